This is an optimization exercise on Yosys and OpenROAD, whose aim is small area, not a production implementation. Where RTL was checked, it was by simulation tests only, not by an equivalence proof against the original. Runs are listed by start time; runs that overlapped did not see each other's results, and the first one shown may already differ from the original design. The series may have gaps, and a smaller design here may also do less where the tests do not look. For run 9, only the layout was checked, not whether the RTL still works. No driver is modelled on the clock port, so clocking that relies on it looks cheaper here than on a real chip.

## run.sh

```bash
#!/bin/bash
# synth_recipe.tcl (not shown) runs the flow's synth.tcl, then flattens the netlist and writes it again
# the make line also repeats each setting of config.mk as NAME=value (left out here)
make -C /OpenROAD-flow-scripts/flow DESIGN_CONFIG=/design/flow/config.mk WORK_HOME=/design/flow/orfs CLKGATE_MAP_FILE= SYNTH_SCRIPT=/design/flow/synth_recipe.tcl finish
```

## config.mk

```make
export PLATFORM = sky130hd
export DESIGN_NAME = ecc_block
export DESIGN_NICKNAME = ecc_block
export VERILOG_FILES = /design/flow/design.v
export SDC_FILE = /design/flow/constraint.sdc
export NUM_CORES = 4
export LEC_CHECK = 0
export CAP_MARGIN = 20
export CORE_AREA = 5 5 555 555
export DIE_AREA = 0 0 560 560
export SLEW_MARGIN = 20
```

## constraint.sdc

```tcl
create_clock -name core_clock -period 20.0 [get_ports {clk}]
set_input_delay 4.0000 -clock core_clock [delete_from_list [all_inputs] [get_ports {clk}]]
set_output_delay 4.0000 -clock core_clock [all_outputs]
set_load 0.01 [all_outputs]
```

## design.v

```verilog
module ecc_lane (
    input  wire [31:0] d,      
    input  wire [6:0]  c,      
    input  wire        v,      
    output reg  [2:0]  cls,    
    output reg  [31:0] data,   
    output wire [6:0]  chk,    
    output wire [6:0]  syn     
);
    localparam [2:0] CLS_OK         = 3'd0;
    localparam [2:0] CLS_DATA1      = 3'd1;
    localparam [2:0] CLS_CHECK1     = 3'd2;
    localparam [2:0] CLS_VBIT       = 3'd3;
    localparam [2:0] CLS_UNWRITTEN  = 3'd4;
    localparam [2:0] CLS_UNWRITTEN1 = 3'd5;
    localparam [2:0] CLS_POISON     = 3'd6;
    localparam [2:0] CLS_UE         = 3'd7;
    function [6:0] column;
        input integer bit_index;
        begin
            case (bit_index)
                0:  column = 7'h07;  1:  column = 7'h0B;  2:  column = 7'h13;  3:  column = 7'h23;
                4:  column = 7'h43;  5:  column = 7'h0D;  6:  column = 7'h15;  7:  column = 7'h25;
                8:  column = 7'h45;  9:  column = 7'h19;  10: column = 7'h29;  11: column = 7'h49;
                12: column = 7'h31;  13: column = 7'h51;  14: column = 7'h61;  15: column = 7'h0E;
                16: column = 7'h16;  17: column = 7'h26;  18: column = 7'h46;  19: column = 7'h1A;
                20: column = 7'h2A;  21: column = 7'h4A;  22: column = 7'h32;  23: column = 7'h52;
                24: column = 7'h62;  25: column = 7'h1C;  26: column = 7'h2C;  27: column = 7'h4C;
                28: column = 7'h34;  29: column = 7'h54;  30: column = 7'h64;  31: column = 7'h38;
                default: column = 7'h00;
            endcase
        end
    endfunction
    function [6:0] check_bits;
        input [31:0] word;
        integer i;
        begin
            check_bits = 7'h00;
            for (i = 0; i < 32; i = i + 1)
                if (word[i])
                    check_bits = check_bits ^ column(i);
        end
    endfunction
    function [5:0] weight;
        input [31:0] word;
        integer i;
        begin
            weight = 6'd0;
            for (i = 0; i < 32; i = i + 1)
                weight = weight + {5'd0, word[i]};
        end
    endfunction
    assign syn = c ^ check_bits(d);
    reg [31:0] flip;
    integer k;
    always @* begin
        flip = 32'h0;
        for (k = 0; k < 32; k = k + 1)
            if (syn == column(k))
                flip[k] = 1'b1;
    end
    wire syn_zero    = (syn == 7'h00);
    wire syn_data    = (flip != 32'h0);
    wire syn_check   = (weight({25'd0, syn}) == 6'd1);
    wire correctable = syn_zero || syn_data || syn_check;
    wire is_marker   = (d == 32'h0) && (c == 7'h7F);
    wire near_marker = ((d == 32'h0) && (weight({25'd0, c ^ 7'h7F}) == 6'd1)) ||
                       ((c == 7'h7F) && (weight(d) == 6'd1));
    wire [31:0] corrected = d ^ flip;
    always @* begin
        if (v) begin
            if (is_marker) begin
                cls  = CLS_POISON;
                data = 32'h0;
            end else if (syn_zero) begin
                cls  = CLS_OK;
                data = d;
            end else if (syn_data) begin
                cls  = CLS_DATA1;
                data = corrected;
            end else if (syn_check) begin
                cls  = CLS_CHECK1;
                data = d;
            end else begin
                cls  = CLS_UE;
                data = 32'h0;
            end
        end else begin
            if (is_marker) begin
                cls  = CLS_UNWRITTEN;
                data = 32'h0;
            end else if (near_marker) begin
                cls  = CLS_UNWRITTEN1;
                data = 32'h0;
            end else if (correctable) begin
                cls  = CLS_VBIT;
                data = corrected;
            end else begin
                cls  = CLS_UE;
                data = 32'h0;
            end
        end
    end
    assign chk = check_bits(data);
endmodule
module ecc_block (
    input  wire           clk,
    input  wire           rst,          
    input  wire           in_valid,
    input  wire [511:0]   in_d,         
    input  wire [111:0]   in_c,         
    input  wire [15:0]    in_v,         
    output reg            out_valid,
    output reg  [47:0]    out_cls,      
    output reg  [511:0]   out_d,        
    output reg  [111:0]   out_c,        
    output reg  [111:0]   out_syn,      
    output reg  [4:0]     out_ce_cnt,   
    output reg  [4:0]     out_ue_cnt    
);
    localparam integer LANES = 16;
    reg           s1_valid;
    reg [511:0]   s1_d;
    reg [111:0]   s1_c;
    reg [15:0]    s1_v;
    always @(posedge clk) begin
        if (rst)
            s1_valid <= 1'b0;
        else
            s1_valid <= in_valid;
        s1_d <= in_d;
        s1_c <= in_c;
        s1_v <= in_v;
    end
    wire [47:0]  lane_cls;
    wire [511:0] lane_d;
    wire [111:0] lane_c;
    wire [111:0] lane_syn;
    genvar g;
    generate
        for (g = 0; g < LANES; g = g + 1) begin : lane
            ecc_lane u_lane (
                .d    (s1_d[32*g +: 32]),
                .c    (s1_c[7*g +: 7]),
                .v    (s1_v[g]),
                .cls  (lane_cls[3*g +: 3]),
                .data (lane_d[32*g +: 32]),
                .chk  (lane_c[7*g +: 7]),
                .syn  (lane_syn[7*g +: 7])
            );
        end
    endgenerate
    reg [4:0] ce_cnt;
    reg [4:0] ue_cnt;
    reg [2:0] cl;
    integer i;
    always @* begin
        ce_cnt = 5'd0;
        ue_cnt = 5'd0;
        for (i = 0; i < LANES; i = i + 1) begin
            cl = lane_cls[3*i +: 3];
            if (cl == 3'd1 || cl == 3'd2 || cl == 3'd3 || cl == 3'd5)
                ce_cnt = ce_cnt + 5'd1;
            if (cl == 3'd7)
                ue_cnt = ue_cnt + 5'd1;
        end
    end
    always @(posedge clk) begin
        if (rst)
            out_valid <= 1'b0;
        else
            out_valid <= s1_valid;
        out_cls    <= lane_cls;
        out_d      <= lane_d;
        out_c      <= lane_c;
        out_syn    <= lane_syn;
        out_ce_cnt <= ce_cnt;
        out_ue_cnt <= ue_cnt;
    end
endmodule
```

==> flow_summary.yaml, run 1 <==
clock_tree:
  h-tree-depth: 4
  postCtsHoldBufs: 0
  cts.reportedPaths.clkPinSlew_ns: 0.06
  clk_path_buf_depth: 4
  cts_inserted_buffers: 169
  cts-root-buf: "clkbuf_16"
  post_cts_resized: 0
  postCtsSetupBuffers: 0
  cts_tree: "done"
  clkLatencyLatePin_ns: 0.85
  cts_sinks: 1436
final_layout:
  area_delta_synth_final_pct: 26.5
  regArea_sq_mm: 0.0287
  finalNonFillerCells: 15545
  post-route-util_pct: 39.0
  multiInputGateArea_sq_mm: 0.0587
  fin_area_sq_mm: 0.118
  drive_gt1_share_pct: 4.33
  nets: 12916
  fill_cells: 30136
die:
  start_util_pct: 30.8
  fp.dieH_microns: 560
  fp.dieArea_sq_mm: 0.314
  io_pins: 1438
  core_sq_mm: 0.302
  die_x_microns: 560
  num_rows: 202
routing:
  final_antenna_net_count: 0
  drc: 0
  wl_microns: 386000
  dr.pass1.iters: 8
  num_vias: 77732
  routedWlPerCell_microns: 24.8
  viasPerCell: 5.00
  initialDrtViolationCount: 6999
placement:
  gp_congestion: 0.985
  dp.cells: 15210
  dp_hpwl_microns: 321000
  io_buffers: 1437
  placedInstanceArea_sq_mm: 0.112
synthesis:
  yosys_warnings: 2
  syn_area_per_cell_sq_um: 9.28
  synthCells: 10023
  synthTopCellsByArea: "dfxtp_1 31%, xnor2_1 17%, fa_1 10%"
  async_reset_ff_share_pct: 0
  synth_seq_area_share_pct: 30.9
  synth_flop_cell: "dfxtp_1"
  synth_edf_count: 0
  netlist_area_sq_mm: 0.0930
  synth_top_area_share_pct: 30.9
  synth.distinct_cells: 103
  ys_ff_latch: 1436
  syn-num-nets: 11535
  synth_top_area_cell: "dfxtp_1"
global_route:
  track_usage_pct: 23.6
  grt_pass1_vias: 75982
  grt-ovfl-total: 0
  grt_pass1_wl_microns: 551000
  grt_antenna_before_repair: 80
  grt_start_max_net_pins: 51
run_status:
  status: "complete, no violations"
timing:
  rsz0062_at_grt: "false"
  finalSetupViolCount: 0
  finalCritPeriodShare_pct: 77.3
  fmax_mhz: 64.7
  fin_crit_ns: 15.45
  hold_viol: 0
  slew_violations: 0
  worstMarginPinSlew_ns: 1.18
  finalClockSkew_ns: 0.0441
  slew_headroom_pct: 20.5
  tns_ns: 0
critical_path:
  startpoint: "s1_d[33]"
  r2r_slack_ns: 4.55
  critPathSlowestCell: "or4b_2"
  worst-r2r-cell-count: 62
  crit_path_max_fanout: 5
  path_common_cell: "ha_1"
  cp.required_ns: 20.74
  path_class: "flip-flop to flip-flop"
  rr_endpoint: "out_ce_cnt[4]"
  startpoint_type: "flip-flop"
  cp_slowest_stage_delay_ns: 0.58
  crit_end: "out_ce_cnt[4]"
  rr_startpoint: "s1_d[33]"
  cp_data_arrival_time_ns: 16.19
  crit_path_end_kind: "flip-flop"
min_path:
  whs_path_depth: 1
  hold_path_class: "flip-flop to flip-flop"
run:
  cap_viol_max_count: 0
## logic make-up after synthesis
group / synth area share, %
XOR/XNOR: 24.5
buffers and inverters: 6.25
flip-flops: 30.9
multiplexers: 0.637
AND/OR/NAND/NOR: 11.8
AO/OA/AOI/OAI: 10.4
adder cells (fa/ha/maj): 15.6
## area by class of cell
cell class | instances | share of cell area (%)
Inverter | 1237 | 3.94
Multi-Input combinational cell | 7048 | 49.8
Timing Repair Buffer | 1512 | 12.7
Tap cell | 3978 | 4.23
Clock inverter | 75 | 0.764
Sequential cell | 1436 | 24.4
Clock buffer | 227 | 4.04
Antenna cell | 32 | 0.0680
## sequential cells by signal, summed over array words and instances (netlist names)
register / flops
out_c: 112
out_cls: 48
out_d: 512
s1_valid: 1
s1_d: 512
out_ue_cnt: 5
s1_v: 16
out_syn: 112
s1_c: 112
out_ce_cnt: 5
out_valid: 1
## placed cells by master (no fill, tap or decap), types with 19 or more instances in the layout
| master | Yosys | layout |
|---|---|---|
| o22ai_1 | 32 | 32 |
| nand2b_1 | 61 | 61 |
| a21oi_1 | 371 | 369 |
| a211oi_1 | 37 | 36 |
| clkdlybuf4s50_1 | 0 | 1437 |
| nand4_1 | 108 | 108 |
| buf_4 | 2 | 73 |
| xnor2_1 | 1766 | 1766 |
| nor4_1 | 167 | 167 |
| nand2_1 | 545 | 545 |
| diode_2 | 0 | 32 |
| o31a_1 | 56 | 56 |
| ha_1 | 389 | 389 |
| clkbuf_8 | 0 | 25 |
| xnor3_1 | 138 | 138 |
| nand3_1 | 245 | 245 |
| or2_2 | 31 | 31 |
| o21ai_0 | 501 | 500 |
| mux2_2 | 25 | 25 |
| nor2_1 | 545 | 544 |
| and2_1 | 61 | 61 |
| a31oi_1 | 121 | 121 |
| inv_1 | 1212 | 1212 |
| a21o_1 | 55 | 55 |
| clkinv_2 | 0 | 20 |
| dfxtp_1 | 1436 | 1436 |
| and3_1 | 72 | 72 |
| nor2b_1 | 53 | 51 |
| nor3_1 | 209 | 207 |
| mux2i_1 | 30 | 30 |
| clkbuf_1 | 257 | 30 |
| fa_1 | 480 | 480 |
| o41ai_1 | 27 | 19 |
| o31ai_1 | 131 | 128 |
| clkbuf_16 | 0 | 172 |
| xor2_1 | 373 | 373 |
| or3_1 | 52 | 52 |
## layer usage
layer	track usage, %	wire, microns
met5	0	335
met4	9.41	18600
met3	5.60	33400
met2	38.8	177000
met1	29.7	156000
## per-stage QoR
step | setup WS [ns] | hold slack [ns]
after global placement | 4.49 | 0.422
after floorplan | 5.46 | 0.414
final | 4.55 | 0.435
after global routing | 3.32 | 0.472
after CTS | 4.33 | 0.440
after detailed placement | 4.36 | 0.426
## cell usage after synthesis, drive strengths merged, types with 26 or more instances
| library cell | number |
|---|---|
| xnor2 | 1776 |
| dfxtp | 1436 |
| inv | 1225 |
| nand2 | 546 |
| nor2 | 546 |
| o21ai | 510 |
| fa | 480 |
| ha | 389 |
| xor2 | 380 |
| a21oi | 371 |
| clkbuf | 258 |
| nand3 | 246 |
| nor3 | 210 |
| nor4 | 170 |
| xnor3 | 147 |
| o31ai | 131 |
| a31oi | 122 |
| nand4 | 108 |
| and3 | 72 |
| and2 | 66 |
| nand2b | 61 |
| o31a | 56 |
| a21o | 55 |
| nor2b | 53 |
| or3 | 52 |
| buf | 44 |
| a211oi | 37 |
| o22ai | 32 |
| or2 | 31 |
| mux2i | 30 |
| o41ai | 27 |
| mux2 | 26 |
## how the worst min path moves through the flow
| stage | slack (ns) | start | to |
|---|---|---|---|
| after floorplan | 0.41 | s1_valid | out_valid |
| after global placement | 0.42 | s1_valid | out_valid |
| after detailed placement | 0.43 | s1_valid | out_valid |
| after CTS | 0.44 | s1_valid | out_valid |
| after global routing | 0.47 | s1_valid | out_valid |
| final | 0.43 | s1_valid | out_valid |
## worst max-delay path: cells and delay by family (launching register included)
kind	cells	cell delay, ns
adders and majority gates	23	8.14
and+or+nand+nor	12	2.50
muxes	8	2.08
AOI/OAI and AO/OA	9	1.57
buffers and inverters	9	0.52
DFF	1	0.43
xor gates and xnor gates	1	0.13
Power of run 1 is not shown: default switching activity piles up to over one toggle a cycle in this logic, so the estimate is an artifact.
==> run 2: changes to the inputs <==
==> design.v (replaced) <==
module ecc_lane (
    input  wire [31:0] d,      
    input  wire [6:0]  c,      
    input  wire        v,      
    output wire [2:0]  cls,    
    output wire [31:0] data,   
    output wire [6:0]  chk,    
    output wire [6:0]  syn,    
    output wire        ce,     
    output wire        ue      
);
    wire [6:0] cb;
    wire x32 = d[17] ^ d[20];
    wire x33 = d[2] ^ d[16];
    wire x34 = d[6] ^ d[25];
    wire x35 = d[21] ^ d[27];
    wire x36 = d[8] ^ d[11];
    wire x37 = d[0] ^ d[5];
    wire x38 = d[7] ^ d[12];
    wire x39 = d[4] ^ x36;
    wire x40 = d[18] ^ d[30];
    wire x41 = d[28] ^ d[31];
    wire x42 = d[3] ^ x38;
    wire x43 = d[10] ^ d[26];
    wire x44 = d[15] ^ d[19];
    wire x45 = d[13] ^ d[14];
    wire x46 = d[1] ^ d[9];
    wire x47 = d[23] ^ d[24];
    wire x48 = d[29] ^ x40;
    wire x49 = d[22] ^ x33;
    wire x50 = x39 ^ x45;
    assign cb[0] = d[2] ^ d[6] ^ d[10] ^ x37 ^ x42 ^ x46 ^ x50;
    assign cb[1] = d[0] ^ d[1] ^ d[3] ^ d[4] ^ d[18] ^ d[21] ^ x32 ^ x44 ^ x47 ^ x49;
    assign cb[2] = d[7] ^ d[8] ^ d[15] ^ d[16] ^ d[17] ^ d[26] ^ d[27] ^ d[28] ^ x34 ^ x37 ^ x48;
    assign cb[3] = d[5] ^ d[11] ^ d[20] ^ d[25] ^ d[31] ^ x35 ^ x43 ^ x44 ^ x46;
    assign cb[4] = d[9] ^ d[12] ^ d[13] ^ d[19] ^ d[23] ^ d[29] ^ x34 ^ x41 ^ x49;
    assign cb[5] = d[14] ^ d[22] ^ d[24] ^ d[30] ^ x32 ^ x41 ^ x42 ^ x43;
    assign cb[6] = x35 ^ x47 ^ x48 ^ x50;
    wire [6:0] s = c ^ cb;
    assign syn = s;
    wire [1:0] wl = {1'b0, s[0]} + {1'b0, s[1]} + {1'b0, s[2]};
    wire [2:0] wh = {2'b0, s[3]} + {2'b0, s[4]} + {2'b0, s[5]} + {2'b0, s[6]};
    wire [2:0] w  = {1'b0, wl} + wh;
    wire s_zero  = (s == 7'h00);
    wire s_one   = (w == 3'd1);
    wire s_six   = (w == 3'd6);
    wire s_odd   = w[0];
    wire hit     = (w == 3'd3) && !(s[2:0] == 3'b000 && s[6]);
    wire corr    = s_zero || s_one || hit;
    wire c_ones  = &c;
    wire inv     = !v && c_ones && !s_odd;
    wire [6:0] sd = s ^ {7{inv}};
    wire [7:0]  lo;
    wire [15:0] hi;
    genvar i;
    generate
        for (i = 0; i < 8; i = i + 1) begin : g_lo
            assign lo[i] = (sd[2:0] == i);
        end
        for (i = 0; i < 16; i = i + 1) begin : g_hi
            assign hi[i] = (sd[6:3] == i);
        end
    endgenerate
    localparam [223:0] COLS = {
        7'h38, 7'h64, 7'h54, 7'h34, 7'h4C, 7'h2C, 7'h1C, 7'h62,
        7'h52, 7'h32, 7'h4A, 7'h2A, 7'h1A, 7'h46, 7'h26, 7'h16,
        7'h0E, 7'h61, 7'h51, 7'h31, 7'h49, 7'h29, 7'h19, 7'h45,
        7'h25, 7'h15, 7'h0D, 7'h43, 7'h23, 7'h13, 7'h0B, 7'h07};
    wire [31:0] flip;
    generate
        for (i = 0; i < 32; i = i + 1) begin : g_flip
            assign flip[i] = lo[COLS[7*i +: 3]] & hi[COLS[7*i+3 +: 4]];
        end
    endgenerate
    wire [31:0] u  = d ^ flip;
    wire        uz = (u == 32'h0);
    assign data = u & {32{corr}};
    assign chk  = (c & {7{hit}}) | (cb & {7{corr && !hit}});
    wire marker = uz && c_ones && (v || s_odd);      
    wire near   = !v && uz && ((c_ones && !s_odd) || s_six);   
    assign cls = corr ? (v ? (s_zero ? 3'd0 : hit ? 3'd1 : 3'd2) : 3'd3)
                      : (marker ? (v ? 3'd6 : 3'd4) : near ? 3'd5 : 3'd7);
    assign ce  = (corr && !(v && s_zero)) || near;
    assign ue  = !corr && !marker && !near;
endmodule
module ecc_block (
    input  wire           clk,
    input  wire           rst,          
    input  wire           in_valid,
    input  wire [511:0]   in_d,         
    input  wire [111:0]   in_c,         
    input  wire [15:0]    in_v,         
    output reg            out_valid,
    output wire [47:0]    out_cls,      
    output wire [511:0]   out_d,        
    output wire [111:0]   out_c,        
    output wire [111:0]   out_syn,      
    output wire [4:0]     out_ce_cnt,   
    output wire [4:0]     out_ue_cnt    
);
    localparam integer LANES = 16;
    reg [511:0]   s1_d;
    reg [111:0]   s1_c;
    reg [15:0]    s1_v;
    always @(posedge clk) begin
        if (rst)
            out_valid <= 1'b0;
        else
            out_valid <= in_valid;
        s1_d <= in_d;
        s1_c <= in_c;
        s1_v <= in_v;
    end
    wire [15:0] ce;
    wire [15:0] ue;
    genvar g;
    generate
        for (g = 0; g < LANES; g = g + 1) begin : lane
            ecc_lane u_lane (
                .d    (s1_d[32*g +: 32]),
                .c    (s1_c[7*g +: 7]),
                .v    (s1_v[g]),
                .cls  (out_cls[3*g +: 3]),
                .data (out_d[32*g +: 32]),
                .chk  (out_c[7*g +: 7]),
                .syn  (out_syn[7*g +: 7]),
                .ce   (ce[g]),
                .ue   (ue[g])
            );
        end
    endgenerate
    reg [4:0] ce_cnt;
    reg [4:0] ue_cnt;
    integer i;
    always @* begin
        ce_cnt = 5'd0;
        ue_cnt = 5'd0;
        for (i = 0; i < LANES; i = i + 1) begin
            ce_cnt = ce_cnt + {4'd0, ce[i]};
            ue_cnt = ue_cnt + {4'd0, ue[i]};
        end
    end
    assign out_ce_cnt = ce_cnt;
    assign out_ue_cnt = ue_cnt;
endmodule
==> run 2 against run 1 <==
- count of clock-buffer cells in the layout fell by 117
- synthesized area is 40% lower
- final cell count decreased by 23%
- via count fell by 26%
- largest cell class unchanged
- highest routed layer unchanged
==> flow_summary.yaml, run 2 <==
routing:
  num_vias: 57241
  initialDrtViolationCount: 6239
  drc: 0
  viasPerCell: 4.79
  dr.pass1.iters: 8
  routedWlPerCell_microns: 27.4
  final_antenna_net_count: 0
  wl_microns: 327000
timing:
  hold_viol: 0
  finalSetupViolCount: 0
  rsz0062_at_grt: "false"
  fin_crit_ns: 16.65
  slew_violations: 0
  finalCritPeriodShare_pct: 83.2
  slew_headroom_pct: 22.2
  fmax_mhz: 60.1
  tns_ns: 0
  hold_ws_ns: 3.65
  worstMarginPinSlew_ns: 1.14
synthesis:
  synth-compound-area-share_pct: 16.2
  synthCells: 6707
  synth_seq_area_share_pct: 23.0
  synth.distinct_cells: 102
  synth_fa_ha_area_share_pct: 3.73
  synth_top_area_share_pct: 23.0
  synth_comb_area_leader: "XOR/XNOR gates"
  async_reset_ff_share_pct: 0
  synth_edf_count: 0
  synthSimpleGateAreaFrac_pct: 20.8
  muxShareOfSynthArea_pct: 0.817
  yosys_warnings: 1
  ys_ff_latch: 641
  syn-num-nets: 7476
  ys_top_cells_by_count: "975 x nor2_1, 816 x xnor2_1, 641 x dfxtp_1"
  synth.most_common_cell: "nor2_1"
  syn_area_per_cell_sq_um: 8.34
  synth_flop_cell: "dfxtp_1"
  synth_xor_area_share_pct: 31.0
  netlist_area_sq_mm: 0.0559
  synthTopCellsByArea: "dfxtp_1 23%, xnor2_1 13%, xnor3_1 11%"
  synth_top_area_cell: "dfxtp_1"
critical_path:
  critPathSlowestCell: "xor2_1"
  path_common_cell: "fa_1"
  startpoint_type: "flip-flop"
  crit_path_max_fanout: 12
  cp.required_ns: 16.00
  path_class: "flip-flop to output pin"
  cp_slowest_stage_delay_ns: 0.71
  crit_path_end_kind: "output pin"
  cp_top_family: "adder cells"
  path_buf_inv: 6
  cp_data_arrival_time_ns: 12.65
clock_tree:
  h-tree-depth: 3
  cts.reportedPaths.clkPinSlew_ns: 0.06
  postCtsHoldBufs: 0
  post_cts_resized: 0
  cts_inserted_buffers: 89
  cts_sinks: 641
  cts-root-buf: "clkbuf_16"
  clk_path_buf_depth: 4
  postCtsSetupBuffers: 0
  cts_tree: "done"
die:
  die_x_microns: 560
  num_rows: 202
  fp.dieH_microns: 560
  fp.dieArea_sq_mm: 0.314
  start_util_pct: 18.5
  io_pins: 1438
  core_sq_mm: 0.302
min_path:
  whs_path_depth: 1
  hold_path_class: "input pin to flip-flop"
  hold_start: "in_d[68]"
  holdPathEnd: "s1_d[68]"
placement:
  dp_hpwl_microns: 277000
  gp_congestion: 1.00
  dp.cells: 11751
  io_buffers: 1437
run_status:
  status: "complete, no violations"
final_layout:
  area_delta_synth_final_pct: 38.2
  fill_cells: 32724
  multiInputGateArea_sq_mm: 0.0407
  layout_commonest_cell: "clkdlybuf4s50_1"
  reg_top3: "s1_d: 512 flops, s1_c: 112 flops, s1_v: 16 flops"
  post-route-util_pct: 25.6
  largest_reg_flops: 512
  nets: 8634
  regArea_sq_mm: 0.0128
  drive_gt1_share_pct: 4.83
  largest_register: "s1_d"
  finalNonFillerCells: 11948
  layout_common_cells: "1,437 x clkdlybuf4s50_1, 964 x nor2_1, 816 x xnor2_1"
global_route:
  grt_pass1_vias: 54305
  track_usage_pct: 19.7
  grt_antenna_before_repair: 58
  grt_start_max_net_pins: 39
  grt-ovfl-total: 0
  grt_pass1_wl_microns: 446000
run:
  cap_viol_max_count: 0
## run 2: logic make-up (layout without fill, tap and decap cells)
logic type / count (synthesis) / count (layout)
compound gates: 1308 / 1308
flops: 641 / 641
fa+ha+maj: 126 / 126
buf+inv: 658 / 1882
xor+xnor: 1465 / 1465
mux: 43 / 43
simple gates: 2466 / 2466
other cells: 0 / 39
## run 2: area by class of cell
| type | count | area share (%) |
|---|---|---|
| tap | 3978 | 6.44 |
| sequential | 641 | 16.6 |
| multi-input combinational | 5408 | 52.6 |
| inverter | 211 | 1.02 |
| clock inverter | 47 | 0.651 |
| timing repair buffer | 1514 | 19.4 |
| antenna | 39 | 0.126 |
| clock buffer | 110 | 3.15 |
## run 2: how the worst max path moves through the flow
stage | startpoint | slack (ns) | depth (start not counted) | to
3_3_place_gp | s1_d[34] | 4.16 | 34 | out_ue_cnt[4]
2_1_floorplan | s1_d[503] | 6.40 | 37 | out_ce_cnt[4]
3_5_place_dp | s1_d[54] | 4.04 | 34 | out_ue_cnt[4]
4_1_cts | s1_d[54] | 3.10 | 34 | out_ue_cnt[4]
5_1_grt | s1_d[54] | 2.52 | 34 | out_ue_cnt[4]
6_report | s1_d[406] | 3.35 | 32 | out_ce_cnt[4]
## run 2: layer usage
metal | global-route usage (%) | vias up | part of all wire, %
li1 | - | 25849 | -
met1 | 24.7 | 27748 | 40
met2 | 32.1 | 3166 | 46
met3 | 4.33 | 458 | 8.8
met4 | 9.05 | 20 | 5.2
met5 | 0 | - | 0.037
## run 2: metrics by stage
step                      setup slack (ns)  cell area [sq um]
after floorplan                       6.40              55900
after global placement                4.16              74200
after detailed placement              4.04              74200
after CTS                             3.10              77200
after global routing                  2.52              77200
final                                 3.35              77300
Power of run 2 is left out for the same reason.
==> run 3: changes to the inputs <==
==> flow/run.sh (new file) <==
#!/bin/bash
# Own layout flow: the standard ORFS flow, with two changes.
#  1. Synthesis is the standard synthesis (synth_recipe.tcl) with a different
#     ABC mapping script (flow/abc.script, area-oriented &nf mapping); the
#     registers, their names and cells are the same.
#  2. Ports are buffered with sky130_fd_sc_hd__buf_1 instead of the cell
#     buffer_ports picks by default.
# Every step's full output goes to a log file in this folder.
set -euo pipefail
W=$PWD

# ORFS scripts with only the ABC script replaced, for synthesis.
rm -rf "$W/scripts_abc"
cp -r "$FLOW_HOME/scripts" "$W/scripts_abc"
cp "$W/flow/abc.script" "$W/scripts_abc/abc_speed.script"
cp "$W/flow/abc.script" "$W/scripts_abc/abc_area.script"

bash "$W/standard.sh" SCRIPTS_DIR="$W/scripts_abc" synth > "$W/synth.log" 2>&1

export BUFFER_PORTS_ARGS="-buffer_cell sky130_fd_sc_hd__buf_1"
bash "$W/standard.sh" > "$W/layout.log" 2>&1
==> flow/abc.script (new file) <==
&get -n
&st
&dch
&nf -R 1000
&put
topo
dnsize -c
==> standard.sh (new file) <==
#!/bin/bash
# synth_recipe.tcl (not shown) runs the flow's synth.tcl, then flattens the netlist and writes it again
# the make line also repeats each setting of config.mk as NAME=value (left out here)
make -C /OpenROAD-flow-scripts/flow DESIGN_CONFIG=/design/flow/config.mk WORK_HOME=/design/flow/orfs CLKGATE_MAP_FILE= SYNTH_SCRIPT=/design/flow/synth_recipe.tcl "${@:-finish}"
removed: run.sh
==> run 3 against run 2 <==
- core utilization shrank 6.8 points
- first-iteration DRC count shrank 26%
- final cell count shrank 9.8%
==> flow_summary.yaml, run 3 <==
synthesis:
  synth_flop_cell: "dfxtp_1"
  synthCells: 5106
  netlist_area_sq_mm: 0.0429
  syn-num-nets: 5875
  synth_top_area_cell: "dfxtp_1"
  ys_top_cells_by_count: "1,242 x xnor2_1, 913 x nor2_1, 667 x xor2_1"
  synth.distinct_cells: 41
  ys_ff_latch: 641
  async_reset_ff_share_pct: 0
  syn_area_per_cell_sq_um: 8.40
  synth_top_area_share_pct: 29.9
  synthTopCellsByArea: "dfxtp_1 30%, xnor2_1 25%, xor2_1 14%"
  yosys_warnings: 1
  synth_seq_area_share_pct: 29.9
  synth_edf_count: 0
  synth.most_common_cell: "xnor2_1"
timing:
  finalSetupViolCount: 0
  slew_headroom_pct: 27.1
  rsz0062_at_grt: "false"
  fmax_mhz: 62.6
  worstMarginPinSlew_ns: 1.09
  fin_crit_ns: 15.98
  slew_violations: 0
  finalCritPeriodShare_pct: 79.9
  hold_viol: 0
  tns_ns: 0
clock_tree:
  cts_sinks: 641
  postCtsHoldBufs: 0
  postCtsSetupBuffers: 0
  clk_path_buf_depth: 4
  cts-root-buf: "clkbuf_16"
  cts_inserted_buffers: 86
  cts.reportedPaths.clkPinSlew_ns: 0.07
  cts_tree: "done"
  post_cts_resized: 0
  h-tree-depth: 3
final_layout:
  layout_common_cells: "1,437 x buf_1, 1,242 x xnor2_1, 902 x nor2_1"
  largest_register: "s1_d"
  largest_reg_flops: 512
  regArea_sq_mm: 0.0128
  nets: 7440
  drive_gt1_share_pct: 3.15
  reg_top3: "s1_d: 512 flops, s1_c: 112 flops, s1_v: 16 flops"
  multiInputGateArea_sq_mm: 0.0296
  layout_commonest_cell: "buf_1"
  area_delta_synth_final_pct: 32.6
  fill_cells: 34505
critical_path:
  path_buf_inv: 5
  cp_slowest_stage_delay_ns: 0.85
  path_class: "flip-flop to output pin"
  startpoint_type: "flip-flop"
  critPathSlowestCell: "nor3_2"
  cp_top_family: "adder cells"
  crit_path_end_kind: "output pin"
  path_common_cell: "fa_1"
  crit_path_max_fanout: 11
  cp.required_ns: 16.00
  cp_data_arrival_time_ns: 11.98
die:
  start_util_pct: 14.2
  core_sq_mm: 0.302
  fp.dieH_microns: 560
  io_pins: 1438
  fp.dieArea_sq_mm: 0.314
  die_x_microns: 560
  num_rows: 202
routing:
  viasPerCell: 4.10
  final_antenna_net_count: 0
  initialDrtViolationCount: 4638
  routedWlPerCell_microns: 29.2
  wl_microns: 315000
  dr.pass1.iters: 6
  num_vias: 44247
  drc: 0
placement:
  dp_hpwl_microns: 283000
  gp_congestion: 1.06
  io_buffers: 1437
global_route:
  grt_pass1_wl_microns: 409000
  grt_antenna_before_repair: 94
  track_usage_pct: 19.1
  grt_start_max_net_pins: 37
  grt-ovfl-total: 0
  grt_pass1_vias: 42969
run:
  cap_viol_max_count: 0
run_status:
  status: "complete, no violations"
min_path:
  hold_path_class: "input pin to flip-flop"
## run 3: changes by cell type after synthesis, moves of 112 or more
cell,change
xor2_1,+351
o22ai_1,-112
clkinv_1,+150
xnor2_1,+426
a21oi_1,-191
inv_1,-183
clkbuf_1,-376
o21ai_0,-155
xnor3_1,-277
## run 3: area by class of cell
class / count / area share [%]
Clock inverter: 49 / 1.18
Clock buffer: 104 / 4.19
Tap cell: 3978 / 8.75
Sequential cell: 641 / 22.6
Antenna cell: 68 / 0.299
Timing Repair Buffer: 1477 / 10.0
Inverter: 164 / 1.08
Multi-Input combinational cell: 4301 / 51.9
## run 3: final timing paths
kind  startpoint            end  slack [ns]  cells after the start
max     s1_d[22]  out_ue_cnt[2]        4.02                     34
min    in_d[362]      s1_d[362]        3.29                      1
## run 3: stage by stage
| step | hold WS [ns] | std cells | instance area (sq um) | setup WS [ns] | util (%) |
|---|---|---|---|---|---|
| floorplan | 4.03 | 5106 | 42900 | 6.16 | - |
| global placement | 4.09 | 10561 | 53700 | 4.59 | 17.8 |
| detailed placement | 4.09 | 10561 | 53700 | 4.70 | 17.8 |
| CTS | 3.18 | 10714 | 56700 | 3.76 | 18.8 |
| global route | 3.22 | 10760 | 56800 | 3.17 | 18.8 |
| finish | 3.29 | 10782 | 56900 | 4.02 | 18.8 |
## run 3: layer usage
| layer | routed length, microns | share of wire, % | GRT usage [%] |
|---|---|---|---|
| met1 | 128000 | 41 | 23.7 |
| met2 | 138000 | 44 | 30.0 |
| met3 | 33900 | 11 | 6.82 |
| met4 | 14400 | 4.6 | 7.48 |
| met5 | 165 | 0.052 | 0 |
## run 3: cells by family after synthesis
| kind of cell | share of synthesized area, % |
|---|---|
| and+or+nand+nor | 20.9 |
| xor gates and xnor gates | 39.0 |
| DFF | 29.9 |
| AOI/OAI and AO/OA | 3.83 |
| buffers and inverters | 1.43 |
| adders and majority gates | 4.86 |
| muxes | 0.0758 |
Power of run 3 is left out for the same reason.
==> run 4: changes to the inputs <==
--- a/design.v
+++ b/design.v
@@ -40,13 +40,6 @@
     assign syn = s;
-    wire [1:0] wl = {1'b0, s[0]} + {1'b0, s[1]} + {1'b0, s[2]};
-    wire [2:0] wh = {2'b0, s[3]} + {2'b0, s[4]} + {2'b0, s[5]} + {2'b0, s[6]};
-    wire [2:0] w  = {1'b0, wl} + wh;
-    wire s_zero  = (s == 7'h00);
-    wire s_one   = (w == 3'd1);
-    wire s_six   = (w == 3'd6);
-    wire s_odd   = w[0];
-    wire hit     = (w == 3'd3) && !(s[2:0] == 3'b000 && s[6]);
-    wire corr    = s_zero || s_one || hit;
-    wire c_ones  = &c;
-    wire inv     = !v && c_ones && !s_odd;
+    wire s_zero = (s == 7'h00);
+    wire s_ones = (s == 7'h7F);
+    wire s_odd  = ^s;
+    wire inv    = !v && !s_odd;
     wire [6:0] sd = s ^ {7{inv}};
@@ -63,2 +56,11 @@
     endgenerate
+    wire lo_w1  = lo[1] | lo[2] | lo[4];
+    wire lo_w2  = lo[3] | lo[5] | lo[6];
+    wire hi_w1  = hi[1] | hi[2] | hi[4] | hi[8];
+    wire hi_w2  = hi[3] | hi[5] | hi[6] | hi[9] | hi[10] | hi[12];
+    wire sd_one = (lo_w1 & hi[0]) | (lo[0] & hi_w1);
+    wire sd_col = (lo_w1 & hi_w2) | (lo_w2 & hi_w1) | (lo[0] & hi[7]) | (lo[7] & hi[0]);
+    wire s_one  = sd_one && !inv;
+    wire hit    = sd_col && !inv;
+    wire corr   = s_zero || s_one || hit;
     localparam [223:0] COLS = {
@@ -78,4 +80,4 @@
     assign chk  = (c & {7{hit}}) | (cb & {7{corr && !hit}});
-    wire marker = uz && c_ones && (v || s_odd);      
-    wire near   = !v && uz && ((c_ones && !s_odd) || s_six);   
+    wire marker = uz && s_ones;
+    wire near   = inv && uz && (sd_one || sd_col);
     assign cls = corr ? (v ? (s_zero ? 3'd0 : hit ? 3'd1 : 3'd2) : 3'd3)
==> flow/run.sh (replaced) <==
#!/bin/bash
# Own layout flow: the standard ORFS flow (standard.sh), with these changes.
#  1. Synthesis is the standard synthesis (synth_recipe.tcl, ORFS synth.tcl)
#     run with a copy of the ORFS scripts in which the ABC mapping script is
#     flow/abc.script (area-oriented &nf mapping) and extract_fa extracts
#     full adders only. Registers, their names and cells are unchanged.
#  2. Ports are buffered with sky130_fd_sc_hd__buf_1.
#  3. CTS uses the buffers in CTS_BUF from flow/cts_bufs and no dummy loads.
# Every step's full output goes to a log file in this folder.
set -euo pipefail
W=$PWD

rm -rf "$W/scripts_syn"
cp -r "$FLOW_HOME/scripts" "$W/scripts_syn"
cp "$W/flow/abc.script" "$W/scripts_syn/abc_speed.script"
cp "$W/flow/abc.script" "$W/scripts_syn/abc_area.script"
sed -i 's/^  extract_fa {\*}\[dont_use_extract_fa_args\]$/  extract_fa -fa/' "$W/scripts_syn/synth.tcl"
grep -q '^  extract_fa -fa$' "$W/scripts_syn/synth.tcl"

bash "$W/standard.sh" SCRIPTS_DIR="$W/scripts_syn" synth > "$W/synth.log" 2>&1

export BUFFER_PORTS_ARGS="-buffer_cell sky130_fd_sc_hd__buf_1"
export CTS_ARGS="-sink_clustering_enable -repair_clock_nets -dont_use_dummy_load $(cat "$W/flow/cts_args")"
bash "$W/standard.sh" > "$W/layout.log" 2>&1
==> flow/cts_args (new file) <==
-buf_list {sky130_fd_sc_hd__clkbuf_4 sky130_fd_sc_hd__clkbuf_8}
--- a/config.mk
+++ b/config.mk
@@ -8,4 +8,4 @@
 export CAP_MARGIN = 20
-export CORE_AREA = 5 5 555 555
-export DIE_AREA = 0 0 560 560
+export CORE_AREA = 5 5 445 445
+export DIE_AREA = 0 0 450 450
 export SLEW_MARGIN = 20
==> run 4 against run 3 <==
- still clean
- synthesized area is 2.1% lower
- critical endpoint unchanged
- highest routed layer unchanged
- core utilization is 8.5 points higher
- flip-flop and latch count stayed put
==> flow_summary.yaml, run 4 <==
routing:
  drc: 0
  initialDrtViolationCount: 3997
  routedWlPerCell_microns: 28.6
  final_antenna_net_count: 0
  dr.pass1.iters: 7
  wl_microns: 266000
  viasPerCell: 4.71
  num_vias: 43872
critical_path:
  crit_path_max_fanout: 37
  critPathSlowestCell: "fa_1"
  path_class: "flip-flop to output pin"
  cp_top_family: "adder cells"
  cp.required_ns: 16.00
  path_common_cell: "xnor2_1"
  crit_path_end_kind: "output pin"
  startpoint_type: "flip-flop"
  cp_slowest_stage_delay_ns: 0.66
  path_buf_inv: 5
  path_depth: 34
  cp_data_arrival_time_ns: 10.90
final_layout:
  area_delta_synth_final_pct: 25.1
  largest_register: "s1_d"
  nets: 7407
  largest_reg_flops: 512
  layout_common_cells: "1,495 x xnor2_1, 1,437 x buf_1, 1,094 x nor2_1"
  finalNonFillerCells: 9305
  layout_commonest_cell: "xnor2_1"
  post-route-util_pct: 27.3
  reg_top3: "s1_d: 512 flops, s1_c: 112 flops, s1_v: 16 flops"
  drive_gt1_share_pct: 2.48
clock_tree:
  cts.reportedPaths.clkPinSlew_ns: 0.06
  cts-root-buf: "clkbuf_8"
  cts_tree: "done"
  cts_inserted_buffers: 118
  postCtsHoldBufs: 0
  clk_path_buf_depth: 3
  h-tree-depth: 3
  post_cts_resized: 0
  cts_sinks: 641
  postCtsSetupBuffers: 0
global_route:
  grt_antenna_before_repair: 66
  grt_pass1_wl_microns: 358000
  grt_start_max_net_pins: 38
  track_usage_pct: 24.9
  grt_pass1_vias: 43558
  grt-ovfl-total: 0
timing:
  hold_viol: 0
  fin_crit_ns: 14.90
  rsz0062_at_grt: "false"
  hold_ws_ns: 3.20
  fmax_mhz: 67.1
  finalCritPeriodShare_pct: 74.5
  worstMarginPinSlew_ns: 1.11
  finalSetupViolCount: 0
  slew_violations: 0
  slew_headroom_pct: 26.0
  tns_ns: 0
synthesis:
  synth_top_area_cell: "xnor2_1"
  synthSimpleGateAreaFrac_pct: 22.3
  netlist_area_sq_mm: 0.0420
  synthCells: 5161
  muxShareOfSynthArea_pct: 0.149
  synth_top_area_share_pct: 31.2
  synth_seq_area_share_pct: 30.5
  synth_edf_count: 0
  synthTopCellsByArea: "xnor2_1 31%, dfxtp_1 31%, xor2_1 10%"
  synth_comb_area_leader: "XOR/XNOR gates"
  syn_area_per_cell_sq_um: 8.14
  yosys_warnings: 1
  async_reset_ff_share_pct: 0
  ys_top_cells_by_count: "1,495 x xnor2_1, 1,103 x nor2_1, 641 x dfxtp_1"
  synth_xor_area_share_pct: 41.2
  syn-num-nets: 5824
  synth-compound-area-share_pct: 3.94
  synth.most_common_cell: "xnor2_1"
  ys_ff_latch: 641
  synth_fa_ha_area_share_pct: 0.953
  synth.distinct_cells: 47
  synth_flop_cell: "dfxtp_1"
die:
  die_x_microns: 450
  start_util_pct: 21.8
  io_pins: 1438
  fp.dieH_microns: 450
  fp.dieArea_sq_mm: 0.203
  num_rows: 161
  core_sq_mm: 0.193
run_status:
  status: "complete, no violations"
run:
  cap_viol_max_count: 0
placement:
  dp.cells: 9149
  dp_hpwl_microns: 237000
  io_buffers: 1437
  gp_congestion: 1.10
min_path:
  hold_path_class: "input pin to flip-flop"
  whs_path_depth: 1
-- run 4: changes by cell type after synthesis, sizes merged, moves of 31 or more --
cell    delta
nand3     +36
a22o      -31
clkinv    -70
xnor2    +253
o21ai     +43
nor2     +190
xor2     -186
fa        -48
nor3      -84
nand2b    -40
ha        -58
-- run 4: kinds of logic (layout without fill, tap and decap cells) --
| group | count (synthesis) | count (layout) |
|---|---|---|
| xor gates and xnor gates | 1977 | 1977 |
| other | 0 | 37 |
| muxes | 6 | 6 |
| adders and majority gates | 20 | 20 |
| DFF | 641 | 641 |
| AOI/OAI and AO/OA | 277 | 277 |
| buffers and inverters | 94 | 1675 |
| and+or+nand+nor | 2146 | 2146 |
-- run 4: worst paths after layout --
kind	start	end	slack, ns
max	s1_d[437]	out_ue_cnt[2]	5.10
min	in_d[327]	s1_d[327]	3.20
-- run 4: area by class of cell --
class                      count  area [sq um]
antenna                       37          92.6
clock buffer                 118          1620
fill                       21427        140000
inverter                      94           353
multi-input combinational   4426         28900
sequential                   641         12800
tap                         2526          3160
timing repair buffer        1463          5610
-- run 4: metal layers --
layer	global-route usage (%)	wire, microns	vias up
met5	0	242	-
met2	40.9	123000	2244
met1	29.0	103000	21226
met4	14.8	18500	38
met3	6.87	21300	561
li1	-	-	19803
-- run 4: through the flow --
step                worst slack, ns  instance area [sq um]
global route                   4.14                  52600
detailed placement             5.78                  50800
CTS                            4.73                  52500
global placement               5.47                  50800
finish                         5.10                  52600
floorplan                      6.35                  42000
Power of run 4 is left out for the same reason.
==> run 5: changes to the inputs <==
--- a/config.mk
+++ b/config.mk
@@ -8,4 +8,4 @@
 export CAP_MARGIN = 20
-export CORE_AREA = 5 5 445 445
-export DIE_AREA = 0 0 450 450
+export CORE_AREA = 5 5 395 395
+export DIE_AREA = 0 0 400 400
 export SLEW_MARGIN = 20
==> run 5 against run 4 <==
- still clean on timing, DRC and antenna
- non-clock buffer count grew 9
- count of clock-buffer cells in the layout shrank 4
- first-iteration DRC count grew 17%
- flip-flop and latch count is the same
- worst hold slack gained 0.010 ns
- design area shrank 1.2%
- wire length shrank 3.1%
- core utilization grew 7.0 points
- fmax shrank 0.48%
- synthesized cell count is the same
- sequential share of layout area grew 0.30 points
==> flow_summary.yaml, run 5 <==
run_status:
  status: "complete, no violations"
clock_tree:
  postCtsSetupBuffers: 0
  cts_sinks: 641
  cts_inserted_buffers: 114
  cts_tree: "done"
  cts.reportedPaths.clkPinSlew_ns: 0.06
  postCtsHoldBufs: 0
  cts-root-buf: "clkbuf_8"
  h-tree-depth: 3
  clk_path_buf_depth: 3
  post_cts_resized: 0
synthesis:
  synth.distinct_cells: 47
  synth_top_area_cell: "xnor2_1"
  async_reset_ff_share_pct: 0
  synth_seq_area_share_pct: 30.5
  syn-num-nets: 5824
  ys_ff_latch: 641
  synthCells: 5161
  synthTopCellsByArea: "xnor2_1 31%, dfxtp_1 31%, xor2_1 10%"
  syn_area_per_cell_sq_um: 8.14
  synth.most_common_cell: "xnor2_1"
  ys_top_cells_by_count: "1,495 x xnor2_1, 1,103 x nor2_1, 641 x dfxtp_1"
  yosys_warnings: 1
  synth_top_area_share_pct: 31.2
  netlist_area_sq_mm: 0.0420
  synth_edf_count: 0
  synth_flop_cell: "dfxtp_1"
critical_path:
  cp.required_ns: 16.00
  path_common_cell: "xnor2_1"
  path_class: "flip-flop to output pin"
  path_buf_inv: 3
  cp_top_family: "simple AND/OR/NAND/NOR gates"
  cp_data_arrival_time_ns: 10.97
  startpoint_type: "flip-flop"
  crit_path_max_fanout: 37
  crit_path_end_kind: "output pin"
  critPathSlowestCell: "nor2_1"
  cp_slowest_stage_delay_ns: 0.76
routing:
  wl_microns: 258000
  routedWlPerCell_microns: 29.2
  num_vias: 44006
  dr.pass1.iters: 6
  final_antenna_net_count: 0
  drc: 0
  initialDrtViolationCount: 4661
  viasPerCell: 4.99
final_layout:
  reg_top3: "s1_d: 512 flops, s1_c: 112 flops, s1_v: 16 flops"
  layout_commonest_cell: "xnor2_1"
  largest_reg_flops: 512
  fill_cells: 16497
  layout_common_cells: "1,495 x xnor2_1, 1,437 x buf_1, 1,093 x nor2_1"
  area_delta_synth_final_pct: 23.6
  drive_gt1_share_pct: 2.53
  nets: 7412
  largest_register: "s1_d"
placement:
  io_buffers: 1437
  gp_congestion: 1.06
  dp_hpwl_microns: 226000
timing:
  finalSetupViolCount: 0
  fin_crit_ns: 14.97
  slew_violations: 0
  hold_viol: 0
  rsz0062_at_grt: "false"
  worstMarginPinSlew_ns: 1.21
  tns_ns: 0
  fmax_mhz: 66.8
  finalCritPeriodShare_pct: 74.9
  slew_headroom_pct: 18.3
die:
  num_rows: 143
  die_x_microns: 400
  start_util_pct: 27.7
  io_pins: 1438
  fp.dieArea_sq_mm: 0.160
  core_sq_mm: 0.152
  fp.dieH_microns: 400
global_route:
  grt_antenna_before_repair: 58
  grt_pass1_vias: 43161
  track_usage_pct: 30.4
  grt_pass1_wl_microns: 341000
  grt_start_max_net_pins: 39
  grt-ovfl-total: 0
run:
  cap_viol_max_count: 0
min_path:
  hold_path_class: "input pin to flip-flop"
-- run 5: cell counts after synthesis --
Identical to the previous run, type by type.
-- run 5: path summary, 6_finish.rpt --
path       from             to  slack (ns)  cells after the start
max   s1_d[245]  out_ce_cnt[2]        5.03                     31
min   in_d[203]      s1_d[203]        3.21                      1
-- run 5: area by class of cell --
class                   count  area, sq um  share of cell area, %
clock buffers             114         1570                   3.02
well taps                2030         2540                   4.89
diodes                     41          103                  0.197
repair buffers           1472         5660                   10.9
flip-flops and latches    641        12800                   24.7
inverters                  94          353                  0.679
multi-input cells        4426        28900                   55.6
-- run 5: through the flow --
step	hold WS, ns	area, sq um	utilization (%)	setup WS (ns)	instances
final	3.21	52000	34.3	5.03	8818
after CTS	3.12	51800	34.2	4.73	8776
after global routing	3.14	51900	34.2	4.51	8796
after floorplan	4.03	42000	-	6.35	5161
after detailed placement	4.09	50300	33.2	5.70	8662
after global placement	4.09	50300	33.2	5.55	8661
-- run 5: cells by family after synthesis --
| logic type | count (synthesis) | share of synthesized area [%] |
|---|---|---|
| compound gates | 277 | 3.94 |
| xor+xnor | 1977 | 41.2 |
| fa+ha+maj | 20 | 0.953 |
| buf+inv | 94 | 0.840 |
| flops | 641 | 30.5 |
| mux | 6 | 0.149 |
| simple gates | 2146 | 22.3 |
-- run 5: routing by layer --
layer / GRT usage [%] / routed length, microns / up-vias / part of all wire, %
met4: 16.8 / 17000 / 38 / 6.6
met2: 48.9 / 116000 / 2448 / 45
met5: 0 / 252 / - / 0.098
met1: 34.7 / 95200 / 21086 / 37
met3: 11.5 / 29100 / 605 / 11
li1: - / - / 19829 / -
Power of run 5 is left out for the same reason.
==> run 6: changes to the inputs <==
==> flow/cts_args (replaced) <==
-buf_list {sky130_fd_sc_hd__clkbuf_16} -sink_clustering_size 30 -sink_clustering_max_diameter 60
==> run 6 against run 5 <==
- core utilization rose by 0.20 points
- wire length is 0.28% lower
- final cell count is 0.54% lower
- design area up 0.59%
- fmax grew 1.2%
- non-clock buffer count unchanged
- count of clock-buffer cells in the layout down 38
- synthesized cell count unchanged
- die area did not move
- global-route usage shrank 0.082 points
- critical path type unchanged
==> flow_summary.yaml, run 6 <==
synthesis:
  netlist_area_sq_mm: 0.0420
  synth_comb_area_leader: "XOR/XNOR gates"
  ys_top_cells_by_count: "1,495 x xnor2_1, 1,103 x nor2_1, 641 x dfxtp_1"
  syn_area_per_cell_sq_um: 8.14
  synth_edf_count: 0
  synthTopCellsByArea: "xnor2_1 31%, dfxtp_1 31%, xor2_1 10%"
  synth_seq_area_share_pct: 30.5
  synth.most_common_cell: "xnor2_1"
  muxShareOfSynthArea_pct: 0.149
  synth_fa_ha_area_share_pct: 0.953
  synth_top_area_share_pct: 31.2
  async_reset_ff_share_pct: 0
  synth_flop_cell: "dfxtp_1"
  synth_xor_area_share_pct: 41.2
  syn-num-nets: 5824
  synth_top_area_cell: "xnor2_1"
  synthSimpleGateAreaFrac_pct: 22.3
  ys_ff_latch: 641
  synth.distinct_cells: 47
  synth-compound-area-share_pct: 3.94
  yosys_warnings: 1
  synthCells: 5161
timing:
  fin_crit_ns: 14.79
  hold_viol: 0
  fin_ws_ns: 5.21
  fmax_mhz: 67.6
  finalCritPeriodShare_pct: 74.0
  slew_violations: 0
  slew_headroom_pct: 21.0
  worstMarginPinSlew_ns: 1.17
  rsz0062_at_grt: "false"
  hold_ws_ns: 3.38
  finalSetupViolCount: 0
  tns_ns: 0
critical_path:
  path_class: "flip-flop to output pin"
  crit_path_end_kind: "output pin"
  path_common_cell: "xnor2_1"
  cp.required_ns: 16.00
  crit_path_max_fanout: 37
  critPathSlowestCell: "nor2_1"
  cp_data_arrival_time_ns: 10.79
  cp_slowest_stage_delay_ns: 0.73
  startpoint_type: "flip-flop"
routing:
  final_antenna_net_count: 0
  num_vias: 43776
  dr.pass1.iters: 6
  initialDrtViolationCount: 4316
  drc: 0
  routedWlPerCell_microns: 29.3
  wl_microns: 257000
  viasPerCell: 4.99
final_layout:
  regArea_sq_mm: 0.0128
  multiInputGateArea_sq_mm: 0.0289
  layout_common_cells: "1,495 x xnor2_1, 1,437 x buf_1, 1,093 x nor2_1"
  area_delta_synth_final_pct: 24.4
  largest_register: "s1_d"
  drive_gt1_share_pct: 1.98
  layout_commonest_cell: "xnor2_1"
  nets: 7374
  reg_top3: "s1_d: 512 flops, s1_c: 112 flops, s1_v: 16 flops"
  largest_reg_flops: 512
  fill_cells: 16460
clock_tree:
  postCtsSetupBuffers: 0
  cts_sinks: 641
  cts.reportedPaths.clkPinSlew_ns: 0.07
  clk_path_buf_depth: 3
  postCtsHoldBufs: 0
  cts_inserted_buffers: 76
  post_cts_resized: 0
  h-tree-depth: 3
  cts_tree: "done"
  cts-root-buf: "clkbuf_16"
global_route:
  track_usage_pct: 30.3
  grt_pass1_wl_microns: 340000
  met1_usage_pct: 34.1
  met2_usage_pct: 48.8
  grt_pass1_vias: 42790
  groute.layer.met3.usage_pct: 12.2
  grt_start_max_net_pins: 39
  busiest_layer: "met2"
  grt-ovfl-total: 0
  grt_antenna_before_repair: 62
die:
  num_rows: 143
  die_x_microns: 400
  fp.dieArea_sq_mm: 0.160
  io_pins: 1438
  start_util_pct: 27.7
  core_sq_mm: 0.152
  fp.dieH_microns: 400
placement:
  gp_congestion: 1.06
  io_buffers: 1437
  pre_cts_ws_ns: 5.70
  dp_hpwl_microns: 226000
run:
  cap_viol_max_count: 0
min_path:
  hold_path_class: "input pin to flip-flop"
run_status:
  status: "complete, no violations"
run 6: cell counts after synthesis:
No cell type changed its count.
run 6: critical path, delay by kind of cell (launching register included):
kind / cells / cell delay, ns
and+or+nand+nor: 10 / 3.02
xor gates and xnor gates: 11 / 3.09
adders and majority gates: 5 / 2.69
AOI/OAI and AO/OA: 2 / 0.23
DFF: 1 / 0.43
buffers and inverters: 3 / 0.63
run 6: final timing paths:
check / cells after the start / end / startpoint / slack (ns)
setup / recovery: 31 / out_ce_cnt[2] / s1_d[228] / 5.21
hold / removal: 1 / s1_c[2] / in_c[2] / 3.38
run 6: kinds of logic (layout without fill, tap and decap cells):
group | Yosys count | after routing
AND/OR/NAND/NOR | 2146 | 2146
XOR/XNOR | 1977 | 1977
flip-flops | 641 | 641
AO/OA/AOI/OAI | 277 | 277
buffers and inverters | 94 | 1642
adder cells (fa/ha/maj) | 20 | 20
multiplexers | 6 | 6
other | 0 | 31
run 6: per-stage QoR:
step	cells	instance area [sq um]	utilization, %
after CTS	8738	52200	34.4
after global placement	8661	50300	33.2
after floorplan	5161	42000	-
final	8770	52300	34.5
after detailed placement	8662	50300	33.2
after global routing	8756	52200	34.5
run 6: layout make-up:
cell class	count	share of cell area, %
antenna	31	0.148
clock buffer	76	3.64
inverter	94	0.675
multi-input combinational	4426	55.3
sequential	641	24.6
tap	2030	4.86
timing repair buffer	1472	10.8
run 6: metal layers:
layer,part of all wire [%],vias up
met2,45,2360
met1,37,21023
met5,0.13,-
li1,-,19752
met4,6.5,46
met3,11,595
Power of run 6 is left out for the same reason.
==> run 7: changes to the inputs <==
==> flow/cts_args (replaced) <==
-buf_list {sky130_fd_sc_hd__clkbuf_8} -sink_clustering_size 18 -sink_clustering_max_diameter 50
==> run 7 against run 6 <==
- still clean
- non-clock buffer count unchanged
- fmax fell by 1.1%
- synthesized area did not move
- via count rose by 0.20%
- design area is 1.3% lower
- critical endpoint unchanged
==> flow_summary.yaml, run 7 <==
synthesis:
  yosys_warnings: 1
  synth_flop_cell: "dfxtp_1"
  ys_top_cells_by_count: "1,495 x xnor2_1, 1,103 x nor2_1, 641 x dfxtp_1"
  netlist_area_sq_mm: 0.0420
  syn_area_per_cell_sq_um: 8.14
  async_reset_ff_share_pct: 0
  synthCells: 5161
  synth.distinct_cells: 47
  synth_edf_count: 0
  syn-num-nets: 5824
  synth.most_common_cell: "xnor2_1"
  ys_ff_latch: 641
  synth_top_area_cell: "xnor2_1"
  synth_top_area_share_pct: 31.2
  synth_seq_area_share_pct: 30.5
  synthTopCellsByArea: "xnor2_1 31%, dfxtp_1 31%, xor2_1 10%"
run:
  cap_viol_max_count: 0
global_route:
  grt-ovfl-total: 0
  grt_pass1_wl_microns: 340000
  grt_antenna_before_repair: 61
  grt_start_max_net_pins: 39
  grt_pass1_vias: 42997
  track_usage_pct: 30.3
timing:
  fin_crit_ns: 14.95
  tns_ns: 0
  hold_viol: 0
  fmax_mhz: 66.9
  rsz0062_at_grt: "false"
  worstMarginPinSlew_ns: 1.09
  slew_violations: 0
  slew_headroom_pct: 26.8
  finalSetupViolCount: 0
  finalCritPeriodShare_pct: 74.8
routing:
  wl_microns: 257000
  drc: 0
  viasPerCell: 4.99
  routedWlPerCell_microns: 29.3
  initialDrtViolationCount: 4636
  final_antenna_net_count: 0
  num_vias: 43862
  dr.pass1.iters: 9
clock_tree:
  postCtsHoldBufs: 0
  cts_tree: "done"
  cts.reportedPaths.clkPinSlew_ns: 0.10
  clk_path_buf_depth: 3
  cts-root-buf: "clkbuf_8"
  cts_sinks: 641
  postCtsSetupBuffers: 0
  post_cts_resized: 0
  cts_inserted_buffers: 89
  h-tree-depth: 3
final_layout:
  finalNonFillerCells: 8785
  reg_top3: "s1_d: 512 flops, s1_c: 112 flops, s1_v: 16 flops"
  area_delta_synth_final_pct: 22.8
  fin_area_sq_mm: 0.0516
  layout_common_cells: "1,495 x xnor2_1, 1,437 x buf_1, 1,093 x nor2_1"
  layout_commonest_cell: "xnor2_1"
  largest_reg_flops: 512
  nets: 7387
  largest_register: "s1_d"
  drive_gt1_share_pct: 2.17
run_status:
  status: "complete, no violations"
die:
  num_rows: 143
  start_util_pct: 27.7
  fp.dieH_microns: 400
  die_x_microns: 400
  io_pins: 1438
  fp.dieArea_sq_mm: 0.160
  core_sq_mm: 0.152
critical_path:
  cp.required_ns: 16.00
  path_buf_inv: 3
  cp_slowest_stage_delay_ns: 0.75
  path_common_cell: "xnor2_1"
  cp_top_family: "XOR/XNOR gates"
  startpoint_type: "flip-flop"
  cp_data_arrival_time_ns: 10.95
  critPathSlowestCell: "nor2_1"
  crit_path_max_fanout: 37
  path_class: "flip-flop to output pin"
  crit_path_end_kind: "output pin"
placement:
  dp.cells: 8662
  io_buffers: 1437
  dp_hpwl_microns: 226000
  gp_congestion: 1.06
  placedInstanceArea_sq_mm: 0.0503
min_path:
  hold_path_class: "input pin to flip-flop"
run 7: final timing paths:
kind                       from       endpoint  slack [ns]  cells past startpoint
worst max-delay path  s1_d[228]  out_ce_cnt[2]        5.05                     31
worst min-delay path  in_d[165]      s1_d[165]        3.24                      1
run 7: cells by family after synthesis:
logic type | after synthesis | synth area share, %
AND/OR/NAND/NOR | 2146 | 22.3
adder cells (fa/ha/maj) | 20 | 0.953
AO/OA/AOI/OAI | 277 | 3.94
buffers and inverters | 94 | 0.840
XOR/XNOR | 1977 | 41.2
multiplexers | 6 | 0.149
flip-flops | 641 | 30.5
run 7: cell type report:
class | count | area, sq um
clock buffer | 89 | 1220
antenna | 33 | 82.6
sequential | 641 | 12800
timing repair buffer | 1472 | 5660
fill | 16568 | 100000
multi-input combinational | 4426 | 28900
tap | 2030 | 2540
inverter | 94 | 353
run 7: metrics by stage:
step	hold slack, ns	setup slack [ns]	utilization [%]
finish	3.24	5.05	34.0
global route	3.14	4.49	34.0
CTS	3.14	4.76	34.0
detailed placement	4.09	5.70	33.2
global placement	4.09	5.55	33.2
floorplan	4.03	6.35	-
run 7: metal layers:
layer	GRT usage, %	up-vias	wire, microns
li1	-	19751	-
met1	34.6	21045	95600
met2	49.0	2399	117000
met3	11.3	617	27900
met4	16.5	50	16500
met5	0.216	-	374
Power of run 7 is left out for the same reason.
==> run 8: changes to the inputs <==
--- a/config.mk
+++ b/config.mk
@@ -7,5 +7,5 @@
 export LEC_CHECK = 0
-export CAP_MARGIN = 20
+export CAP_MARGIN = 0
 export CORE_AREA = 5 5 395 395
 export DIE_AREA = 0 0 400 400
-export SLEW_MARGIN = 20
+export SLEW_MARGIN = 0
==> run 8 against run 7 <==
- critical path depth stayed put
- count of clock-buffer cells in the layout is 1 lower
- synthesized area stayed put
- fmax is 1.1% lower
- first-iteration DRC count is 8.3% lower
- synthesized cell count stayed put
- worst setup slack worse by 0.17 ns
- worst hold slack worse by 0.019 ns
- via count is 0.76% lower
==> flow_summary.yaml, run 8 <==
run_status:
  status: "complete, no violations"
clock_tree:
  h-tree-depth: 3
  cts.reportedPaths.clkPinSlew_ns: 0.10
  cts_tree: "done"
  cts_sinks: 641
  cts_inserted_buffers: 88
  postCtsHoldBufs: 0
  cts-root-buf: "clkbuf_8"
  post_cts_resized: 0
  clk_path_buf_depth: 3
  postCtsSetupBuffers: 0
synthesis:
  synthCells: 5161
  syn_area_per_cell_sq_um: 8.14
  ys_ff_latch: 641
  syn-num-nets: 5824
  synthTopCellsByArea: "xnor2_1 31%, dfxtp_1 31%, xor2_1 10%"
  synth_top_area_share_pct: 31.2
  ys_top_cells_by_count: "1,495 x xnor2_1, 1,103 x nor2_1, 641 x dfxtp_1"
  synth.most_common_cell: "xnor2_1"
  synth.distinct_cells: 47
  yosys_warnings: 1
  async_reset_ff_share_pct: 0
  synth_top_area_cell: "xnor2_1"
  synth_seq_area_share_pct: 30.5
  synth_flop_cell: "dfxtp_1"
  synth_edf_count: 0
  netlist_area_sq_mm: 0.0420
die:
  start_util_pct: 27.7
  core_sq_mm: 0.152
  io_pins: 1438
  die_x_microns: 400
  num_rows: 143
  fp.dieArea_sq_mm: 0.160
  fp.dieH_microns: 400
placement:
  io_buffers: 1437
  pre_cts_ws_ns: 5.69
  dp.cells: 8661
  placedInstanceArea_sq_mm: 0.0503
  dp_hpwl_microns: 226000
  gp_congestion: 1.06
routing:
  routedWlPerCell_microns: 29.3
  num_vias: 43528
  initialDrtViolationCount: 4249
  final_antenna_net_count: 0
  viasPerCell: 4.96
  wl_microns: 257000
  dr.pass1.iters: 6
  drc: 0
timing:
  finalCritPeriodShare_pct: 75.6
  slew_violations: 0
  fin_crit_ns: 15.12
  finalSetupViolCount: 0
  tns_ns: 0
  hold_viol: 0
  slew_headroom_pct: 17.2
  fmax_mhz: 66.1
  worstMarginPinSlew_ns: 1.24
  fin_ws_ns: 4.88
  rsz0062_at_grt: "false"
critical_path:
  cp_data_arrival_time_ns: 11.12
  cp_slowest_stage_delay_ns: 0.82
  path_common_cell: "xnor2_1"
  crit_path_end_kind: "output pin"
  cp_top_family: "XOR/XNOR gates"
  cp.required_ns: 16.00
  path_buf_inv: 5
  critPathSlowestCell: "nor2_1"
  startpoint_type: "flip-flop"
  path_class: "flip-flop to output pin"
  crit_path_max_fanout: 13
final_layout:
  largest_register: "s1_d"
  layout_commonest_cell: "xnor2_1"
  multiInputGateArea_sq_mm: 0.0289
  regArea_sq_mm: 0.0128
  reg_top3: "s1_d: 512 flops, s1_c: 112 flops, s1_v: 16 flops"
  largest_reg_flops: 512
  fill_cells: 16418
  fin_area_sq_mm: 0.0516
  drive_gt1_share_pct: 2.05
  layout_common_cells: "1,495 x xnor2_1, 1,437 x buf_1, 1,096 x nor2_1"
  nets: 7384
  area_delta_synth_final_pct: 22.7
  finalNonFillerCells: 8784
global_route:
  track_usage_pct: 30.2
  grt_start_max_net_pins: 39
  grt_antenna_before_repair: 58
  grt_pass1_wl_microns: 340000
  grt_pass1_vias: 42908
  grt-ovfl-total: 0
min_path:
  hold_path_class: "input pin to flip-flop"
run:
  cap_viol_max_count: 0
-- run 8: cell types whose count changed in the layout (fill, tap and decap cells not counted) --
cell,change
diode_2,+2
a21oi_2,-2
nor2_2,-3
buf_4,-2
clkbuf_8,-1
a21oi_1,+2
nor2_1,+3
-- run 8: cell type report --
cell class	count	area share [%]
diodes	35	0.170
clock buffers	88	2.35
inverters	94	0.684
multi-input cells	4426	56.0
flip-flops and latches	641	24.9
well taps	2030	4.93
repair buffers	1470	10.9
-- run 8: through the flow --
stage	util, %	hold WS (ns)
2_1_floorplan	-	4.03
3_3_place_gp	33.2	4.09
3_5_place_dp	33.2	4.09
4_1_cts	34.0	3.11
5_1_grt	34.0	3.14
6_report	34.0	3.22
-- run 8: cells by family after synthesis --
kind of cell	Yosys count	share of synthesized area, %
muxes	6	0.149
AOI/OAI and AO/OA	277	3.94
xor gates and xnor gates	1977	41.2
DFF	641	30.5
buffers and inverters	94	0.840
adders and majority gates	20	0.953
and+or+nand+nor	2146	22.3
-- run 8: metal layers --
metal	part of all wire (%)	routed length, microns	GRT usage [%]	vias to the layer above
met1	37	94900	34.3	20822
met2	45	117000	48.9	2333
li1	-	-	-	19759
met5	0.083	214	0	-
met3	11	28600	11.7	580
met4	6.5	16700	16.6	34
-- run 8: final timing paths --
check | slack [ns] | start | endpoint | cells after the start
max | 4.88 | s1_d[502] | out_ce_cnt[2] | 31
min | 3.22 | in_c[64] | s1_c[64] | 1
Power of run 8 is left out for the same reason.
==> run 9: changes to the inputs <==
--- a/design.v
+++ b/design.v
@@ -79,3 +79,3 @@
     assign data = u & {32{corr}};
-    assign chk  = (c & {7{hit}}) | (cb & {7{corr && !hit}});
+    assign chk  = s_zero ? c : ((c & {7{hit}}) | (cb & {7{s_one}}));
     wire marker = uz && s_ones;
--- a/flow/run.sh
+++ b/flow/run.sh
@@ -4,9 +4,9 @@
 #     run with a copy of the ORFS scripts in which the ABC mapping script is
-#     flow/abc.script (area-oriented &nf mapping) and extract_fa extracts
-#     full adders only. Registers, their names and cells are unchanged.
+#     flow/abc.script (area-oriented &nf mapping, then mfs3 area recovery) and
+#     extract_fa extracts full adders only. Registers, their names and cells
+#     are unchanged.
 #  2. Ports are buffered with sky130_fd_sc_hd__buf_1.
-#  3. CTS uses the buffers in CTS_BUF from flow/cts_bufs and no dummy loads.
-# Every step's full output goes to a log file in this folder.
 set -euo pipefail
 W=$PWD
+RES=$W/orfs/results/sky130hd/ecc_block/base
 
@@ -23,2 +23,10 @@
 export CTS_ARGS="-sink_clustering_enable -repair_clock_nets -dont_use_dummy_load $(cat "$W/flow/cts_args")"
+bash "$W/standard.sh" cts > "$W/layout_to_cts.log" 2>&1
+
+cp "$RES/4_cts.odb" "$RES/4_cts_orig.odb"
+IN_ODB="$RES/4_cts_orig.odb" IN_SDC="$RES/4_cts.sdc" OUT_ODB="$RES/4_cts.odb" \
+LIB_FILE="$FLOW_HOME/platforms/sky130hd/lib/sky130_fd_sc_hd__tt_025C_1v80.lib" \
+PLATFORM_DIR="$FLOW_HOME/platforms/sky130hd" CLK_SLEW_MAX=0.100 \
+  openroad -no_init -exit "$W/flow/clkdown.tcl" > "$W/clkdown.log" 2>&1
+
 bash "$W/standard.sh" > "$W/layout.log" 2>&1
==> flow/abc.script (replaced) <==
&get -n
&st
&dch
&nf -R 1000
&put
mfs3 -ae
==> flow/clkdown.tcl (new file) <==
# Downsize the clock tree's leaf buffers (those that drive only flip-flop
# clock pins) to the smallest clkbuf whose flip-flop clock-pin slews stay
# at or below the threshold (placement-estimated parasitics).
read_db $::env(IN_ODB)
read_liberty $::env(LIB_FILE)
read_sdc $::env(IN_SDC)
source $::env(PLATFORM_DIR)/setRC.tcl
set_propagated_clock [all_clocks]
estimate_parasitics -placement
set thr $::env(CLK_SLEW_MAX)
set sizes {sky130_fd_sc_hd__clkbuf_1 sky130_fd_sc_hd__clkbuf_2 sky130_fd_sc_hd__clkbuf_4 sky130_fd_sc_hd__clkbuf_8 sky130_fd_sc_hd__clkbuf_16}
proc sink_slew {inst} {
  set worst 0.0
  set out [get_pins -of_objects $inst -filter "direction==output"]
  set net [get_nets -of_objects $out]
  foreach p [get_pins -of_objects $net -filter "direction==input"] {
    set s [get_property $p slew_max]
    if {$s > $worst} { set worst $s }
  }
  return $worst
}
proc leaf_only {inst} {
  set out [get_pins -of_objects $inst -filter "direction==output"]
  set net [get_nets -of_objects $out]
  foreach p [get_pins -of_objects $net -filter "direction==input"] {
    if {[get_property [get_cells -of_objects $p] ref_name] ne "sky130_fd_sc_hd__dfxtp_1"} { return 0 }
  }
  return 1
}
set changed 0
set saved 0.0
foreach inst [get_cells -filter "ref_name=~sky130_fd_sc_hd__clkbuf_*" *] {
  if {![leaf_only $inst]} { continue }
  set orig [get_property $inst ref_name]
  set oi [lsearch $sizes $orig]
  set done 0
  foreach s [lrange $sizes 0 [expr {$oi - 1}]] {
    replace_cell $inst $s
    estimate_parasitics -placement
    if {[sink_slew $inst] <= $thr} { set done 1; break }
  }
  if {!$done} { replace_cell $inst $orig } else {
    incr changed
    puts "downsized [get_full_name $inst] $orig -> [get_property $inst ref_name] slew [sink_slew $inst]"
  }
}
estimate_parasitics -placement
puts "downsized $changed leaf clock buffers"
detailed_placement
check_placement
write_db $::env(OUT_ODB)
--- a/config.mk
+++ b/config.mk
@@ -7,5 +7,5 @@
 export LEC_CHECK = 0
-export CAP_MARGIN = 0
+export CAP_MARGIN = 20
 export CORE_AREA = 5 5 395 395
 export DIE_AREA = 0 0 400 400
-export SLEW_MARGIN = 0
+export SLEW_MARGIN = 20
==> run 9 against run 8 <==
- the run now fails in 1_2_yosys
==> flow_summary.yaml, run 9 <==
run_status:
  failing_step: "1_2_yosys"
  status: "aborted with a tool error"
  run.stop_error: "ERROR: ABC failed with status 6"
synthesis:
  yosys_warnings: 1
==> run 10: changes to the inputs <==
--- a/design.v
+++ b/design.v
@@ -133,15 +133,64 @@
     endgenerate
-    reg [4:0] ce_cnt;
-    reg [4:0] ue_cnt;
-    integer i;
-    always @* begin
-        ce_cnt = 5'd0;
-        ue_cnt = 5'd0;
-        for (i = 0; i < LANES; i = i + 1) begin
-            ce_cnt = ce_cnt + {4'd0, ce[i]};
-            ue_cnt = ue_cnt + {4'd0, ue[i]};
-        end
-    end
-    assign out_ce_cnt = ce_cnt;
-    assign out_ue_cnt = ue_cnt;
+    wire cec_t1 = ce[0] ^ ce[1] ^ ce[2];
+    wire cec_t2 = (ce[0] & ce[1]) | (ce[2] & (ce[0] ^ ce[1]));
+    wire cec_t3 = ce[3] ^ ce[4] ^ ce[5];
+    wire cec_t4 = (ce[3] & ce[4]) | (ce[5] & (ce[3] ^ ce[4]));
+    wire cec_t5 = ce[6] ^ ce[7] ^ ce[8];
+    wire cec_t6 = (ce[6] & ce[7]) | (ce[8] & (ce[6] ^ ce[7]));
+    wire cec_t7 = ce[9] ^ ce[10] ^ ce[11];
+    wire cec_t8 = (ce[9] & ce[10]) | (ce[11] & (ce[9] ^ ce[10]));
+    wire cec_t9 = ce[12] ^ ce[13] ^ ce[14];
+    wire cec_t10 = (ce[12] & ce[13]) | (ce[14] & (ce[12] ^ ce[13]));
+    wire cec_t11 = ce[15] ^ cec_t1 ^ cec_t3;
+    wire cec_t12 = (ce[15] & cec_t1) | (cec_t3 & (ce[15] ^ cec_t1));
+    wire cec_t13 = cec_t5 ^ cec_t7 ^ cec_t9;
+    wire cec_t14 = (cec_t5 & cec_t7) | (cec_t9 & (cec_t5 ^ cec_t7));
+    wire cec_t15 = cec_t11 ^ cec_t13;
+    wire cec_t16 = cec_t11 & cec_t13;
+    wire cec_t17 = cec_t2 ^ cec_t4 ^ cec_t6;
+    wire cec_t18 = (cec_t2 & cec_t4) | (cec_t6 & (cec_t2 ^ cec_t4));
+    wire cec_t19 = cec_t8 ^ cec_t10 ^ cec_t12;
+    wire cec_t20 = (cec_t8 & cec_t10) | (cec_t12 & (cec_t8 ^ cec_t10));
+    wire cec_t21 = cec_t14 ^ cec_t16 ^ cec_t17;
+    wire cec_t22 = (cec_t14 & cec_t16) | (cec_t17 & (cec_t14 ^ cec_t16));
+    wire cec_t23 = cec_t19 ^ cec_t21;
+    wire cec_t24 = cec_t19 & cec_t21;
+    wire cec_t25 = cec_t18 ^ cec_t20 ^ cec_t22;
+    wire cec_t26 = (cec_t18 & cec_t20) | (cec_t22 & (cec_t18 ^ cec_t20));
+    wire cec_t27 = cec_t24 ^ cec_t25;
+    wire cec_t28 = cec_t24 & cec_t25;
+    wire cec_t29 = cec_t26 ^ cec_t28;
+    wire cec_t30 = cec_t26 & cec_t28;
+    wire uec_t1 = ue[0] ^ ue[1] ^ ue[2];
+    wire uec_t2 = (ue[0] & ue[1]) | (ue[2] & (ue[0] ^ ue[1]));
+    wire uec_t3 = ue[3] ^ ue[4] ^ ue[5];
+    wire uec_t4 = (ue[3] & ue[4]) | (ue[5] & (ue[3] ^ ue[4]));
+    wire uec_t5 = ue[6] ^ ue[7] ^ ue[8];
+    wire uec_t6 = (ue[6] & ue[7]) | (ue[8] & (ue[6] ^ ue[7]));
+    wire uec_t7 = ue[9] ^ ue[10] ^ ue[11];
+    wire uec_t8 = (ue[9] & ue[10]) | (ue[11] & (ue[9] ^ ue[10]));
+    wire uec_t9 = ue[12] ^ ue[13] ^ ue[14];
+    wire uec_t10 = (ue[12] & ue[13]) | (ue[14] & (ue[12] ^ ue[13]));
+    wire uec_t11 = ue[15] ^ uec_t1 ^ uec_t3;
+    wire uec_t12 = (ue[15] & uec_t1) | (uec_t3 & (ue[15] ^ uec_t1));
+    wire uec_t13 = uec_t5 ^ uec_t7 ^ uec_t9;
+    wire uec_t14 = (uec_t5 & uec_t7) | (uec_t9 & (uec_t5 ^ uec_t7));
+    wire uec_t15 = uec_t11 ^ uec_t13;
+    wire uec_t16 = uec_t11 & uec_t13;
+    wire uec_t17 = uec_t2 ^ uec_t4 ^ uec_t6;
+    wire uec_t18 = (uec_t2 & uec_t4) | (uec_t6 & (uec_t2 ^ uec_t4));
+    wire uec_t19 = uec_t8 ^ uec_t10 ^ uec_t12;
+    wire uec_t20 = (uec_t8 & uec_t10) | (uec_t12 & (uec_t8 ^ uec_t10));
+    wire uec_t21 = uec_t14 ^ uec_t16 ^ uec_t17;
+    wire uec_t22 = (uec_t14 & uec_t16) | (uec_t17 & (uec_t14 ^ uec_t16));
+    wire uec_t23 = uec_t19 ^ uec_t21;
+    wire uec_t24 = uec_t19 & uec_t21;
+    wire uec_t25 = uec_t18 ^ uec_t20 ^ uec_t22;
+    wire uec_t26 = (uec_t18 & uec_t20) | (uec_t22 & (uec_t18 ^ uec_t20));
+    wire uec_t27 = uec_t24 ^ uec_t25;
+    wire uec_t28 = uec_t24 & uec_t25;
+    wire uec_t29 = uec_t26 ^ uec_t28;
+    wire uec_t30 = uec_t26 & uec_t28;
+    assign out_ce_cnt = {cec_t30, cec_t29, cec_t27, cec_t23, cec_t15};
+    assign out_ue_cnt = {uec_t30, uec_t29, uec_t27, uec_t23, uec_t15};
 endmodule
--- a/flow/run.sh
+++ b/flow/run.sh
@@ -4,5 +4,6 @@
 #     run with a copy of the ORFS scripts in which the ABC mapping script is
-#     flow/abc.script (area-oriented &nf mapping, then mfs3 area recovery) and
-#     extract_fa extracts full adders only. Registers, their names and cells
-#     are unchanged.
+#     flow/abc.script (area-oriented &nf mapping, then mfs3 area recovery),
+#     extract_fa extracts full adders only, and Yosys's synth skips its
+#     interim generic ABC pass (SYNTH_ARGS=-noabc). Registers, their names
+#     and cells are unchanged.
 #  2. Ports are buffered with sky130_fd_sc_hd__buf_1.
@@ -19,3 +20,10 @@
 
-bash "$W/standard.sh" SCRIPTS_DIR="$W/scripts_syn" synth > "$W/synth.log" 2>&1
+# ABC's mfs3 can stop on an internal assertion; then synthesize again with
+# flow/abc_safe.script (the same mapping without mfs3).
+if ! bash "$W/standard.sh" SCRIPTS_DIR="$W/scripts_syn" SYNTH_ARGS=-noabc synth > "$W/synth.log" 2>&1; then
+  bash "$W/standard.sh" clean_synth > "$W/clean_synth.log" 2>&1
+  cp "$W/flow/abc_safe.script" "$W/scripts_syn/abc_speed.script"
+  cp "$W/flow/abc_safe.script" "$W/scripts_syn/abc_area.script"
+  bash "$W/standard.sh" SCRIPTS_DIR="$W/scripts_syn" SYNTH_ARGS=-noabc synth > "$W/synth_safe.log" 2>&1
+fi
 
==> flow/abc.script (replaced) <==
&get -n
&st
&dch
&nf -R 1000
&put
topo
mfs3 -ae
==> flow/abc_safe.script (new file) <==
&get -n
&st
&dch
&nf -R 1000
&put
topo
dnsize -c
--- a/config.mk
+++ b/config.mk
@@ -10,2 +10,3 @@
 export DIE_AREA = 0 0 400 400
+export PLACE_DENSITY = 0.8
 export SLEW_MARGIN = 20
==> run 10 against run 9 <==
- now clean on timing, DRC and antenna
==> flow_summary.yaml, run 10 <==
clock_tree:
  clk_path_buf_depth: 3
  cts.reportedPaths.clkPinSlew_ns: 0.10
  cts_sinks: 641
  post_cts_resized: 0
  postCtsSetupBuffers: 0
  cts_tree: "done"
  postCtsHoldBufs: 0
  cts_inserted_buffers: 93
  cts-root-buf: "clkbuf_8"
  h-tree-depth: 3
synthesis:
  synth_seq_area_share_pct: 31.1
  yosys_warnings: 1
  synthTopCellsByArea: "dfxtp_1 31%, xnor2_1 29%, xor2_1 11%"
  synth_edf_count: 0
  syn_area_per_cell_sq_um: 8.25
  ys_ff_latch: 641
  ys_top_cells_by_count: "1,378 x xnor2_1, 1,169 x nor2_1, 641 x dfxtp_1"
  synthCells: 5000
  async_reset_ff_share_pct: 0
  synth_flop_cell: "dfxtp_1"
  netlist_area_sq_mm: 0.0413
  synth.distinct_cells: 50
  synth_top_area_cell: "dfxtp_1"
  syn-num-nets: 5665
  synth_top_area_share_pct: 31.1
  synth.most_common_cell: "xnor2_1"
critical_path:
  startpoint_type: "flip-flop"
  cp.required_ns: 16.00
  path_class: "flip-flop to output pin"
  startpoint: "s1_d[447]"
  critPathSlowestCell: "nor2_1"
  cp_slowest_stage_delay_ns: 0.68
  crit_path_end_kind: "output pin"
  path_common_cell: "nor2_1"
  crit_path_max_fanout: 36
  cp_data_arrival_time_ns: 10.87
min_path:
  hold_start: "in_c[25]"
  whs_path_depth: 1
  hold_path_class: "input pin to flip-flop"
global_route:
  busiest_layer: "met2"
  grt_antenna_before_repair: 61
  grt_start_max_net_pins: 38
  met2_usage_pct: 44.7
  grt-ovfl-total: 0
  met1_usage_pct: 33.2
  groute.layer.met3.usage_pct: 10.7
  grt_pass1_vias: 42460
  grt_pass1_wl_microns: 326000
  track_usage_pct: 28.7
routing:
  wl_microns: 244000
  drc: 0
  viasPerCell: 4.97
  routedWlPerCell_microns: 28.3
  dr.pass1.iters: 6
  num_vias: 42773
  initialDrtViolationCount: 4522
  final_antenna_net_count: 0
die:
  die_x_microns: 400
  fp.dieArea_sq_mm: 0.160
  core_sq_mm: 0.152
  num_rows: 143
  io_pins: 1438
  fp.dieH_microns: 400
  start_util_pct: 27.2
final_layout:
  largest_register: "s1_d"
  largest_reg_flops: 512
  layout_common_cells: "1,437 x buf_1, 1,378 x xnor2_1, 1,157 x nor2_1"
  regArea_sq_mm: 0.0128
  multiInputGateArea_sq_mm: 0.0283
  reg_top3: "s1_d: 512 flops, s1_c: 112 flops, s1_v: 16 flops"
  fill_cells: 16428
  nets: 7206
  area_delta_synth_final_pct: 21.8
  drive_gt1_share_pct: 1.87
  layout_commonest_cell: "buf_1"
timing:
  slew_violations: 0
  fin_crit_ns: 14.87
  hold_viol: 0
  tns_ns: 0
  fmax_mhz: 67.2
  rsz0062_at_grt: "false"
  hold_ws_ns: 3.24
  fin_ws_ns: 5.13
  slew_headroom_pct: 21.4
  finalCritPeriodShare_pct: 74.4
  finalSetupViolCount: 0
  worstMarginPinSlew_ns: 1.17
run:
  cap_viol_max_count: 0
run_status:
  status: "complete, no violations"
placement:
  gp_congestion: 1.07
  io_buffers: 1437
  pre_cts_ws_ns: 6.00
  dp_hpwl_microns: 214000
run 10: cells by family (layout without fill, tap and decap cells):
logic type	after synthesis	in the layout	synth area share, %
XOR/XNOR	1914	1914	40.7
AO/OA/AOI/OAI	250	250	4.07
multiplexers	5	5	0.121
AND/OR/NAND/NOR	2120	2120	22.4
adder cells (fa/ha/maj)	22	22	1.07
buffers and inverters	47	1586	0.518
flip-flops	641	641	31.1
other	1	37	0.00909
run 10: critical path, delay by kind of cell, from the launching register on:
kind	cells	cell delay, ns
compound gates	3	0.62
xor+xnor	8	2.39
fa+ha+maj	4	1.91
buf+inv	3	0.76
flops	1	0.46
simple gates	15	3.94
run 10: cell type report:
type                       count  area share (%)
inverter                      36           0.269
sequential                   641            25.5
timing repair buffer        1457            11.0
antenna                       36           0.179
multi-input combinational   4312            56.2
tap                         2030            5.05
clock buffer                  93            1.72
run 10: worst paths after layout:
| kind | endpoint |
|---|---|
| worst max-delay path | out_ue_cnt[3] |
| worst min-delay path | s1_c[25] |
run 10: metrics by stage:
| step | instances | util (%) | instance area, sq um |
|---|---|---|---|
| detailed placement | 8476 | 32.5 | 49300 |
| CTS | 8569 | 33.4 | 50600 |
| global placement | 8476 | 32.5 | 49300 |
| global route | 8584 | 33.1 | 50200 |
| floorplan | 5000 | - | 41300 |
| finish | 8605 | 33.2 | 50300 |
run 10: layer usage:
metal / part of all wire (%) / routed length (microns)
met3: 11 / 26500
met4: 7.4 / 18100
met5: 0.15 / 375
met1: 38 / 91900
met2: 44 / 107000
Power of run 10 is left out for the same reason.
==> run 11: changes to the inputs <==
--- a/config.mk
+++ b/config.mk
@@ -10,3 +10,2 @@
 export DIE_AREA = 0 0 400 400
-export PLACE_DENSITY = 0.8
 export SLEW_MARGIN = 20
==> run 11 against run 10 <==
- via count decreased by 1.7%
- final cell count about the same
- worst setup slack got worse by 0.061 ns
- worst hold slack improved by 0.020 ns
- critical path type unchanged
- still clean on timing, DRC and antenna
- core utilization about the same
- critical endpoint unchanged
==> flow_summary.yaml, run 11 <==
final_layout:
  regArea_sq_mm: 0.0128
  largest_reg_flops: 512
  multiInputGateArea_sq_mm: 0.0283
  layout_common_cells: "1,437 x buf_1, 1,378 x xnor2_1, 1,158 x nor2_1"
  area_delta_synth_final_pct: 21.9
  fill_cells: 16605
  drive_gt1_share_pct: 1.86
  reg_top3: "s1_d: 512 flops, s1_c: 112 flops, s1_v: 16 flops"
  layout_commonest_cell: "buf_1"
  largest_register: "s1_d"
  nets: 7209
die:
  fp.dieH_microns: 400
  io_pins: 1438
  num_rows: 143
  core_sq_mm: 0.152
  die_x_microns: 400
  start_util_pct: 27.2
  fp.dieArea_sq_mm: 0.160
synthesis:
  synthCells: 5000
  ys_top_cells_by_count: "1,378 x xnor2_1, 1,169 x nor2_1, 641 x dfxtp_1"
  ys_ff_latch: 641
  syn_area_per_cell_sq_um: 8.25
  synth.most_common_cell: "xnor2_1"
  synth_seq_area_share_pct: 31.1
  yosys_warnings: 1
  async_reset_ff_share_pct: 0
  synth_comb_area_leader: "XOR/XNOR gates"
  synth_edf_count: 0
  synth.distinct_cells: 50
  synth_flop_cell: "dfxtp_1"
  muxShareOfSynthArea_pct: 0.121
  synth-compound-area-share_pct: 4.07
  synth_top_area_share_pct: 31.1
  synthTopCellsByArea: "dfxtp_1 31%, xnor2_1 29%, xor2_1 11%"
  netlist_area_sq_mm: 0.0413
  synthSimpleGateAreaFrac_pct: 22.4
  syn-num-nets: 5665
  synth_xor_area_share_pct: 40.7
  synth_fa_ha_area_share_pct: 1.07
  synth_top_area_cell: "dfxtp_1"
global_route:
  grt-ovfl-total: 0
  track_usage_pct: 27.9
  grt_antenna_before_repair: 63
  grt_pass1_vias: 41762
  grt_start_max_net_pins: 38
  grt_pass1_wl_microns: 319000
min_path:
  hold_start: "in_d[508]"
  hold_path_class: "input pin to flip-flop"
  whs_path_depth: 1
  holdPathEnd: "s1_d[508]"
timing:
  hold_viol: 0
  slew_headroom_pct: 29.0
  rsz0062_at_grt: "false"
  fin_crit_ns: 14.93
  slew_violations: 0
  finalSetupViolCount: 0
  finalCritPeriodShare_pct: 74.7
  fmax_mhz: 67.0
  worstMarginPinSlew_ns: 1.06
  tns_ns: 0
  hold_ws_ns: 3.26
routing:
  drc: 0
  viasPerCell: 4.88
  final_antenna_net_count: 0
  num_vias: 42061
  routedWlPerCell_microns: 27.5
  dr.pass1.iters: 8
  initialDrtViolationCount: 3954
  wl_microns: 237000
critical_path:
  cp_data_arrival_time_ns: 10.93
  crit_path_max_fanout: 37
  path_class: "flip-flop to output pin"
  cp_slowest_stage_delay_ns: 0.64
  crit_path_end_kind: "output pin"
  cp.required_ns: 16.00
  critPathSlowestCell: "nor2_1"
  path_common_cell: "xnor2_1"
  startpoint_type: "flip-flop"
clock_tree:
  cts_sinks: 641
  cts-root-buf: "clkbuf_8"
  post_cts_resized: 0
  cts_tree: "done"
  postCtsSetupBuffers: 0
  h-tree-depth: 3
  clk_path_buf_depth: 3
  cts_inserted_buffers: 92
  cts.reportedPaths.clkPinSlew_ns: 0.11
  postCtsHoldBufs: 0
placement:
  io_buffers: 1437
  dp_hpwl_microns: 208000
  gp_congestion: 1.09
run_status:
  status: "complete, no violations"
run:
  cap_viol_max_count: 0
## run 11: cell counts after synthesis
Identical to the previous run, type by type.
## run 11: worst max-delay path by stage
stage	endpoint	start	cells after the start	slack [ns]
floorplan	out_ue_cnt[3]	s1_d[7]	35	6.71
global placement	out_ue_cnt[3]	s1_d[8]	36	5.96
detailed placement	out_ue_cnt[3]	s1_d[8]	36	5.76
CTS	out_ue_cnt[3]	s1_d[8]	36	4.78
global route	out_ue_cnt[3]	s1_d[8]	36	4.21
finish	out_ue_cnt[3]	s1_d[8]	36	5.07
## run 11: cell type report
| type | instances | area share (%) |
|---|---|---|
| Antenna cell | 40 | 0.199 |
| Clock buffer | 92 | 1.68 |
| Inverter | 36 | 0.269 |
| Multi-Input combinational cell | 4312 | 56.2 |
| Sequential cell | 641 | 25.5 |
| Tap cell | 2030 | 5.05 |
| Timing Repair Buffer | 1461 | 11.1 |
## run 11: stage by stage
step           setup slack (ns)  cells  util [%]  area (sq um)
3_5_place_dp               5.76   8480      32.6         49300
6_report                   5.07   8612      33.2         50300
4_1_cts                    4.78   8572      33.4         50600
3_3_place_gp               5.96   8480      32.6         49300
2_1_floorplan              6.71   5000         -         41300
5_1_grt                    4.21   8596      33.2         50300
## run 11: kinds of logic after synthesis
kind of cell             count (synthesis)
AND/OR/NAND/NOR                       2120
XOR/XNOR                              1914
flip-flops                             641
other                                    1
buffers and inverters                   47
AO/OA/AOI/OAI                          250
multiplexers                             5
adder cells (fa/ha/maj)                 22
## run 11: routing by layer
metal  up-vias  share of wire, %  track usage (%)
met5         -             0.090                0
met1     20080                39             32.9
met2      2193                46             45.7
li1      19223                 -                -
met4        32               5.6             14.0
met3       533               9.6             8.84
## run 11: worst max-delay path: cells and delay by family (launching register included)
family	cells	cell delay (ns)
xor+xnor	14	2.79
simple gates	13	3.93
compound gates	2	0.27
fa+ha+maj	4	1.98
flops	1	0.41
buf+inv	3	0.74
Power of run 11 is left out for the same reason.
==> run 12: changes to the inputs <==
--- a/flow/run.sh
+++ b/flow/run.sh
@@ -4,6 +4,9 @@
 #     run with a copy of the ORFS scripts in which the ABC mapping script is
-#     flow/abc.script (area-oriented &nf mapping, then mfs3 area recovery),
-#     extract_fa extracts full adders only, and Yosys's synth skips its
-#     interim generic ABC pass (SYNTH_ARGS=-noabc). Registers, their names
-#     and cells are unchanged.
+#     flow/abc.script (&deepsyn AIG optimization, area-oriented &nf mapping,
+#     then mfs3 area recovery), extract_fa extracts full adders only, Yosys's
+#     synth skips its interim generic ABC pass (SYNTH_ARGS=-noabc), and each
+#     module is mapped once on its own (SYNTH_HIERARCHICAL=1, so the 16
+#     identical lanes share one mapping) before synth_recipe.tcl flattens the
+#     design as usual. Registers (all in the top module), their names and
+#     cells are unchanged.
 #  2. Ports are buffered with sky130_fd_sc_hd__buf_1.
@@ -22,3 +25,3 @@
 # flow/abc_safe.script (the same mapping without mfs3).
-if ! bash "$W/standard.sh" SCRIPTS_DIR="$W/scripts_syn" SYNTH_ARGS=-noabc synth > "$W/synth.log" 2>&1; then
+if ! bash "$W/standard.sh" SCRIPTS_DIR="$W/scripts_syn" SYNTH_ARGS=-noabc SYNTH_HIERARCHICAL=1 SYNTH_MINIMUM_KEEP_SIZE=0 synth > "$W/synth.log" 2>&1; then
   bash "$W/standard.sh" clean_synth > "$W/clean_synth.log" 2>&1
@@ -26,3 +29,3 @@
   cp "$W/flow/abc_safe.script" "$W/scripts_syn/abc_area.script"
-  bash "$W/standard.sh" SCRIPTS_DIR="$W/scripts_syn" SYNTH_ARGS=-noabc synth > "$W/synth_safe.log" 2>&1
+  bash "$W/standard.sh" SCRIPTS_DIR="$W/scripts_syn" SYNTH_ARGS=-noabc SYNTH_HIERARCHICAL=1 SYNTH_MINIMUM_KEEP_SIZE=0 synth > "$W/synth_safe.log" 2>&1
 fi
==> flow/abc.script (replaced) <==
&get -n
&st
&deepsyn -J 300 -T 400
&dch
&nf -R 1000
&put
topo
mfs3 -ae
==> flow/abc_safe.script (replaced) <==
&get -n
&st
&deepsyn -J 300 -T 400
&dch
&nf -R 1000
&put
==> run 12 against run 11 <==
- still clean
- first-iteration DRC count up 2.7%
- design area down 0.61%
- die area unchanged
- critical endpoint unchanged
==> flow_summary.yaml, run 12 <==
die:
  fp.dieH_microns: 400
  core_sq_mm: 0.152
  die_x_microns: 400
  io_pins: 1438
  num_rows: 143
  start_util_pct: 27.0
  fp.dieArea_sq_mm: 0.160
synthesis:
  synthTopCellsByArea: "dfxtp_1 31%, xnor2_1 22%, xor2_1 17%"
  synth.distinct_cells: 30
  syn-num-nets: 5533
  synth.most_common_cell: "xnor2_1"
  synth_flop_cell: "dfxtp_1"
  synth_top_area_cell: "dfxtp_1"
  ys_top_cells_by_count: "1,010 x xnor2_1, 998 x nor2_1, 802 x xor2_1"
  synth_edf_count: 0
  synthCells: 4868
  netlist_area_sq_mm: 0.0409
  synth_seq_area_share_pct: 31.4
  ys_ff_latch: 641
  synth_top_area_share_pct: 31.4
  syn_area_per_cell_sq_um: 8.40
  async_reset_ff_share_pct: 0
  yosys_warnings: 7
routing:
  routedWlPerCell_microns: 30.7
  viasPerCell: 5.00
  drc: 0
  num_vias: 42349
  final_antenna_net_count: 0
  dr.pass1.iters: 7
  wl_microns: 260000
  initialDrtViolationCount: 4059
clock_tree:
  post_cts_resized: 0
  postCtsHoldBufs: 0
  cts-root-buf: "clkbuf_8"
  cts_inserted_buffers: 93
  clk_path_buf_depth: 3
  cts_sinks: 641
  h-tree-depth: 3
  cts.reportedPaths.clkPinSlew_ns: 0.11
  cts_tree: "done"
  postCtsSetupBuffers: 0
final_layout:
  largest_register: "s1_d"
  largest_reg_flops: 512
  nets: 7083
  layout_commonest_cell: "buf_1"
  reg_top3: "s1_d: 512 flops, s1_c: 112 flops, s1_v: 16 flops"
  area_delta_synth_final_pct: 22.2
  fill_cells: 16541
  drive_gt1_share_pct: 2.07
  layout_common_cells: "1,437 x buf_1, 1,010 x xnor2_1, 982 x nor2_1"
min_path:
  hold_start: "in_c[37]"
  whs_path_depth: 1
  hold_path_class: "input pin to flip-flop"
  holdPathEnd: "s1_c[37]"
timing:
  worstMarginPinSlew_ns: 1.07
  hold_viol: 0
  rsz0062_at_grt: "false"
  fin_crit_ns: 15.46
  fmax_mhz: 64.7
  slew_headroom_pct: 28.2
  finalSetupViolCount: 0
  slew_violations: 0
  tns_ns: 0
  finalCritPeriodShare_pct: 77.3
critical_path:
  startpoint_type: "flip-flop"
  critPathSlowestCell: "xor2_1"
  cp_slowest_stage_delay_ns: 0.89
  cp.required_ns: 16.00
  cp_data_arrival_time_ns: 11.46
  path_class: "flip-flop to output pin"
  crit_path_end_kind: "output pin"
  crit_path_max_fanout: 34
global_route:
  grt_antenna_before_repair: 62
  grt_start_max_net_pins: 35
  track_usage_pct: 30.6
  grt-ovfl-total: 0
  grt_pass1_wl_microns: 343000
  grt_pass1_vias: 41660
run_status:
  status: "complete, no violations"
placement:
  dp_hpwl_microns: 230000
  gp_congestion: 1.09
  io_buffers: 1437
run:
  cap_viol_max_count: 0
[run 12: worst max path at each step]
stage          cells after the start  slack, ns       endpoint       from
2_1_floorplan                     29       7.54  out_ue_cnt[3]  s1_d[247]
3_3_place_gp                      31       4.92  out_ue_cnt[3]  s1_d[295]
3_5_place_dp                      31       5.52  out_ue_cnt[3]  s1_d[295]
4_1_cts                           31       4.54  out_ue_cnt[3]  s1_d[295]
5_1_grt                           31       3.83  out_ue_cnt[3]  s1_d[303]
6_report                          31       4.54  out_ue_cnt[3]  s1_d[295]
[run 12: routing by layer]
metal  track usage (%)  vias up  part of all wire [%]
met2              49.3     2328                    45
met1              34.9    20493                    37
met4              15.8       56                   6.2
met3              12.6      567                    11
met5             0.677        -                  0.20
li1                  -    18905                     -
[run 12: final cells by class]
class,instances,area [sq um],area share [%]
antenna,30,75.1,0.150
clock buffer,93,878,1.76
inverter,48,180,0.360
multi-input combinational,4169,27900,55.8
sequential,641,12800,25.7
tap,2030,2540,5.08
timing repair buffer,1465,5600,11.2
[run 12: cell families after synthesis]
family / count (synthesis) / share of synthesized area (%)
flip-flops: 641 / 31.4
buffers and inverters: 58 / 0.624
AO/OA/AOI/OAI: 354 / 5.85
XOR/XNOR: 1812 / 38.8
adder cells (fa/ha/maj): 22 / 1.08
AND/OR/NAND/NOR: 1965 / 21.8
multiplexers: 16 / 0.440
[run 12: metrics by stage]
| stage | worst slack, ns | cells | hold slack, ns | cell area, sq um | util [%] |
|---|---|---|---|---|---|
| floorplan | 7.54 | 4868 | 4.03 | 40900 | - |
| global placement | 4.92 | 8353 | 4.09 | 49000 | 32.3 |
| detailed placement | 5.52 | 8353 | 4.09 | 49000 | 32.4 |
| CTS | 4.54 | 8446 | 3.12 | 50300 | 33.2 |
| global route | 3.83 | 8458 | 3.18 | 49900 | 33.0 |
| finish | 4.54 | 8476 | 3.26 | 50000 | 33.0 |
[run 12: modules after synthesis, one instance, submodules excluded]
module | cells | times used
ecc_block | 692 | 1
ecc_lane | 261 | 16
[run 12: worst max-delay path: cells and delay by family (launching register included)]
family / cells / cell delay [ns]
and+or+nand+nor: 10 / 3.61
xor gates and xnor gates: 8 / 2.66
adders and majority gates: 4 / 1.97
AOI/OAI and AO/OA: 5 / 0.96
buffers and inverters: 4 / 0.94
DFF: 1 / 0.52
Power of run 12 is left out for the same reason.
==> run 13: changes to the inputs <==
--- a/flow/run.sh
+++ b/flow/run.sh
@@ -5,3 +5,5 @@
 #     flow/abc.script (&deepsyn AIG optimization, area-oriented &nf mapping,
-#     then mfs3 area recovery), extract_fa extracts full adders only, Yosys's
+#     then mfs3 area recovery; flow/seed_lane.sh first maps the lane module
+#     alone for deepsyn seeds 0-7 and the flow uses the seed that gives the
+#     smallest lane), extract_fa extracts full adders only, Yosys's
 #     synth skips its interim generic ABC pass (SYNTH_ARGS=-noabc), and each
@@ -18,4 +20,6 @@
 cp -r "$FLOW_HOME/scripts" "$W/scripts_syn"
-cp "$W/flow/abc.script" "$W/scripts_syn/abc_speed.script"
-cp "$W/flow/abc.script" "$W/scripts_syn/abc_area.script"
+SEED=$(bash "$W/flow/seed_lane.sh" "$W" "$W/design.v" 2> "$W/seed_lane.log")
+echo "deepsyn seed $SEED" >> "$W/seed_lane.log"
+sed "s/@SEED@/$SEED/" "$W/flow/abc.script" > "$W/scripts_syn/abc_speed.script"
+cp "$W/scripts_syn/abc_speed.script" "$W/scripts_syn/abc_area.script"
 sed -i 's/^  extract_fa {\*}\[dont_use_extract_fa_args\]$/  extract_fa -fa/' "$W/scripts_syn/synth.tcl"
@@ -27,4 +31,4 @@
   bash "$W/standard.sh" clean_synth > "$W/clean_synth.log" 2>&1
-  cp "$W/flow/abc_safe.script" "$W/scripts_syn/abc_speed.script"
-  cp "$W/flow/abc_safe.script" "$W/scripts_syn/abc_area.script"
+  sed "s/@SEED@/$SEED/" "$W/flow/abc_safe.script" > "$W/scripts_syn/abc_speed.script"
+  cp "$W/scripts_syn/abc_speed.script" "$W/scripts_syn/abc_area.script"
   bash "$W/standard.sh" SCRIPTS_DIR="$W/scripts_syn" SYNTH_ARGS=-noabc SYNTH_HIERARCHICAL=1 SYNTH_MINIMUM_KEEP_SIZE=0 synth > "$W/synth_safe.log" 2>&1
==> flow/abc.script (replaced) <==
&get -n
&st
&deepsyn -J 300 -S @SEED@ -T 400
&dch
&nf -R 1000
&put
topo
mfs3 -ae
==> flow/abc_safe.script (replaced) <==
&get -n
&st
&deepsyn -J 300 -S @SEED@ -T 400
&dch
&nf -R 1000
&put
==> flow/seed_lane.sh (new file) <==
#!/bin/bash
# Maps the lane module (ecc_lane) on its own with flow/abc.script for each
# &deepsyn seed 0..7, the way the flow's synthesis maps it, and prints the
# seed that gives the smallest cell area (the lowest such seed on a tie).
# Usage: seed_lane.sh WORKDIR DESIGN.v
set -uo pipefail
W=$1; D=$2
LIB=$FLOW_HOME/platforms/sky130hd/lib/sky130_fd_sc_hd__tt_025C_1v80.lib
DU=$(sed -n '/DONT_USE_CELLS/,/^#/p' "$FLOW_HOME/platforms/sky130hd/config.mk" | grep -o 'sky130_fd_sc_hd__[a-z0-9_]*' | sed 's/^/-dont_use /' | tr '\n' ' ')
mkdir -p "$W/seeds"
run() {
  s=$1
  sed "s/@SEED@/$s/" "$W/flow/abc.script" > "$W/seeds/abc_$s.script"
  yosys -p "read_verilog $D; synth -top ecc_lane -flatten -nofsm -noshare -noabc; extract_fa -fa; techmap -map $FLOW_HOME/platforms/sky130hd/cells_adders_hd.v; techmap; opt -fast -purge; abc -script $W/seeds/abc_$s.script -liberty $LIB $DU; opt_clean -purge; tee -o $W/seeds/stat_$s.txt stat -liberty $LIB" > "$W/seeds/yosys_$s.log" 2>&1
}
for s in 0 1 2 3; do run $s & done; wait
for s in 4 5 6 7; do run $s & done; wait
best=0; bestarea=""
for s in 0 1 2 3 4 5 6 7; do
  a=$(grep -o "Chip area for module '\\\\ecc_lane': [0-9.]*" "$W/seeds/stat_$s.txt" 2>/dev/null | awk '{print $NF}')
  [[ -z "$a" ]] && continue
  echo "seed $s area $a" >&2
  if [[ -z "$bestarea" ]] || awk "BEGIN{exit !($a < $bestarea)}"; then best=$s; bestarea=$a; fi
done
echo $best
==> run 13 against run 12 <==
- still clean on timing, DRC and antenna
- synthesized cell count is 1.6% lower
- design area fell by 1.6%
- die area unchanged
- sequential share of layout area increased by 0.42 points
- synthesized area down 1.9%
- via count is 3.3% lower
- worst setup slack improved by 0.33 ns
- wire length is 2.6% lower
- first-iteration DRC count shrank 3.2%
- core utilization down 0.53 points
==> flow_summary.yaml, run 13 <==
run_status:
  status: "complete, no violations"
clock_tree:
  postCtsHoldBufs: 0
  cts-root-buf: "clkbuf_8"
  cts_inserted_buffers: 94
  cts.reportedPaths.clkPinSlew_ns: 0.10
  cts_sinks: 641
  h-tree-depth: 3
  clk_path_buf_depth: 3
  postCtsSetupBuffers: 0
  post_cts_resized: 0
  cts_tree: "done"
final_layout:
  reg_top3: "s1_d: 512 flops, s1_c: 112 flops, s1_v: 16 flops"
  layout_common_cells: "1,437 x buf_1, 1,378 x xnor2_1, 1,126 x nor2_1"
  area_delta_synth_final_pct: 22.6
  nets: 6988
  drive_gt1_share_pct: 1.85
  largest_register: "s1_d"
  layout_commonest_cell: "buf_1"
  fill_cells: 16637
  finalNonFillerCells: 8391
  post-route-util_pct: 32.5
  largest_reg_flops: 512
synthesis:
  ys_ff_latch: 641
  netlist_area_sq_mm: 0.0401
  yosys_warnings: 7
  synth_top_area_share_pct: 32.0
  synthTopCellsByArea: "dfxtp_1 32%, xnor2_1 30%, xor2_1 11%"
  synth.most_common_cell: "xnor2_1"
  synthCells: 4788
  synth.distinct_cells: 29
  async_reset_ff_share_pct: 0
  synth_edf_count: 0
  syn_area_per_cell_sq_um: 8.38
  synth_seq_area_share_pct: 32.0
  synth_top_area_cell: "dfxtp_1"
  ys_top_cells_by_count: "1,378 x xnor2_1, 1,126 x nor2_1, 641 x dfxtp_1"
  synth_flop_cell: "dfxtp_1"
  syn-num-nets: 5453
min_path:
  holdPathEnd: "s1_d[29]"
  hold_start: "in_d[29]"
  hold_path_class: "input pin to flip-flop"
  whs_path_depth: 1
routing:
  wl_microns: 253000
  drc: 0
  initialDrtViolationCount: 3929
  dr.pass1.iters: 6
  viasPerCell: 4.88
  num_vias: 40959
  final_antenna_net_count: 0
  routedWlPerCell_microns: 30.2
timing:
  hold_viol: 0
  tns_ns: 0
  slew_violations: 0
  finalCritPeriodShare_pct: 75.7
  worstMarginPinSlew_ns: 1.01
  fin_crit_ns: 15.13
  hold_ws_ns: 3.25
  slew_headroom_pct: 32.2
  fmax_mhz: 66.1
  rsz0062_at_grt: "false"
  finalSetupViolCount: 0
die:
  fp.dieArea_sq_mm: 0.160
  die_x_microns: 400
  io_pins: 1438
  start_util_pct: 26.5
  fp.dieH_microns: 400
  core_sq_mm: 0.152
  num_rows: 143
critical_path:
  crit_path_max_fanout: 36
  cp.required_ns: 16.00
  critPathSlowestCell: "a21oi_4"
  cp_slowest_stage_delay_ns: 0.80
  cp_data_arrival_time_ns: 11.13
  path_class: "flip-flop to output pin"
  crit_path_end_kind: "output pin"
  startpoint_type: "flip-flop"
global_route:
  track_usage_pct: 29.9
  grt_start_max_net_pins: 37
  grt_antenna_before_repair: 76
  grt_pass1_wl_microns: 336000
  grt-ovfl-total: 0
  grt_pass1_vias: 40713
placement:
  gp_congestion: 1.06
  dp.cells: 8257
  dp_hpwl_microns: 224000
  io_buffers: 1437
run:
  cap_viol_max_count: 0
[run 13: cell types whose count changed in the layout (fill, tap and decap cells not counted), moves of 32 or more]
cell      before   now
a21o_1         0    32
a22o_1       112     0
and3_1        48     0
nand2_1      322   290
nand2b_1      96    32
nand3_1      112    16
nand4_1       96   128
nor2_1       982  1126
nor2b_1       81     1
o21ai_0       42   112
or2_0         32    64
xnor2_1     1010  1378
xor2_1       802   498
[run 13: area by class of cell]
class / instances / area (sq um) / share of cell area (%)
diodes: 40 / 100 / 0.204
repair buffers: 1449 / 5480 / 11.2
inverters: 64 / 240 / 0.488
well taps: 2030 / 2540 / 5.16
flip-flops and latches: 641 / 12800 / 26.1
clock buffers: 94 / 883 / 1.80
multi-input cells: 4073 / 27100 / 55.1
[run 13: how the worst max path moves through the flow]
stage | start | depth (start not counted) | to | slack (ns)
floorplan | s1_d[244] | 31 | out_ue_cnt[3] | 7.18
detailed placement | s1_d[116] | 31 | out_ue_cnt[3] | 5.59
CTS | s1_d[116] | 31 | out_ue_cnt[3] | 4.60
finish | s1_d[116] | 31 | out_ue_cnt[3] | 4.87
global route | s1_d[103] | 31 | out_ue_cnt[3] | 3.97
global placement | s1_d[116] | 31 | out_ue_cnt[3] | 5.67
[run 13: per-stage QoR]
step / area [sq um] / setup slack (ns)
2_1_floorplan: 40100 / 7.18
3_3_place_gp: 48200 / 5.67
3_5_place_dp: 48200 / 5.59
4_1_cts: 49500 / 4.60
5_1_grt: 49100 / 3.97
6_report: 49200 / 4.87
[run 13: cell families after synthesis]
| logic type | count (synthesis) | share of synthesized area, % |
|---|---|---|
| multiplexers | 16 | 0.399 |
| AND/OR/NAND/NOR | 1853 | 20.3 |
| flip-flops | 641 | 32.0 |
| adder cells (fa/ha/maj) | 22 | 1.10 |
| XOR/XNOR | 1876 | 40.9 |
| AO/OA/AOI/OAI | 306 | 4.52 |
| buffers and inverters | 74 | 0.786 |
[run 13: critical path, delay by kind of cell (launching register included)]
family | cells | cell delay [ns]
xor gates and xnor gates | 9 | 3.22
and+or+nand+nor | 10 | 2.09
adders and majority gates | 4 | 2.08
AOI/OAI and AO/OA | 5 | 2.01
buffers and inverters | 3 | 0.52
DFF | 1 | 0.37
[run 13: layer usage]
layer  track usage [%]  part of all wire (%)
met5                 0                  0.15
met2              47.8                    45
met1              34.6                    38
met3              11.1                    11
met4              16.3                   6.3
[run 13: modules after synthesis, one instance, submodules excluded]
module | copies in the design | cells inside | area [sq um] | flops+latches
ecc_block | 1 | 692 | 13500 | 641
ecc_lane | 16 | 256 | 1670 | 0
Power of run 13 is left out for the same reason.
==> run 14: changes to the inputs <==
--- a/design.v
+++ b/design.v
@@ -73,3 +73,3 @@
         for (i = 0; i < 32; i = i + 1) begin : g_flip
-            assign flip[i] = lo[COLS[7*i +: 3]] & hi[COLS[7*i+3 +: 4]];
+            assign flip[i] = (sd == COLS[7*i +: 7]);
         end
==> run 14 against run 13 <==
- worst setup slack improved by 0.17 ns
- core utilization shrank 0.22 points
- worst hold slack better by 0.015 ns
- critical path type unchanged
- design area shrank 0.68%
- highest routed layer unchanged
- final cell count fell by 0.64%
==> flow_summary.yaml, run 14 <==
clock_tree:
  postCtsSetupBuffers: 0
  cts-root-buf: "clkbuf_8"
  h-tree-depth: 3
  cts_sinks: 641
  cts_tree: "done"
  clk_path_buf_depth: 3
  cts.reportedPaths.clkPinSlew_ns: 0.10
  postCtsHoldBufs: 0
  post_cts_resized: 0
  cts_inserted_buffers: 97
synthesis:
  async_reset_ff_share_pct: 0
  synth_flop_cell: "dfxtp_1"
  synth.distinct_cells: 27
  syn_area_per_cell_sq_um: 8.42
  synth_edf_count: 0
  ys_top_cells_by_count: "914 x xnor2_1, 898 x xor2_1, 822 x nor2_1"
  synthTopCellsByArea: "dfxtp_1 32%, xnor2_1 20%, xor2_1 20%"
  synth_top_area_share_pct: 32.3
  yosys_warnings: 7
  netlist_area_sq_mm: 0.0398
  synthCells: 4724
  synth.most_common_cell: "xnor2_1"
  synth_seq_area_share_pct: 32.3
  synth_top_area_cell: "dfxtp_1"
  ys_ff_latch: 641
  syn-num-nets: 5389
final_layout:
  layout_common_cells: "1,437 x buf_1, 914 x xnor2_1, 898 x xor2_1"
  nets: 6940
  reg_top3: "s1_d: 512 flops, s1_c: 112 flops, s1_v: 16 flops"
  multiInputGateArea_sq_mm: 0.0265
  fill_cells: 16668
  regArea_sq_mm: 0.0128
  area_delta_synth_final_pct: 22.8
  largest_register: "s1_d"
  drive_gt1_share_pct: 2.15
  layout_commonest_cell: "buf_1"
  largest_reg_flops: 512
critical_path:
  cp_slowest_stage_delay_ns: 0.60
  startpoint_type: "flip-flop"
  critPathSlowestCell: "xor2_1"
  path_buf_inv: 2
  path_class: "flip-flop to output pin"
  crit_path_max_fanout: 8
  cp_data_arrival_time_ns: 10.96
  path_common_cell: "xor2_1"
  cp_top_family: "XOR/XNOR gates"
  crit_path_end_kind: "output pin"
  cp.required_ns: 16.00
timing:
  rsz0062_at_grt: "false"
  hold_viol: 0
  worstMarginPinSlew_ns: 1.10
  fmax_mhz: 66.8
  slew_headroom_pct: 25.9
  tns_ns: 0
  fin_ws_ns: 5.04
  fin_crit_ns: 14.96
  slew_violations: 0
  finalSetupViolCount: 0
  hold_ws_ns: 3.26
  finalCritPeriodShare_pct: 74.8
routing:
  num_vias: 40881
  routedWlPerCell_microns: 30.8
  final_antenna_net_count: 0
  dr.pass1.iters: 6
  viasPerCell: 4.90
  initialDrtViolationCount: 3798
  wl_microns: 257000
  drc: 0
placement:
  gp_congestion: 1.06
  dp_hpwl_microns: 228000
  io_buffers: 1437
  pre_cts_ws_ns: 5.87
die:
  die_x_microns: 400
  fp.dieH_microns: 400
  start_util_pct: 26.2
  fp.dieArea_sq_mm: 0.160
  num_rows: 143
  core_sq_mm: 0.152
  io_pins: 1438
global_route:
  met1_usage_pct: 34.4
  grt_pass1_vias: 40661
  grt_antenna_before_repair: 81
  track_usage_pct: 30.3
  busiest_layer: "met2"
  groute.layer.met3.usage_pct: 11.3
  grt_start_max_net_pins: 38
  grt_pass1_wl_microns: 336000
  grt-ovfl-total: 0
  met2_usage_pct: 49.3
run_status:
  status: "complete, no violations"
run:
  cap_viol_max_count: 0
min_path:
  hold_path_class: "input pin to flip-flop"
## run 14: changes by cell type after synthesis, moves of 96 or more
cell,previous run,this run
nor2_1,1126,822
xnor2_1,1378,914
xor2_1,498,898
nand2_1,290,482
nand3_1,16,128
nor3_1,32,128
## run 14: cell type report
class / instances / share of cell area (%)
Tap cell: 2030 / 5.20
Sequential cell: 641 / 26.3
Inverter: 112 / 0.861
Antenna cell: 34 / 0.174
Multi-Input combinational cell: 3961 / 54.3
Timing Repair Buffer: 1462 / 11.4
Clock buffer: 97 / 1.79
## run 14: logic make-up (layout without fill, tap and decap cells)
family,count (synthesis),count (layout),share of synthesized area [%]
AOI/OAI and AO/OA,258,258,4.26
DFF,641,641,32.3
buffers and inverters,122,1671,1.25
other,0,34,0
xor gates and xnor gates,1828,1828,40.8
adders and majority gates,22,22,1.11
and+or+nand+nor,1853,1853,20.3
## run 14: modules after synthesis, one instance, submodules excluded
| module | flip-flops and latches | area, sq um | times used | cells |
|---|---|---|---|---|
| ecc_block | 641 | 13500 | 1 | 692 |
| ecc_lane | 0 | 1640 | 16 | 252 |
## run 14: per-stage QoR
step / cell area, sq um / utilization, % / cells
after floorplan: 39800 / - / 4724
after global placement: 47900 / 31.6 / 8205
after detailed placement: 47900 / 31.6 / 8206
after CTS: 49200 / 32.5 / 8303
after global routing: 48800 / 32.2 / 8312
final: 48800 / 32.2 / 8337
## run 14: final timing paths
| check | startpoint | end | depth (start not counted) |
|---|---|---|---|
| max | s1_d[226] | out_ce_cnt[3] | 30 |
| min | in_d[335] | s1_d[335] | 1 |
## run 14: metal layers
layer,part of all wire [%],up-vias,routed length (microns)
li1,-,18361,-
met1,37,19756,95300
met2,46,2183,117000
met3,11,535,27000
met4,6.6,46,17000
met5,0.13,-,343
Power of run 14 is left out for the same reason.
==> run 15: changes to the inputs <==
--- a/flow/clkdown.tcl
+++ b/flow/clkdown.tcl
@@ -1,4 +1,5 @@
-# Downsize the clock tree's leaf buffers (those that drive only flip-flop
+# Resize the clock tree's leaf buffers (those that drive only flip-flop
 # clock pins) to the smallest clkbuf whose flip-flop clock-pin slews stay
-# at or below the threshold (placement-estimated parasitics).
+# at or below the threshold (placement-estimated parasitics); clkbuf_16 if
+# none does.
 read_db $::env(IN_ODB)
@@ -34,12 +35,14 @@
   set orig [get_property $inst ref_name]
-  set oi [lsearch $sizes $orig]
-  set done 0
-  foreach s [lrange $sizes 0 [expr {$oi - 1}]] {
+  set pick ""
+  foreach s $sizes {
     replace_cell $inst $s
     estimate_parasitics -placement
-    if {[sink_slew $inst] <= $thr} { set done 1; break }
+    if {[sink_slew $inst] <= $thr} { set pick $s; break }
   }
-  if {!$done} { replace_cell $inst $orig } else {
+  if {$pick eq ""} { set pick [lindex $sizes end] }
+  replace_cell $inst $pick
+  if {$pick ne $orig} {
     incr changed
-    puts "downsized [get_full_name $inst] $orig -> [get_property $inst ref_name] slew [sink_slew $inst]"
+    estimate_parasitics -placement
+    puts "resized [get_full_name $inst] $orig -> $pick slew [sink_slew $inst]"
   }
@@ -47,3 +50,3 @@
 estimate_parasitics -placement
-puts "downsized $changed leaf clock buffers"
+puts "resized $changed leaf clock buffers"
 detailed_placement
==> flow/cts_args (replaced) <==
-buf_list {sky130_fd_sc_hd__clkbuf_8} -sink_clustering_size 16 -sink_clustering_max_diameter 90
==> run 15 against run 14 <==
- critical path depth is 1 lower
- synthesized area unchanged
- sequential share of layout area down 0.089 points
- count of clock-buffer cells in the layout fell by 39
- final cell count decreased by 0.37%
- critical endpoint unchanged
- largest cell class unchanged
==> flow_summary.yaml, run 15 <==
synthesis:
  async_reset_ff_share_pct: 0
  netlist_area_sq_mm: 0.0398
  syn_area_per_cell_sq_um: 8.42
  synth.distinct_cells: 27
  synth_fa_ha_area_share_pct: 1.11
  synthTopCellsByArea: "dfxtp_1 32%, xnor2_1 20%, xor2_1 20%"
  synthSimpleGateAreaFrac_pct: 20.3
  synth-compound-area-share_pct: 4.26
  synth_flop_cell: "dfxtp_1"
  synth_comb_area_leader: "XOR/XNOR gates"
  synthCells: 4724
  muxShareOfSynthArea_pct: 0
  syn-num-nets: 5389
  synth_top_area_cell: "dfxtp_1"
  synth_top_area_share_pct: 32.3
  yosys_warnings: 7
  synth_xor_area_share_pct: 40.8
  ys_top_cells_by_count: "914 x xnor2_1, 898 x xor2_1, 822 x nor2_1"
  synth.most_common_cell: "xnor2_1"
  synth_seq_area_share_pct: 32.3
  synth_edf_count: 0
  ys_ff_latch: 641
routing:
  routedWlPerCell_microns: 30.9
  num_vias: 40894
  drc: 0
  viasPerCell: 4.92
  final_antenna_net_count: 0
  dr.pass1.iters: 6
  wl_microns: 257000
  initialDrtViolationCount: 3840
final_layout:
  reg_top3: "s1_d: 512 flops, s1_c: 112 flops, s1_v: 16 flops"
  nets: 6901
  area_delta_synth_final_pct: 23.2
  largest_reg_flops: 512
  largest_register: "s1_d"
  layout_commonest_cell: "buf_1"
  fill_cells: 16613
  drive_gt1_share_pct: 1.60
  layout_common_cells: "1,437 x buf_1, 914 x xnor2_1, 898 x xor2_1"
global_route:
  grt_antenna_before_repair: 77
  grt_start_max_net_pins: 38
  track_usage_pct: 30.2
  grt-ovfl-total: 0
  grt_pass1_vias: 40500
  grt_pass1_wl_microns: 336000
placement:
  dp_hpwl_microns: 228000
  io_buffers: 1437
  gp_congestion: 1.06
critical_path:
  cp_slowest_stage_delay_ns: 0.74
  cp_data_arrival_time_ns: 11.01
  path_buf_inv: 2
  cp_top_family: "XOR/XNOR gates"
  critPathSlowestCell: "xor2_1"
  crit_path_end_kind: "output pin"
  startpoint_type: "flip-flop"
  crit_path_max_fanout: 9
  cp.required_ns: 16.00
  path_class: "flip-flop to output pin"
die:
  fp.dieArea_sq_mm: 0.160
  die_x_microns: 400
  core_sq_mm: 0.152
  num_rows: 143
  fp.dieH_microns: 400
  io_pins: 1438
  start_util_pct: 26.2
timing:
  finalSetupViolCount: 0
  rsz0062_at_grt: "false"
  hold_viol: 0
  tns_ns: 0
  worstMarginPinSlew_ns: 1.06
  finalCritPeriodShare_pct: 75.1
  slew_violations: 0
  slew_headroom_pct: 28.7
  fmax_mhz: 66.6
  fin_crit_ns: 15.01
clock_tree:
  post_cts_resized: 0
  postCtsHoldBufs: 0
  cts-root-buf: "clkbuf_8"
  cts.reportedPaths.clkPinSlew_ns: 0.10
  cts_inserted_buffers: 58
  h-tree-depth: 2
  postCtsSetupBuffers: 0
  cts_sinks: 641
  cts_tree: "done"
  clk_path_buf_depth: 3
min_path:
  hold_path_class: "input pin to flip-flop"
run_status:
  status: "complete, no violations"
run:
  cap_viol_max_count: 0
## run 15: cell counts after synthesis
No cell type changed its count.
## run 15: cell type report
cell class	count	area (sq um)	share of cell area, %
Multi-Input combinational cell	3961	26500	54.1
Sequential cell	641	12800	26.2
Timing Repair Buffer	1462	5590	11.4
Tap cell	2030	2540	5.18
Clock buffer	58	1020	2.08
Inverter	112	420	0.858
Antenna cell	42	105	0.214
## run 15: through the flow
step / hold slack [ns] / instance area (sq um) / setup slack (ns) / util, % / instances
global placement: 4.09 / 47900 / 5.17 / 31.6 / 8205
global route: 3.18 / 48900 / 4.42 / 32.3 / 8271
finish: 3.27 / 49000 / 4.99 / 32.3 / 8306
detailed placement: 4.09 / 47900 / 5.87 / 31.6 / 8206
floorplan: 4.03 / 39800 / 7.79 / - / 4724
CTS: 3.16 / 48700 / 4.89 / 32.1 / 8264
## run 15: kinds of logic (layout without fill, tap and decap cells)
| kind of cell | Yosys count | after routing |
|---|---|---|
| DFF | 641 | 641 |
| and+or+nand+nor | 1853 | 1853 |
| buffers and inverters | 122 | 1632 |
| other | 0 | 42 |
| AOI/OAI and AO/OA | 258 | 258 |
| xor gates and xnor gates | 1828 | 1828 |
| adders and majority gates | 22 | 22 |
## run 15: Yosys stat by module (local to each module, per instance)
module,flops+latches,cells inside
ecc_block,641,692
ecc_lane,0,252
## run 15: final timing paths
kind | startpoint | end | slack (ns) | cells past startpoint
setup / recovery | s1_d[240] | out_ce_cnt[3] | 4.99 | 29
hold / removal | in_d[162] | s1_d[162] | 3.27 | 1
## run 15: metal layers
layer | vias to the layer above | global-route usage [%] | wire length [microns]
li1 | 18300 | - | -
met1 | 19842 | 34.5 | 95000
met4 | 42 | 17.6 | 17700
met3 | 515 | 10.8 | 27300
met2 | 2195 | 48.8 | 116000
met5 | - | 0 | 293
Power of run 15 is left out for the same reason.
==> run 16: changes to the inputs <==
==> flow/cts_args (replaced) <==
-buf_list {sky130_fd_sc_hd__clkbuf_8} -sink_clustering_size 24 -sink_clustering_max_diameter 80
==> run 16 against run 15 <==
- still clean on timing, DRC and antenna
- die area did not move
- sequential share of layout area rose by 0.076 points
- first-iteration DRC count rose by 2.1%
- design area fell by 0.29%
- synthesized area did not move
- global-route usage fell by 0.075 points
- core utilization fell by 0.094 points
- synthesized cell count did not move
- worst hold slack improved by 0.026 ns
- critical path type unchanged
- largest cell class unchanged
==> flow_summary.yaml, run 16 <==
run_status:
  status: "complete, no violations"
synthesis:
  syn-num-nets: 5389
  synth_top_area_share_pct: 32.3
  async_reset_ff_share_pct: 0
  synth.most_common_cell: "xnor2_1"
  muxShareOfSynthArea_pct: 0
  synth_seq_area_share_pct: 32.3
  synthTopCellsByArea: "dfxtp_1 32%, xnor2_1 20%, xor2_1 20%"
  synth.distinct_cells: 27
  synth_top_area_cell: "dfxtp_1"
  synth_comb_area_leader: "XOR/XNOR gates"
  netlist_area_sq_mm: 0.0398
  synth_fa_ha_area_share_pct: 1.11
  synthSimpleGateAreaFrac_pct: 20.3
  syn_area_per_cell_sq_um: 8.42
  yosys_warnings: 7
  synthCells: 4724
  synth_xor_area_share_pct: 40.8
  synth-compound-area-share_pct: 4.26
  ys_top_cells_by_count: "914 x xnor2_1, 898 x xor2_1, 822 x nor2_1"
  synth_edf_count: 0
  ys_ff_latch: 641
  synth_flop_cell: "dfxtp_1"
timing:
  slew_headroom_pct: 29.3
  slew_violations: 0
  fin_crit_ns: 15.02
  finalSetupViolCount: 0
  hold_viol: 0
  fmax_mhz: 66.6
  tns_ns: 0
  worstMarginPinSlew_ns: 1.05
  finalCritPeriodShare_pct: 75.1
  rsz0062_at_grt: "false"
die:
  die_x_microns: 400
  fp.dieArea_sq_mm: 0.160
  num_rows: 143
  start_util_pct: 26.2
  io_pins: 1438
  core_sq_mm: 0.152
  fp.dieH_microns: 400
min_path:
  hold_path_class: "input pin to flip-flop"
routing:
  final_antenna_net_count: 0
  drc: 0
  initialDrtViolationCount: 3919
  viasPerCell: 4.91
  routedWlPerCell_microns: 30.9
  num_vias: 40701
  wl_microns: 256000
  dr.pass1.iters: 6
global_route:
  grt_antenna_before_repair: 79
  grt_pass1_vias: 40427
  track_usage_pct: 30.2
  grt-ovfl-total: 0
  grt_start_max_net_pins: 38
  grt_pass1_wl_microns: 336000
clock_tree:
  cts_tree: "done"
  clk_path_buf_depth: 3
  h-tree-depth: 2
  cts_inserted_buffers: 54
  post_cts_resized: 0
  cts-root-buf: "clkbuf_8"
  postCtsHoldBufs: 0
  cts.reportedPaths.clkPinSlew_ns: 0.10
  cts_sinks: 641
  postCtsSetupBuffers: 0
final_layout:
  layout_common_cells: "1,437 x buf_1, 914 x xnor2_1, 898 x xor2_1"
  reg_top3: "s1_d: 512 flops, s1_c: 112 flops, s1_v: 16 flops"
  area_delta_synth_final_pct: 22.9
  multiInputGateArea_sq_mm: 0.0265
  largest_register: "s1_d"
  drive_gt1_share_pct: 1.54
  largest_reg_flops: 512
  nets: 6897
  layout_commonest_cell: "buf_1"
  regArea_sq_mm: 0.0128
  fill_cells: 16621
critical_path:
  crit_path_max_fanout: 9
  crit_path_end_kind: "output pin"
  critPathSlowestCell: "xor2_1"
  path_class: "flip-flop to output pin"
  cp_data_arrival_time_ns: 11.02
  startpoint_type: "flip-flop"
  cp.required_ns: 16.00
  cp_slowest_stage_delay_ns: 0.74
placement:
  dp_hpwl_microns: 228000
  gp_congestion: 1.06
  io_buffers: 1437
run:
  cap_viol_max_count: 0
[run 16: cell counts after synthesis]
No cell type changed its count.
[run 16: worst max-delay path: cells and delay by family, from the launching register on]
family | cells | cell delay, ns
compound gates | 2 | 0.43
xor+xnor | 10 | 3.58
fa+ha+maj | 4 | 2.05
buf+inv | 2 | 0.64
flops | 1 | 0.53
simple gates | 11 | 2.97
[run 16: per-stage QoR]
step                instance area, sq um  setup slack, ns  instances  hold slack, ns  utilization, %
detailed placement                 47900             5.87       8206            4.09            31.6
CTS                                48600             4.89       8260            3.16            32.1
finish                             48900             4.98       8295            3.29            32.2
floorplan                          39800             7.79       4724            4.03               -
global route                       48800             4.50       8267            3.22            32.2
global placement                   47900             5.17       8205            4.09            31.6
[run 16: area by class of cell]
cell class | instances | share of cell area (%)
inverter | 112 | 0.860
tap | 2030 | 5.20
timing repair buffer | 1462 | 11.4
sequential | 641 | 26.3
antenna | 35 | 0.179
clock buffer | 54 | 1.83
multi-input combinational | 3961 | 54.2
[run 16: worst paths after layout]
path / from / endpoint / slack, ns / cells after the start
hold / removal: in_d[29] / s1_d[29] / 3.29 / 1
setup / recovery: s1_d[240] / out_ce_cnt[3] / 4.98 / 29
[run 16: cell families (layout without fill, tap and decap cells)]
| kind of cell | Yosys count | in the layout |
|---|---|---|
| buffers and inverters | 122 | 1628 |
| and+or+nand+nor | 1853 | 1853 |
| DFF | 641 | 641 |
| other | 0 | 35 |
| xor gates and xnor gates | 1828 | 1828 |
| adders and majority gates | 22 | 22 |
| AOI/OAI and AO/OA | 258 | 258 |
[run 16: modules after synthesis (local to each module, per instance)]
module | flops+latches | cell area [sq um] | times used
ecc_lane | 0 | 1640 | 16
ecc_block | 641 | 13500 | 1
[run 16: layer usage]
metal / part of all wire (%) / global-route usage, % / up-vias / wire [microns]
met5: 0.12 / 0 / - / 309
met4: 6.8 / 17.2 / 44 / 17500
met3: 11 / 11.1 / 517 / 27900
met2: 45 / 49.0 / 2203 / 116000
met1: 37 / 34.1 / 19649 / 94000
li1: - / - / 18288 / -
Power of run 16 is left out for the same reason.
==> run 17: changes to the inputs <==
--- a/flow/clkdown.tcl
+++ b/flow/clkdown.tcl
@@ -1,5 +1,4 @@
-# Resize the clock tree's leaf buffers (those that drive only flip-flop
+# Downsize the clock tree's leaf buffers (those that drive only flip-flop
 # clock pins) to the smallest clkbuf whose flip-flop clock-pin slews stay
-# at or below the threshold (placement-estimated parasitics); clkbuf_16 if
-# none does.
+# at or below the threshold (placement-estimated parasitics).
 read_db $::env(IN_ODB)
@@ -35,14 +34,12 @@
   set orig [get_property $inst ref_name]
-  set pick ""
-  foreach s $sizes {
+  set oi [lsearch $sizes $orig]
+  set done 0
+  foreach s [lrange $sizes 0 [expr {$oi - 1}]] {
     replace_cell $inst $s
     estimate_parasitics -placement
-    if {[sink_slew $inst] <= $thr} { set pick $s; break }
+    if {[sink_slew $inst] <= $thr} { set done 1; break }
   }
-  if {$pick eq ""} { set pick [lindex $sizes end] }
-  replace_cell $inst $pick
-  if {$pick ne $orig} {
+  if {!$done} { replace_cell $inst $orig } else {
     incr changed
-    estimate_parasitics -placement
-    puts "resized [get_full_name $inst] $orig -> $pick slew [sink_slew $inst]"
+    puts "downsized [get_full_name $inst] $orig -> [get_property $inst ref_name] slew [sink_slew $inst]"
   }
@@ -50,3 +47,3 @@
 estimate_parasitics -placement
-puts "resized $changed leaf clock buffers"
+puts "downsized $changed leaf clock buffers"
 detailed_placement
==> flow/cts_args (replaced) <==
-buf_list {sky130_fd_sc_hd__clkbuf_8} -sink_clustering_size 18 -sink_clustering_max_diameter 50
--- a/config.mk
+++ b/config.mk
@@ -7,5 +7,6 @@
 export LEC_CHECK = 0
-export CAP_MARGIN = 20
+export CAP_MARGIN = 0
 export CORE_AREA = 5 5 395 395
 export DIE_AREA = 0 0 400 400
-export SLEW_MARGIN = 20
+export PLACE_DENSITY = 0.8
+export SLEW_MARGIN = 0
==> run 17 against run 16 <==
- still clean on timing, DRC and antenna
- worst hold slack worse by 0.025 ns
- worst setup slack lost 0.19 ns
- core utilization down 0.060 points
- wire length up 4.4%
- final cell count up 0.35%
- design area decreased by 0.19%
- critical path depth rose by 1
- die area did not move
- synthesized cell count unchanged
- count of clock-buffer cells in the layout is 41 higher
- fmax fell by 1.2%
- critical endpoint unchanged
==> flow_summary.yaml, run 17 <==
die:
  io_pins: 1438
  num_rows: 143
  core_sq_mm: 0.152
  die_x_microns: 400
  start_util_pct: 26.2
  fp.dieH_microns: 400
  fp.dieArea_sq_mm: 0.160
final_layout:
  reg_top3: "s1_d: 512 flops, s1_c: 112 flops, s1_v: 16 flops"
  largest_reg_flops: 512
  multiInputGateArea_sq_mm: 0.0265
  largest_register: "s1_d"
  area_delta_synth_final_pct: 22.7
  fill_cells: 16636
  nets: 6940
  layout_commonest_cell: "buf_1"
  regArea_sq_mm: 0.0128
  layout_common_cells: "1,437 x buf_1, 914 x xnor2_1, 898 x xor2_1"
  drive_gt1_share_pct: 2.12
timing:
  finalSetupViolCount: 0
  tns_ns: 0
  slew_violations: 0
  worstMarginPinSlew_ns: 1.05
  hold_ws_ns: 3.27
  hold_viol: 0
  rsz0062_at_grt: "false"
  fmax_mhz: 65.8
  fin_crit_ns: 15.20
  slew_headroom_pct: 29.5
  finalCritPeriodShare_pct: 76.0
global_route:
  track_usage_pct: 31.6
  grt_pass1_wl_microns: 348000
  grt-ovfl-total: 0
  grt_antenna_before_repair: 57
  grt_pass1_vias: 41273
  grt_start_max_net_pins: 38
critical_path:
  path_class: "flip-flop to output pin"
  critPathSlowestCell: "xor2_1"
  cp_data_arrival_time_ns: 11.20
  crit_path_max_fanout: 9
  crit_end: "out_ce_cnt[3]"
  path_buf_inv: 2
  cp.required_ns: 16.00
  path_common_cell: "xnor2_1"
  cp_top_family: "XOR/XNOR gates"
  startpoint_type: "flip-flop"
  startpoint: "s1_d[27]"
  path_depth: 30
  crit_path_end_kind: "output pin"
  cp_slowest_stage_delay_ns: 0.68
placement:
  io_buffers: 1437
  dp_hpwl_microns: 239000
  gp_congestion: 1.08
clock_tree:
  postCtsSetupBuffers: 0
  postCtsHoldBufs: 0
  cts_inserted_buffers: 95
  h-tree-depth: 3
  post_cts_resized: 0
  cts_sinks: 641
  clk_path_buf_depth: 3
  cts_tree: "done"
  cts-root-buf: "clkbuf_8"
  cts.reportedPaths.clkPinSlew_ns: 0.10
run:
  cap_viol_max_count: 0
routing:
  routedWlPerCell_microns: 32.1
  num_vias: 41392
  wl_microns: 267000
  dr.pass1.iters: 6
  dr_wl_met2_microns: 121000
  wl_met3_microns: 28300
  topRoutingLayerUsed: "met5"
  wl_met1_microns: 99800
  initialDrtViolationCount: 3932
  final_antenna_net_count: 0
  drc: 0
  viasPerCell: 4.97
min_path:
  hold_start: "in_c[12]"
  hold_path_class: "input pin to flip-flop"
synthesis:
  netlist_area_sq_mm: 0.0398
  synth.most_common_cell: "xnor2_1"
  synth_top_area_share_pct: 32.3
  synthTopCellsByArea: "dfxtp_1 32%, xnor2_1 20%, xor2_1 20%"
  synth_edf_count: 0
  async_reset_ff_share_pct: 0
  ys_ff_latch: 641
  synth_seq_area_share_pct: 32.3
  ys_top_cells_by_count: "914 x xnor2_1, 898 x xor2_1, 822 x nor2_1"
  synth.distinct_cells: 27
  syn-num-nets: 5389
  synthCells: 4724
  synth_flop_cell: "dfxtp_1"
  yosys_warnings: 7
  syn_area_per_cell_sq_um: 8.42
  synth_top_area_cell: "dfxtp_1"
run_status:
  status: "complete, no violations"
-- run 17: cell counts after synthesis --
No cell type changed its count.
-- run 17: cell families after synthesis --
logic type               share of synthesized area [%]
flip-flops                                        32.3
AO/OA/AOI/OAI                                     4.26
XOR/XNOR                                          40.8
AND/OR/NAND/NOR                                   20.3
adder cells (fa/ha/maj)                           1.11
buffers and inverters                             1.25
-- run 17: how the worst min path moves through the flow --
| stage | end | slack [ns] | depth (start not counted) |
|---|---|---|---|
| 6_report | s1_c[12] | 3.27 | 1 |
| 5_1_grt | s1_d[4] | 3.19 | 1 |
| 4_1_cts | s1_c[26] | 3.14 | 1 |
| 3_5_place_dp | s1_d[261] | 4.09 | 1 |
| 3_3_place_gp | s1_d[69] | 4.09 | 1 |
| 2_1_floorplan | s1_c[0] | 4.03 | 0 |
-- run 17: area by class of cell --
cell class / count / share of cell area [%]
Tap cell: 2030 / 5.21
Antenna cell: 21 / 0.108
Sequential cell: 641 / 26.3
Timing Repair Buffer: 1464 / 11.5
Multi-Input combinational cell: 3961 / 54.3
Clock buffer: 95 / 1.73
Inverter: 112 / 0.862
-- run 17: through the flow --
| step | instances | setup slack, ns | cell area, sq um | utilization, % |
|---|---|---|---|---|
| final | 8324 | 4.80 | 48800 | 32.2 |
| after global routing | 8307 | 4.18 | 48700 | 32.2 |
| after CTS | 8303 | 4.76 | 49200 | 32.5 |
| after detailed placement | 8208 | 5.78 | 47900 | 31.6 |
| after global placement | 8208 | 5.51 | 47900 | 31.6 |
| after floorplan | 4724 | 7.79 | 39800 | - |
-- run 17: metal layers --
metal	vias to the layer above	global-route usage (%)
met5	-	0
met4	36	18.1
met3	525	11.5
met2	2204	50.6
met1	20276	36.3
li1	18351	-
-- run 17: modules after synthesis (local to each module, per instance) --
module	flops+latches	times used	cells inside
ecc_lane	0	16	252
ecc_block	641	1	692
Power of run 17 is left out for the same reason.

==> port drivers added, routing unchanged <==
Ports are ideal in the flow. The routed layouts listed here were re-timed in OpenROAD. Step 1 sets driving cells, clkbuf_16 on the clock port and buf_2 on the other inputs (assumed; they add their load-dependent delay and slew). Step 2 moves the port delays by t, midway between the first and last clock arrival at a register: inputs arrive t later, outputs are due t later. That takes back most of the time a late clock gives input paths. Three values: no drivers, after step 1, after step 2; two values: the first two.
| run | shift t [ns] | setup slack, ns | latest minus earliest clock arrival (ns) | worst data-port slew with drivers (ns) |
|---|---|---|---|---|
| run 1 | 0.926 | 4.546 / 4.546 / 4.546 | 0.058 / 0.058 | 0.36 |
| run 2 | 0.871 | 3.353 / 3.255 / 4.126 | 0.052 / 0.052 | 0.37 |
| run 3 | 0.863 | 4.021 / 3.920 / 4.783 | 0.085 / 0.085 | 0.43 |
| run 4 | 0.916 | 5.101 / 5.014 / 5.931 | 0.136 / 0.137 | 0.28 |
| run 5 | 0.913 | 5.030 / 4.951 / 5.865 | 0.097 / 0.097 | 0.29 |
| run 6 | 0.734 | 5.207 / 5.125 / 5.859 | 0.109 / 0.110 | 0.28 |
| run 7 | 0.849 | 5.049 / 4.971 / 5.820 | 0.139 / 0.140 | 0.27 |
| run 8 | 0.858 | 4.882 / 4.807 / 5.664 | 0.158 / 0.157 | 0.29 |
| run 10 | 0.868 | 5.128 / 5.048 / 5.916 | 0.126 / 0.127 | 0.32 |
| run 11 | 0.822 | 5.067 / 4.989 / 5.811 | 0.164 / 0.165 | 0.16 |
| run 12 | 0.818 | 4.539 / 4.453 / 5.271 | 0.175 / 0.174 | 0.26 |
| run 13 | 0.854 | 4.868 / 4.786 / 5.639 | 0.125 / 0.125 | 0.22 |
| run 14 | 0.831 | 5.038 / 4.956 / 5.787 | 0.150 / 0.150 | 0.22 |
| run 15 | 0.845 | 4.987 / 4.905 / 5.750 | 0.106 / 0.106 | 0.21 |
| run 16 | 0.814 | 4.982 / 4.904 / 5.718 | 0.113 / 0.113 | 0.22 |
| run 17 | 0.813 | 4.795 / 4.721 / 5.534 | 0.163 / 0.162 | 0.27 |
After both steps setup and hold are still met in every run listed.
